Context: an optimization exercise on an open-source flow, tuned for small area. The choices shown serve that exercise and are no tape-out recipe.
Function was checked by simulation only, so behaviour that the tests miss may differ from the original.
Runs are listed by start time; runs that overlapped did not see each other's results, and the first one shown may already differ from the original design.
The series may have gaps, and a smaller design here may also do less where the tests do not look.
Power is estimated from default activity; no workload was simulated.

### flow/design.v
module in_chan (
    input  wire        clk,
    input  wire        rst_n,
    input  wire        en,           
    input  wire [47:0] tb,           
    input  wire        raw,          
    input  wire        ilow,         
    input  wire        marker,       
    input  wire        src_on,       
    input  wire [2:0]  deb_preset,
    input  wire [15:0] deb_us,
    input  wire        wb_en,
    input  wire [6:0]  wb_ms,
    input  wire        tp_en,
    input  wire [6:0]  tp_win,
    input  wire [7:0]  tp_period,
    input  wire        safety,
    input  wire        fail_val,
    input  wire [2:0]  flt_clr,      
    output reg         valid,
    output reg         deb,          
    output reg         state,        
    output reg         cand,
    output wire        forced,
    output reg         wb_live,
    output reg         tp_live,
    output reg         tp_late_live,
    output reg  [2:0]  flt,          
    output reg  [31:0] edges,
    output reg         edge_v,
    output reg         edge_dir,
    output reg  [47:0] edge_stamp,
    output reg         frc_v,
    output reg         frc_state
);
    localparam [13:0] HOLD_TICKS = 14'd10000;    
    reg [15:0] preset_us;
    always @(*) begin
        case (deb_preset)
            3'd0: preset_us = 16'd1;
            3'd1: preset_us = 16'd10;
            3'd2: preset_us = 16'd100;
            3'd3: preset_us = 16'd1000;
            3'd4: preset_us = 16'd3000;
            3'd5: preset_us = 16'd10000;
            3'd6: preset_us = 16'd20000;
            default: preset_us = 16'd50000;
        endcase
    end
    wire [15:0] t_us      = (deb_us != 16'd0) ? deb_us : preset_us;
    wire [22:0] deb_ticks = t_us * 23'd100;
    wire [23:0] wb_ticks  = wb_ms * 24'd100000;
    wire [16:0] win_ticks = tp_win * 17'd1000;
    wire [25:0] sup_ticks = tp_period * 26'd200000;
    reg        clvl;           
    reg [22:0] cnt;            
    reg [47:0] cstamp;         
    reg        marker_q;
    reg        win_open;
    reg        win_pass;
    reg [16:0] win_cnt;
    reg [13:0] hold_cnt;
    reg [25:0] sup_cnt;
    reg [23:0] wb_cnt;
    reg        valid_n, deb_n, cand_n, clvl_n;
    reg [22:0] cnt_n;
    reg [47:0] cstamp_n;
    reg        win_open_n, win_pass_n;
    reg [16:0] win_cnt_n;
    reg [13:0] hold_cnt_n;
    reg [25:0] sup_cnt_n;
    reg [23:0] wb_cnt_n;
    reg        wb_live_n, tp_live_n, tp_late_live_n;
    reg [2:0]  flt_set;
    reg        accept, win_end, win_abort, tp_pass, tp_fail_ev, sup_expire;
    wire mk_rise = marker & ~marker_q;
    wire [22:0] cnt_inc = cnt + 23'd1;
    always @(*) begin
        valid_n  = valid;
        deb_n    = deb;
        cand_n   = cand;
        clvl_n   = clvl;
        cnt_n    = cnt;
        cstamp_n = cstamp;
        accept   = 1'b0;
        if (!cand) begin
            if (!valid || raw != deb) begin
                cand_n   = 1'b1;
                clvl_n   = raw;
                cnt_n    = 23'd1;
                cstamp_n = tb;
            end
        end else if (raw != clvl) begin
            if (!valid) begin
                clvl_n   = raw;
                cnt_n    = 23'd1;
                cstamp_n = tb;
            end else begin
                cand_n = 1'b0;       
            end
        end else if (cnt_inc >= deb_ticks && !win_open) begin
            accept  = 1'b1;
            cand_n  = 1'b0;
            valid_n = 1'b1;
            deb_n   = clvl;
        end else if (cnt < deb_ticks) begin
            cnt_n = cnt_inc;
        end
        win_open_n = win_open;
        win_pass_n = win_pass;
        win_cnt_n  = win_cnt;
        win_end    = 1'b0;
        win_abort  = 1'b0;
        tp_pass    = 1'b0;
        tp_fail_ev = 1'b0;
        if (win_open) begin
            if (!src_on) begin
                win_abort  = 1'b1;
                win_open_n = 1'b0;
            end else if (win_cnt + 17'd1 >= win_ticks) begin
                win_end    = 1'b1;
                win_open_n = 1'b0;
                if (win_pass || !raw) tp_pass = 1'b1;
                else tp_fail_ev = 1'b1;
            end else begin
                win_cnt_n  = win_cnt + 17'd1;
                win_pass_n = win_pass | ~raw;
            end
        end else if (tp_en && mk_rise && valid && deb && src_on && !cand) begin
            win_open_n = 1'b1;
            win_cnt_n  = 17'd0;
            win_pass_n = 1'b0;
        end
        if (win_end || win_abort)   hold_cnt_n = HOLD_TICKS;
        else if (hold_cnt != 14'd0) hold_cnt_n = hold_cnt - 14'd1;
        else                        hold_cnt_n = hold_cnt;
        sup_expire = 1'b0;
        if (!tp_en || !(valid && deb) || !src_on || tp_pass) begin
            sup_cnt_n = 26'd0;
        end else if (sup_cnt + 26'd1 >= sup_ticks) begin
            sup_cnt_n  = 26'd0;
            sup_expire = 1'b1;
        end else begin
            sup_cnt_n = sup_cnt + 26'd1;
        end
        tp_live_n      = tp_live;
        tp_late_live_n = tp_late_live;
        if (!tp_en) begin
            tp_live_n      = 1'b0;
            tp_late_live_n = 1'b0;
        end else begin
            if (tp_pass)    begin tp_live_n = 1'b0; tp_late_live_n = 1'b0; end
            if (tp_fail_ev) tp_live_n = 1'b1;
            if (sup_expire) tp_late_live_n = 1'b1;
        end
        wb_cnt_n  = wb_cnt;
        wb_live_n = wb_live;
        if (!wb_en || !ilow) begin
            wb_cnt_n  = 24'd0;
            wb_live_n = 1'b0;
        end else if (win_open || hold_cnt != 14'd0 || (tp_en && !src_on)) begin
            wb_cnt_n = wb_cnt;       
        end else if (!wb_live) begin
            if (wb_cnt + 24'd1 >= wb_ticks) wb_live_n = 1'b1;
            else                            wb_cnt_n  = wb_cnt + 24'd1;
        end
        flt_set = {sup_expire, tp_fail_ev, wb_live_n & ~wb_live};
    end
    wire [2:0] present = {tp_late_live, tp_live, wb_live};
    wire [2:0] flt_n   = (flt & ~(flt_clr & ~present)) | flt_set;
    wire       forced_n = safety & (|flt_n);
    wire       state_n  = forced_n ? fail_val : (valid_n & deb_n);
    assign forced = safety & (|flt);
    always @(posedge clk) begin
        if (!rst_n || !en) begin
            valid        <= 1'b0;
            deb          <= 1'b0;
            state        <= 1'b0;
            cand         <= 1'b0;
            clvl         <= 1'b0;
            cnt          <= 23'd0;
            cstamp       <= 48'd0;
            marker_q     <= 1'b0;
            win_open     <= 1'b0;
            win_pass     <= 1'b0;
            win_cnt      <= 17'd0;
            hold_cnt     <= 14'd0;
            sup_cnt      <= 26'd0;
            wb_cnt       <= 24'd0;
            wb_live      <= 1'b0;
            tp_live      <= 1'b0;
            tp_late_live <= 1'b0;
            flt          <= 3'd0;
            edges        <= 32'd0;
            edge_v       <= 1'b0;
            edge_dir     <= 1'b0;
            edge_stamp   <= 48'd0;
            frc_v        <= 1'b0;
            frc_state    <= 1'b0;
        end else begin
            valid        <= valid_n;
            deb          <= deb_n;
            state        <= state_n;
            cand         <= cand_n;
            clvl         <= clvl_n;
            cnt          <= cnt_n;
            cstamp       <= cstamp_n;
            marker_q     <= marker;
            win_open     <= win_open_n;
            win_pass     <= win_pass_n;
            win_cnt      <= win_cnt_n;
            hold_cnt     <= hold_cnt_n;
            sup_cnt      <= sup_cnt_n;
            wb_cnt       <= wb_cnt_n;
            wb_live      <= wb_live_n;
            tp_live      <= tp_live_n;
            tp_late_live <= tp_late_live_n;
            flt          <= flt_n;
            edge_v       <= accept & valid;
            if (accept & valid) begin
                edges      <= edges + 32'd1;
                edge_dir   <= clvl;
                edge_stamp <= cstamp;
            end
            frc_v        <= (forced_n != forced) && (state_n != state);
            if ((forced_n != forced) && (state_n != state))
                frc_state <= state_n;
        end
    end
endmodule
module inch4 (
    input  wire         clk,
    input  wire         rst_n,
    input  wire [47:0]  tb,
    input  wire [3:0]   en,
    input  wire [3:0]   raw,
    input  wire [3:0]   ilow,
    input  wire [3:0]   marker,
    input  wire [3:0]   src_on,
    input  wire [11:0]  deb_preset,
    input  wire [63:0]  deb_us,
    input  wire [3:0]   wb_en,
    input  wire [27:0]  wb_ms,
    input  wire [3:0]   tp_en,
    input  wire [27:0]  tp_win,
    input  wire [31:0]  tp_period,
    input  wire [3:0]   safety,
    input  wire [3:0]   fail_val,
    input  wire [11:0]  report,       
    input  wire [11:0]  flt_clr,
    output wire [3:0]   valid,
    output wire [3:0]   deb,
    output wire [3:0]   state,
    output wire [3:0]   cand,
    output wire [3:0]   forced,
    output wire [3:0]   wb_live,
    output wire [3:0]   tp_live,
    output wire [3:0]   tp_late_live,
    output wire [11:0]  flt,
    output wire [127:0] edges,
    output wire [3:0]   edge_v,
    output wire [3:0]   edge_dir,
    output wire [191:0] edge_stamp,
    output wire [3:0]   frc_v,
    output wire [3:0]   frc_state,
    output reg          in_any
);
    genvar i;
    generate
        for (i = 0; i < 4; i = i + 1) begin : ch
            in_chan u_chan (
                .clk          (clk),
                .rst_n        (rst_n),
                .en           (en[i]),
                .tb           (tb),
                .raw          (raw[i]),
                .ilow         (ilow[i]),
                .marker       (marker[i]),
                .src_on       (src_on[i]),
                .deb_preset   (deb_preset[i*3 +: 3]),
                .deb_us       (deb_us[i*16 +: 16]),
                .wb_en        (wb_en[i]),
                .wb_ms        (wb_ms[i*7 +: 7]),
                .tp_en        (tp_en[i]),
                .tp_win       (tp_win[i*7 +: 7]),
                .tp_period    (tp_period[i*8 +: 8]),
                .safety       (safety[i]),
                .fail_val     (fail_val[i]),
                .flt_clr      (flt_clr[i*3 +: 3]),
                .valid        (valid[i]),
                .deb          (deb[i]),
                .state        (state[i]),
                .cand         (cand[i]),
                .forced       (forced[i]),
                .wb_live      (wb_live[i]),
                .tp_live      (tp_live[i]),
                .tp_late_live (tp_late_live[i]),
                .flt          (flt[i*3 +: 3]),
                .edges        (edges[i*32 +: 32]),
                .edge_v       (edge_v[i]),
                .edge_dir     (edge_dir[i]),
                .edge_stamp   (edge_stamp[i*48 +: 48]),
                .frc_v        (frc_v[i]),
                .frc_state    (frc_state[i])
            );
        end
    endgenerate
    wire [11:0] live_cond = {tp_late_live[3], tp_live[3], wb_live[3],
                             tp_late_live[2], tp_live[2], wb_live[2],
                             tp_late_live[1], tp_live[1], wb_live[1],
                             tp_late_live[0], tp_live[0], wb_live[0]};
    always @(posedge clk) begin
        if (!rst_n) in_any <= 1'b0;
        else        in_any <= |(live_cond & report);
    end
endmodule
### flow/run.sh
#!/bin/bash
# synth_recipe.tcl (not shown) runs the flow's synth.tcl, then flattens the netlist and writes it again
# the make line also repeats each setting of config.mk as NAME=value (left out here)
make -C /OpenROAD-flow-scripts/flow DESIGN_CONFIG=/design/flow/config.mk WORK_HOME=/design/flow/orfs CLKGATE_MAP_FILE= SYNTH_SCRIPT=/design/flow/synth_recipe.tcl finish
### flow/config.mk
export PLATFORM = sky130hd
export DESIGN_NAME = inch4
export DESIGN_NICKNAME = inch4
export VERILOG_FILES = /design/flow/design.v
export SDC_FILE = /design/flow/constraint.sdc
export NUM_CORES = 4
export LEC_CHECK = 0
export CAP_MARGIN = 20
export CORE_MARGIN = 2
export CORE_UTILIZATION = 30
export SLEW_MARGIN = 20
### flow/constraint.sdc
create_clock -name core_clock -period 10.0 [get_ports {clk}]
set_input_delay 2.0000 -clock core_clock [delete_from_list [all_inputs] [get_ports {clk}]]
set_output_delay 2.0000 -clock core_clock [all_outputs]
set_load 0.01 [all_outputs]
==> results of run 1 <==
[worst paths after layout]
path | from | endpoint | slack [ns] | depth (start not counted)
max reg2reg | ch[1].u_chan.wb_cnt[0] | ch[1].u_chan.frc_v | 4.36 | 20
min reg2reg | ch[0].u_chan.cstamp[39] | ch[0].u_chan.edge_stamp[39] | 0.45 | 2
max | deb_us[42] | ch[2].u_chan.cnt[14] | 1.07 | 30
min | ch[0].u_chan.cstamp[39] | ch[0].u_chan.edge_stamp[39] | 0.45 | 2
[Yosys cell counts (14+ instances only)]
cell type | n | area [um^2]
sky130_fd_sc_hd__o211ai_1 | 31 | 233
sky130_fd_sc_hd__nor2_1 | 707 | 2650
sky130_fd_sc_hd__nor3_1 | 144 | 721
sky130_fd_sc_hd__o21a_1 | 39 | 293
sky130_fd_sc_hd__and3_1 | 164 | 1030
sky130_fd_sc_hd__or2_2 | 38 | 238
sky130_fd_sc_hd__and4_1 | 32 | 280
sky130_fd_sc_hd__a21oi_1 | 736 | 3680
sky130_fd_sc_hd__or4_1 | 26 | 195
sky130_fd_sc_hd__nor4_1 | 86 | 538
sky130_fd_sc_hd__xor2_1 | 336 | 2940
sky130_fd_sc_hd__mux2i_1 | 125 | 1250
sky130_fd_sc_hd__buf_1 | 14 | 52.6
sky130_fd_sc_hd__fa_1 | 192 | 3840
sky130_fd_sc_hd__a31o_2 | 18 | 158
sky130_fd_sc_hd__xnor2_1 | 408 | 3570
sky130_fd_sc_hd__nand4_1 | 144 | 901
sky130_fd_sc_hd__clkbuf_1 | 266 | 998
sky130_fd_sc_hd__a21boi_0 | 16 | 120
sky130_fd_sc_hd__o311ai_0 | 18 | 158
sky130_fd_sc_hd__a32o_1 | 14 | 140
sky130_fd_sc_hd__nand3_1 | 321 | 1610
sky130_fd_sc_hd__a211o_1 | 19 | 166
sky130_fd_sc_hd__o31ai_1 | 18 | 135
sky130_fd_sc_hd__buf_4 | 52 | 390
sky130_fd_sc_hd__inv_1 | 740 | 2780
sky130_fd_sc_hd__nand2b_1 | 77 | 482
sky130_fd_sc_hd__o21bai_1 | 42 | 315
sky130_fd_sc_hd__a31oi_1 | 44 | 275
sky130_fd_sc_hd__ha_1 | 1161 | 14500
sky130_fd_sc_hd__nand2_1 | 1082 | 4060
sky130_fd_sc_hd__dfxtp_1 | 1001 | 20000
sky130_fd_sc_hd__a21o_1 | 133 | 998
sky130_fd_sc_hd__buf_2 | 30 | 150
sky130_fd_sc_hd__nor2b_1 | 146 | 913
sky130_fd_sc_hd__and2_1 | 61 | 382
sky130_fd_sc_hd__o21ai_0 | 276 | 1380
sky130_fd_sc_hd__a211oi_1 | 42 | 315
sky130_fd_sc_hd__nor3b_1 | 15 | 113
sky130_fd_sc_hd__or3_1 | 77 | 482
sky130_fd_sc_hd__a2111oi_0 | 14 | 123
sky130_fd_sc_hd__nand3b_1 | 20 | 150
[per-stage QoR]
step | std cells | total power (uW) | setup slack [ns]
finish | 13100 | 14400 | 1.07
global route | 13100 | 15600 | 0.504
CTS | 13100 | 14600 | 1.20
detailed placement | 12800 | 9790 | 0.374
global placement | 12800 | 9770 | 0.384
floorplan | 9112 | 8480 | 1.59
[final cells by class]
| class | count | area (um^2) |
|---|---|---|
| Antenna cell | 12 | 30.0 |
| Clock buffer | 171 | 3510 |
| Clock inverter | 50 | 776 |
| Fill cell | 26000 | 161000 |
| Inverter | 740 | 2780 |
| Multi-Input combinational cell | 7009 | 51300 |
| Sequential cell | 1001 | 20000 |
| Tap cell | 3348 | 4190 |
| Timing Repair Buffer | 746 | 7300 |
[state kept, by name, indices dropped and copies added (netlist names), 12 cells and up]
| name | flops |
|---|---|
| ch.u_chan.hold_cnt | 56 |
| ch.u_chan.cnt | 92 |
| ch.u_chan.cstamp | 192 |
| ch.u_chan.flt | 12 |
| ch.u_chan.wb_cnt | 96 |
| ch.u_chan.edges | 128 |
| ch.u_chan.sup_cnt | 104 |
| ch.u_chan.edge_stamp | 192 |
| ch.u_chan.win_cnt | 68 |
[routing by layer]
metal	up-vias	track usage, %	part of all wire, %
li1	32400	-	-
met1	29500	22.1	45
met2	1220	28.9	47
met3	247	2.91	5.1
met4	8	5.36	2.9
met5	-	0	0.021
[critical path, delay by kind of cell]
family | cells | cell delay [ns]
mux | 1 | 0.21
xor+xnor | 1 | 0.17
fa+ha+maj | 5 | 1.69
compound gates | 10 | 2.65
buf+inv | 4 | 0.76
simple gates | 9 | 2.15
[cell families after synthesis]
logic type / count (synthesis)
AND/OR/NAND/NOR: 3175
flip-flops: 1001
multiplexers: 131
AO/OA/AOI/OAI: 1605
XOR/XNOR: 744
buffers and inverters: 1102
adder cells (fa/ha/maj): 1354
[power breakdown]
part	leakage [uW]	switching, uW	internal [uW]
Sequential	0.00810	105	4120
Combinational	0.0291	3140	2340
Clock	0.00206	1930	2810
==> flow_summary.yaml, run 1 <==
finish:
  layout.core_utilization_pct: 35.8
  fin_area_um2: 89900
  layout_commonest_cell: "sky130_fd_sc_hd__ha_1"
  layout-area-overhead-vs-synth_pct: 19.0
  mostFrequentLayoutCells: "1161 x sky130_fd_sc_hd__ha_1, 1078 x sky130_fd_sc_hd__nand2_1, 1001 x sky130_fd_sc_hd__dfxtp_1"
  final_layout_size_suffix_gt1_share_pct: 4.14
  finish.net_count: 11200
cts:
  clkSinkCount: 1001
  numCtsBuffers: 120
  clock_tree_root: "sky130_fd_sc_hd__clkbuf_16"
  postCtsResizedCells: 0
  post_cts_hold_buffer_count: 0
  cts_setup_buffers: 0
  clock_latency_on_the_worst_skew_pair_ns: 0.80
  ctsHtreeMaxLevel: 3
  cts.clk_slew.worst_paths_ns: 0.07
  clock_tree_buf_depth: 3
  tritoncts: "built"
route:
  detail_route.vias_per_cell: 4.85
  route.detailed.drc: 0
  iteration_count_of_the_initial_detailed_routing_pass: 5
  antenna_left: 0
  detail_route.wl_per_cell_um: 17.2
  dr_total_vias: 63400
  drtIter0Drc: 3739
  totalWireLength_um: 225000
sta:
  max_freq_ghz: 0.112
  slew-limit-headroom_pct: 33.6
  fin_worst_skew_ns: 0.0714
  setup_total_negative_slack_ns: 0
  whs_ns: 0.445
  maxSlewViolCount: 0
  timing_worst_slew_pin_value_ns: 0.992
  timing.final.hold_violations: 0
  period_minus_slack_ns: 8.93
  timing.final.setup_violations: 0
  grt_setup_unrepaired: "no"
  final_min_period_over_clock_period_pct: 89.3
die:
  fp.dieArea_um2: 256000
  die_width_um: 506
  top_level_ports: 655
  die_y_um: 506
  floorplan.rows: 184
  fp.coreArea_um2: 251000
  initial_utilization_pct: 30.1
synth:
  yosys-mux-area-fraction_pct: 1.75
  ys.flop_type: "sky130_fd_sc_hd__dfxtp_1"
  synth_comb_area_leader: "adder cells"
  synth.net_count: 10700
  synth_simple_gate_area_share_pct: 20.0
  synth_enable_flop_cells: 0
  synthXorXnorAreaFrac_pct: 8.63
  yosys_warnings: 2
  ys_async_sr_fraction_pct: 0
  yosys.cell_types.count: 94
  synth_seq_area_share_pct: 26.5
  netlist_instances: 9112
  synth.ff_latch_count: 1001
  synth_fa_ha_area_share_pct: 24.3
  synth_compound_gate_area_share_pct: 13.0
  syn_area_um2: 75500
  postSynthAreaPerCell_um2: 8.29
setup_path:
  path_common_cell: "sky130_fd_sc_hd__ha_1"
  critical_path_peak_fanout: 16
  crit_arrival_ns: 9.64
  worstPathRequired_ns: 10.71
  worst-setup-path-type: "in -> reg"
  worstSetupEndpointType: "flop"
  worst_path_largest_cell_delay_ns: 0.58
  startpoint_kind_of_the_worst_setup_timing_path: "primary input"
  highest_delay_cell_along_the_critical_path: "sky130_fd_sc_hd__a2111oi_0"
global_route:
  grt_max_degree: 81
  antenna_found_initial: 28
  wire_length_of_the_first_global_routing_pass_um: 349000
  grt_use_total_pct: 17.1
  grt_overflow: 0
  number_of_global_route_vias_before_repair: 60600
pwr:
  leakage_uw: 0.0392
  powerDensity_nw_per_um2: 161
  ir_drop_mv: 0.154
place:
  place.detailed.hpwl_um: 175000
  post_dp_cell_area_um2: 85600
  gpl.final_weighted_congestion: 0.851
  buffer_ports.inserted: 654
min_path:
  hp-class: "reg -> reg"
run_status:
  outcome: "no timing/DRC/antenna violations"
job:
  max_cap_violations: 0
==> inputs of run 2 (changes only) <==
==> flow/design.v (replaced) <==
module in_chan (
    input  wire        clk,
    input  wire        rst_n,
    input  wire        en,           
    input  wire [47:0] tb,           
    input  wire        raw,          
    input  wire        ilow,         
    input  wire        marker,       
    input  wire        src_on,       
    input  wire [2:0]  deb_preset,
    input  wire [15:0] deb_us,
    input  wire        wb_en,
    input  wire [6:0]  wb_ms,
    input  wire        tp_en,
    input  wire [6:0]  tp_win,
    input  wire [7:0]  tp_period,
    input  wire        safety,
    input  wire        fail_val,
    input  wire [2:0]  flt_clr,      
    output reg         valid,
    output reg         deb,          
    output reg         state,        
    output reg         cand,
    output wire        forced,
    output reg         wb_live,
    output reg         tp_live,
    output reg         tp_late_live,
    output reg  [2:0]  flt,          
    output reg  [31:0] edges,
    output reg         edge_v,
    output reg         edge_dir,
    output reg  [47:0] edge_stamp,
    output reg         frc_v,
    output reg         frc_state
);
    wire rst = !rst_n || !en;
    reg [15:0] preset_us;
    always @(*) begin
        case (deb_preset)
            3'd0: preset_us = 16'd1;
            3'd1: preset_us = 16'd10;
            3'd2: preset_us = 16'd100;
            3'd3: preset_us = 16'd1000;
            3'd4: preset_us = 16'd3000;
            3'd5: preset_us = 16'd10000;
            3'd6: preset_us = 16'd20000;
            default: preset_us = 16'd50000;
        endcase
    end
    wire [15:0] t_us = deb_us | (preset_us & {16{deb_us == 16'd0}});
    reg        clvl;           
    reg [6:0]  dp;             
    reg [15:0] du;             
    reg [47:0] cstamp;         
    reg        marker_q;
    reg        win_open;
    reg        win_pass;
    reg        hold;           
    reg [9:0]  wp;             
    reg [6:0]  wu;             
    reg [17:0] sp;             
    reg [7:0]  su;             
    reg [16:0] bp;             
    reg [6:0]  bu;             
    wire [6:0] dp_step = {~dp[5:0], ~(dp[6] ^ dp[5])};
    wire dp_99  = !dp[5] & dp[4] & !dp[3] & !dp[2] & !dp[1] & dp[0];       
    wire dp_end = dp[6] & !dp[4] & !dp[3] & dp[2] & dp[1] & !dp[0];        
    wire dsat    = &(du | ~t_us);                               
    wire rdiff   = raw ^ clvl;
    wire start   = !cand && (!valid || (raw != deb));
    wire restart = cand && rdiff && !valid;
    wire accept  = cand && !rdiff && dsat && !win_open;
    wire edge_ev = accept && valid;
    wire [9:0] wp_step = {~wp[8:0], ~(wp[9] ^ wp[6])};
    wire wp_wrap  = wp[9] & !wp[8] & !wp[7] & wp[6] & wp[5] & !wp[4] & wp[3] & wp[2] & wp[1] & !wp[0];   
    wire wdone    = (wp_wrap && (&(wu | ~tp_win))) || (tp_win == 7'd0);
    wire mk_rise  = marker && !marker_q;
    wire open_ev  = !win_open && tp_en && mk_rise && valid && deb && src_on && !cand;
    wire w_abort  = win_open && !src_on;
    wire w_end    = win_open && src_on && wdone;
    wire tp_pass  = w_end && (win_pass || !raw);
    wire tp_fail  = w_end && !(win_pass || !raw);
    wire hold_end = wp_wrap && wu[3] && wu[1];                   
    wire [17:0] sp_step = {~sp[16:0], ~(sp[17] ^ sp[10])};
    wire sp_wrap = sp[17] & !sp[16] & !sp[15] & sp[14] & sp[13] & sp[11] & !sp[10] & !sp[9] & !sp[8] &
                   !sp[7] & !sp[5] & sp[4] & sp[3] & sp[2] & sp[1] & !sp[0];    
    wire sclr    = !tp_en || !(valid && deb) || !src_on || tp_pass;
    wire sdone   = (sp_wrap && (&(su | ~tp_period))) || (tp_period == 8'd0);
    wire expire  = !sclr && sdone;
    wire [16:0] bp_step = {~bp[15:0], ~(bp[16] ^ bp[13])};
    wire bp_wrap = bp[16] & bp[15] & bp[14] & !bp[12] & bp[11] & bp[10] & !bp[9] & !bp[8] & !bp[7] &
                   !bp[6] & bp[5] & !bp[4] & !bp[3] & bp[2] & bp[1] & !bp[0];   
    wire bclr    = !wb_en || !ilow;
    wire paused  = win_open || hold || (tp_en && !src_on);
    wire bdone   = (bp_wrap && (&(bu | ~wb_ms))) || (wb_ms == 7'd0);
    wire wb_rise = !bclr && !paused && !wb_live && bdone;
    wire valid_n = valid || accept;
    wire deb_n   = accept ? clvl : deb;
    wire tp_live_n      = tp_en && (tp_fail || (tp_live && !tp_pass));
    wire tp_late_live_n = tp_en && (expire || (tp_late_live && !tp_pass));
    wire wb_live_n      = !bclr && (wb_live || wb_rise);
    wire [2:0] present = {tp_late_live, tp_live, wb_live};
    wire [2:0] flt_set = {expire, tp_fail, wb_rise};
    wire [2:0] flt_n   = (flt & ~(flt_clr & ~present)) | flt_set;
    wire       forced_n = safety & (|flt_n);
    wire       state_n  = forced_n ? fail_val : (valid_n & deb_n);
    wire       frc_ev   = (forced_n != forced) && (state_n != state);
    assign forced = safety & (|flt);
    always @(posedge clk) begin
        if (!cand) cstamp <= tb;
        if (start || restart) begin
            clvl <= raw;
            dp   <= 7'd0;
            du   <= 16'd0;
        end else begin
            dp <= dp_end ? 7'd0 : dp_step;
            if (dp_99 && !dsat) du <= du + 16'd1;
        end
        win_pass <= win_open && (win_pass || !raw);
        if (open_ev || w_abort || w_end) begin
            wp <= 10'd0;
            wu <= 7'd1;
        end else begin
            wp <= wp_wrap ? 10'd0 : wp_step;
            if (wp_wrap) wu <= wu + 7'd1;
        end
        if (sclr || sdone) begin
            sp <= 18'd0;
            su <= 8'd1;
        end else begin
            sp <= sp_wrap ? 18'd0 : sp_step;
            if (sp_wrap) su <= su + 8'd1;
        end
    end
    always @(posedge clk) begin
        if (rst) begin
            valid        <= 1'b0;
            deb          <= 1'b0;
            state        <= 1'b0;
            cand         <= 1'b0;
            marker_q     <= 1'b0;
            win_open     <= 1'b0;
            hold         <= 1'b0;
            bp           <= 17'd0;
            bu           <= 7'd1;
            wb_live      <= 1'b0;
            tp_live      <= 1'b0;
            tp_late_live <= 1'b0;
            flt          <= 3'd0;
            edges        <= 32'd0;
            edge_v       <= 1'b0;
            edge_dir     <= 1'b0;
            edge_stamp   <= 48'd0;
            frc_v        <= 1'b0;
            frc_state    <= 1'b0;
        end else begin
            valid        <= valid_n;
            deb          <= deb_n;
            state        <= state_n;
            cand         <= cand ? !(rdiff && valid) && !accept : start;
            marker_q     <= marker;
            win_open     <= win_open ? !(w_abort || w_end) : open_ev;
            if (w_abort || w_end) hold <= 1'b1;
            else if (hold_end)    hold <= 1'b0;
            if (bclr) begin
                bp <= 17'd0;
                bu <= 7'd1;
            end else if (!paused) begin
                bp <= bp_wrap ? 17'd0 : bp_step;
                if (bp_wrap) bu <= bu + 7'd1;
            end
            wb_live      <= wb_live_n;
            tp_live      <= tp_live_n;
            tp_late_live <= tp_late_live_n;
            flt          <= flt_n;
            edge_v       <= edge_ev;
            if (edge_ev) begin
                edges      <= edges + 32'd1;
                edge_dir   <= clvl;
                edge_stamp <= cstamp;
            end
            frc_v        <= frc_ev;
            if (frc_ev) frc_state <= state_n;
        end
    end
endmodule
module inch4 (
    input  wire         clk,
    input  wire         rst_n,
    input  wire [47:0]  tb,
    input  wire [3:0]   en,
    input  wire [3:0]   raw,
    input  wire [3:0]   ilow,
    input  wire [3:0]   marker,
    input  wire [3:0]   src_on,
    input  wire [11:0]  deb_preset,
    input  wire [63:0]  deb_us,
    input  wire [3:0]   wb_en,
    input  wire [27:0]  wb_ms,
    input  wire [3:0]   tp_en,
    input  wire [27:0]  tp_win,
    input  wire [31:0]  tp_period,
    input  wire [3:0]   safety,
    input  wire [3:0]   fail_val,
    input  wire [11:0]  report,       
    input  wire [11:0]  flt_clr,
    output wire [3:0]   valid,
    output wire [3:0]   deb,
    output wire [3:0]   state,
    output wire [3:0]   cand,
    output wire [3:0]   forced,
    output wire [3:0]   wb_live,
    output wire [3:0]   tp_live,
    output wire [3:0]   tp_late_live,
    output wire [11:0]  flt,
    output wire [127:0] edges,
    output wire [3:0]   edge_v,
    output wire [3:0]   edge_dir,
    output wire [191:0] edge_stamp,
    output wire [3:0]   frc_v,
    output wire [3:0]   frc_state,
    output reg          in_any
);
    genvar i;
    generate
        for (i = 0; i < 4; i = i + 1) begin : ch
            in_chan u_chan (
                .clk          (clk),
                .rst_n        (rst_n),
                .en           (en[i]),
                .tb           (tb),
                .raw          (raw[i]),
                .ilow         (ilow[i]),
                .marker       (marker[i]),
                .src_on       (src_on[i]),
                .deb_preset   (deb_preset[i*3 +: 3]),
                .deb_us       (deb_us[i*16 +: 16]),
                .wb_en        (wb_en[i]),
                .wb_ms        (wb_ms[i*7 +: 7]),
                .tp_en        (tp_en[i]),
                .tp_win       (tp_win[i*7 +: 7]),
                .tp_period    (tp_period[i*8 +: 8]),
                .safety       (safety[i]),
                .fail_val     (fail_val[i]),
                .flt_clr      (flt_clr[i*3 +: 3]),
                .valid        (valid[i]),
                .deb          (deb[i]),
                .state        (state[i]),
                .cand         (cand[i]),
                .forced       (forced[i]),
                .wb_live      (wb_live[i]),
                .tp_live      (tp_live[i]),
                .tp_late_live (tp_late_live[i]),
                .flt          (flt[i*3 +: 3]),
                .edges        (edges[i*32 +: 32]),
                .edge_v       (edge_v[i]),
                .edge_dir     (edge_dir[i]),
                .edge_stamp   (edge_stamp[i*48 +: 48]),
                .frc_v        (frc_v[i]),
                .frc_state    (frc_state[i])
            );
        end
    endgenerate
    wire [11:0] live_cond = {tp_late_live[3], tp_live[3], wb_live[3],
                             tp_late_live[2], tp_live[2], wb_live[2],
                             tp_late_live[1], tp_live[1], wb_live[1],
                             tp_late_live[0], tp_live[0], wb_live[0]};
    always @(posedge clk) begin
        if (!rst_n) in_any <= 1'b0;
        else        in_any <= |(live_cond & report);
    end
endmodule
==> flow_summary.yaml, run 2 <==
die:
  floorplan.rows: 128
  die_y_um: 355
  fp.coreArea_um2: 122000
  fp.dieArea_um2: 126000
  top_level_ports: 655
  initial_utilization_pct: 30.3
  die_width_um: 355
pwr:
  sw_frac_of_total_pct: 22.5
  p_int_uw: 6460
  seq_power_share_pct: 48.6
  power.share.combinational_pct: 4.1
  powerDensity_nw_per_um2: 172
  power.clock.fraction_pct: 47.3
  ir_drop_mv: 0.158
  leakage_uw: 0.0173
  total_switching_power_uw: 1880
finish:
  top_regs: "ch.u_chan.cstamp (192), ch.u_chan.edge_stamp (192), ch.u_chan.edges (128)"
  layout.core_utilization_pct: 39.7
  fillCellCount: 11900
  final_layout_size_suffix_gt1_share_pct: 5.55
  layout-area-overhead-vs-synth_pct: 31.0
  mostFrequentLayoutCells: "753 x sky130_fd_sc_hd__dfxtp_1, 742 x sky130_fd_sc_hd__nor2_1, 653 x sky130_fd_sc_hd__clkdlybuf4s50_1"
  layout_commonest_cell: "sky130_fd_sc_hd__dfxtp_1"
  finish.net_count: 4678
  fin_area_um2: 48600
synth:
  synth.net_count: 4089
  synthMostInstantiatedCell: "sky130_fd_sc_hd__dfxtp_1"
  yosys_warnings: 2
  top_area_cells_in_the_synthesized_netlist: "sky130_fd_sc_hd__dfxtp_1 41%, sky130_fd_sc_hd__edfxtp_1 16%, sky130_fd_sc_hd__nor2_1 7.5%"
  ys.flop_type: "sky130_fd_sc_hd__dfxtp_1"
  postSynthAreaPerCell_um2: 9.76
  synthDominantCellAreaShare_pct: 40.7
  yosys.cell_types.count: 80
  netlist_instances: 3795
  synth_largest_area_cell: "sky130_fd_sc_hd__dfxtp_1"
  synth_enable_flop_cells: 196
  ys_async_sr_fraction_pct: 0
  synth.ff_latch_count: 949
  syn_area_um2: 37100
  synth_common_cells: "753 x sky130_fd_sc_hd__dfxtp_1, 742 x sky130_fd_sc_hd__nor2_1, 248 x sky130_fd_sc_hd__nand2_1"
  synth_seq_area_share_pct: 56.6
route:
  detail_route.vias_per_cell: 4.73
  detail_route.wl_per_cell_um: 18.6
  routed-wl-met3_um: 10900
  dr_total_vias: 28900
  route.detailed.drc: 0
  antenna_left: 0
  drt-met1-wl_um: 46500
  iteration_count_of_the_initial_detailed_routing_pass: 7
  top_sig_layer: "met5"
  totalWireLength_um: 114000
  drtIter0Drc: 1711
  met2_wirelength_um: 52500
cts:
  postCtsResizedCells: 0
  clock_tree_buf_depth: 3
  clock_tree_root: "sky130_fd_sc_hd__clkbuf_16"
  cts_setup_buffers: 0
  clkSinkCount: 949
  numCtsBuffers: 104
  ctsHtreeMaxLevel: 3
  tritoncts: "built"
  cts.clk_slew.worst_paths_ns: 0.06
  clock_latency_on_the_worst_skew_pair_ns: 0.70
  post_cts_hold_buffer_count: 0
place:
  post_dp_cell_area_um2: 44900
  buffer_ports.inserted: 654
  place.detailed.hpwl_um: 82500
  gpl.final_weighted_congestion: 0.918
setup_path:
  critical_path_peak_fanout: 25
  crit_arrival_ns: 6.00
  worst-setup-path-type: "in -> reg"
  worstSetupEndpointType: "flop"
  worstPathRequired_ns: 10.53
  startpoint_kind_of_the_worst_setup_timing_path: "primary input"
global_route:
  grt_overflow: 0
  antenna_found_initial: 7
  grt_use_total_pct: 17.4
  wire_length_of_the_first_global_routing_pass_um: 170000
  number_of_global_route_vias_before_repair: 28000
  grt_max_degree: 75
job:
  max_cap_violations: 0
sta:
  timing.final.setup_violations: 0
  grt_setup_unrepaired: "no"
  slew-limit-headroom_pct: 31.9
  fin_worst_skew_ns: 0.0525
  timing.final.hold_violations: 0
  timing_worst_slew_pin_value_ns: 1.02
  period_minus_slack_ns: 5.47
  final_min_period_over_clock_period_pct: 54.7
  maxSlewViolCount: 0
  max_freq_ghz: 0.183
  setup_total_negative_slack_ns: 0
run_status:
  outcome: "no timing/DRC/antenna violations"
min_path:
  hp-class: "reg -> reg"
run 2: changes by cell type in the layout (fill, tap and decap cells not counted), moves of 208 or more:
cell	previous run	this run
sky130_fd_sc_hd__ha_1	1161	20
sky130_fd_sc_hd__xor2_1	336	128
sky130_fd_sc_hd__a21oi_1	736	209
sky130_fd_sc_hd__nand2_1	1078	243
sky130_fd_sc_hd__inv_1	740	153
sky130_fd_sc_hd__xnor2_1	408	108
sky130_fd_sc_hd__dfxtp_1	1001	753
sky130_fd_sc_hd__nand3_1	320	98
run 2: worst max-delay path, cell delays in order:
cell                              delay (ns)
sky130_fd_sc_hd__clkdlybuf4s50_1        0.42
sky130_fd_sc_hd__nor2b_1                0.14
sky130_fd_sc_hd__a2111oi_0              0.46
sky130_fd_sc_hd__o2111ai_1              0.30
sky130_fd_sc_hd__nor4b_2                0.74
sky130_fd_sc_hd__nand3_4                0.60
sky130_fd_sc_hd__nor4_2                 0.90
sky130_fd_sc_hd__nand3_1                0.19
sky130_fd_sc_hd__xor2_1                 0.17
sky130_fd_sc_hd__nor2_1                 0.05
run 2: final cells by class:
cell class | count | area [um^2] | share of cell area [%]
Tap cell | 1625 | 2030 | 4.19
Sequential cell | 949 | 21000 | 43.2
Antenna cell | 5 | 12.5 | 0.0258
Multi-Input combinational cell | 2491 | 14600 | 30.1
Inverter | 157 | 589 | 1.21
Clock inverter | 57 | 631 | 1.30
Clock buffer | 135 | 2970 | 6.11
Timing Repair Buffer | 681 | 6740 | 13.9
run 2: kinds of logic (layout without fill, tap and decap cells):
family	Yosys count	in the layout	share of synthesized area, %
AO/OA/AOI/OAI	445	445	7.31
flip-flops	949	949	56.6
XOR/XNOR	236	236	5.58
adder cells (fa/ha/maj)	20	20	0.675
multiplexers	176	176	4.76
buffers and inverters	355	1030	4.21
other	0	5	0
AND/OR/NAND/NOR	1614	1614	20.9
run 2: power groups by stage:
stage | clock network (uW) | logic (uW) | registers, uW
3_3_place_gp | 0 | 340 | 4130
5_1_grt | 4200 | 370 | 4060
2_1_floorplan | 0 | 150 | 4120
4_1_cts | 4060 | 345 | 4050
3_5_place_dp | 0 | 343 | 4140
6_report | 3950 | 341 | 4050
run 2: per-stage QoR:
step	hold WS [ns]	total power (uW)	std cells	setup WS, ns
after floorplan	0.368	4270	3795	5.59
after global placement	0.369	4470	5903	3.89
after detailed placement	0.373	4480	5903	3.85
after CTS	0.383	8460	6095	4.59
after global routing	0.400	8630	6098	4.27
final	0.381	8340	6100	4.53
run 2: final timing paths:
kind,startpoint,endpoint,slack (ns),depth (start not counted)
setup / recovery,deb_us[13],ch[0].u_chan.edges[29],4.53,10
hold / removal,ch[0].u_chan.sp[12],ch[0].u_chan.sp[13],0.38,1
setup reg to reg,ch[0].u_chan.du[2],ch[0].u_chan.edges[29],5.86,9
hold reg to reg,ch[0].u_chan.sp[12],ch[0].u_chan.sp[13],0.38,1
run 2: layer usage:
layer  vias up  GRT usage [%]
met5         -              0
met2       760           28.4
met1     13700           20.4
li1      14200              -
met3       193           7.04
met4         4           6.33
==> inputs of run 3 (changes only) <==
==> flow/flow/run.sh (new file) <==
#!/bin/bash
# Standard ORFS layout with three changes that only affect buffering:
#  - ports are buffered with the smallest buffer (buf_1) instead of the
#    default clkdlybuf4s50_1;
#  - clock tree synthesis uses clkbuf_4/clkbuf_8 and no dummy loads.
# Each tool's output goes to its own log file in this folder.
set -e
cp standard.sh standard.sh.txt 2>/dev/null || true
export BUFFER_PORTS_ARGS="-buffer_cell sky130_fd_sc_hd__buf_1"
export CTS_ARGS="-sink_clustering_enable -repair_clock_nets -dont_use_dummy_load -buf_list {sky130_fd_sc_hd__clkbuf_4 sky130_fd_sc_hd__clkbuf_8}"
bash standard.sh > standard_flow.log 2>&1
==> flow/standard.sh (new file) <==
#!/bin/bash
# synth_recipe.tcl (not shown) runs the flow's synth.tcl, then flattens the netlist and writes it again
# the make line also repeats each setting of config.mk as NAME=value (left out here)
make -C /OpenROAD-flow-scripts/flow DESIGN_CONFIG=/design/flow/config.mk WORK_HOME=/design/flow/orfs CLKGATE_MAP_FILE= SYNTH_SCRIPT=/design/flow/synth_recipe.tcl "${@:-finish}"
removed: flow/run.sh
==> flow_summary.yaml, run 3 <==
setup_path:
  crit_arrival_ns: 5.53
  wp_buf_inv: 1
  worst-setup-path-type: "in -> reg"
  highest_delay_cell_along_the_critical_path: "sky130_fd_sc_hd__nor4_2"
  worstPathRequired_ns: 10.69
  critical_path.cell_chain: "buf_1 > nor2b_1 > a2111oi_0 > o2111ai_1 > nor4b_2 > nand3_4 > nor4_2 > nand3_1 > xor2_1 > nor2_1"
  r2r_end: "ch[0].u_chan.edges[25]"
  startpoint_kind_of_the_worst_setup_timing_path: "primary input"
  reg2reg_depth: 9
  worstSetupEndpointType: "flop"
  worst_path_largest_cell_delay_ns: 0.80
  critical_path_peak_fanout: 25
  worst-r2r-setup-slack_ns: 6.06
  r2r_startpoint: "ch[0].u_chan.du[2]"
  critical_path.top_delay_family: "simple AND/OR/NAND/NOR gates"
die:
  top_level_ports: 655
  floorplan.rows: 128
  fp.dieArea_um2: 126000
  die_y_um: 355
  fp.coreArea_um2: 122000
  die_width_um: 355
  initial_utilization_pct: 30.3
synth:
  synth_enable_flop_cells: 196
  synthDominantCellAreaShare_pct: 40.7
  postSynthAreaPerCell_um2: 9.76
  synth_common_cells: "753 x sky130_fd_sc_hd__dfxtp_1, 742 x sky130_fd_sc_hd__nor2_1, 248 x sky130_fd_sc_hd__nand2_1"
  ys_async_sr_fraction_pct: 0
  top_area_cells_in_the_synthesized_netlist: "sky130_fd_sc_hd__dfxtp_1 41%, sky130_fd_sc_hd__edfxtp_1 16%, sky130_fd_sc_hd__nor2_1 7.5%"
  synth.net_count: 4089
  yosys.cell_types.count: 80
  synth_largest_area_cell: "sky130_fd_sc_hd__dfxtp_1"
  netlist_instances: 3795
  synth.ff_latch_count: 949
  syn_area_um2: 37100
  synthMostInstantiatedCell: "sky130_fd_sc_hd__dfxtp_1"
  synth_seq_area_share_pct: 56.6
  yosys_warnings: 2
  ys.flop_type: "sky130_fd_sc_hd__dfxtp_1"
sta:
  slew-limit-headroom_pct: 28.1
  grt_setup_unrepaired: "no"
  max_freq_ghz: 0.207
  timing.final.setup_violations: 0
  maxSlewViolCount: 0
  fin_worst_skew_ns: 0.108
  final_min_period_over_clock_period_pct: 48.4
  timing.final.hold_violations: 0
  period_minus_slack_ns: 4.84
  final.setup.worst_slack_ns: 5.16
  timing_worst_slew_pin_value_ns: 1.08
  setup_total_negative_slack_ns: 0
global_route:
  grt_max_degree: 85
  antenna_found_initial: 6
  grt_use_total_pct: 17.2
  number_of_global_route_vias_before_repair: 28500
  grt_overflow: 0
  wire_length_of_the_first_global_routing_pass_um: 167000
min_path:
  worst_hold_path.endpoint: "ch[3].u_chan.sp[7]"
  hold_path_depth: 1
  hp-class: "reg -> reg"
  hold_path_startpoint: "ch[3].u_chan.sp[6]"
route:
  totalWireLength_um: 111000
  route.detailed.drc: 0
  iteration_count_of_the_initial_detailed_routing_pass: 5
  dr_total_vias: 29000
  antenna_left: 0
  detail_route.vias_per_cell: 4.77
  drtIter0Drc: 1617
  detail_route.wl_per_cell_um: 18.3
place:
  buffer_ports.inserted: 654
  gpl.final_weighted_congestion: 0.896
  place.detailed.hpwl_um: 81500
  post_place_setup_slack_ns: 4.28
cts:
  clock_tree_buf_depth: 3
  clock_tree_root: "sky130_fd_sc_hd__clkbuf_8"
  cts.clk_slew.worst_paths_ns: 0.06
  tritoncts: "built"
  postCtsResizedCells: 0
  post_cts_hold_buffer_count: 0
  cts_setup_buffers: 0
  numCtsBuffers: 163
  clkSinkCount: 949
  clock_latency_on_the_worst_skew_pair_ns: 0.89
  ctsHtreeMaxLevel: 4
finish:
  mostFrequentLayoutCells: "753 x sky130_fd_sc_hd__dfxtp_1, 742 x sky130_fd_sc_hd__nor2_1, 653 x sky130_fd_sc_hd__buf_1"
  final_layout_size_suffix_gt1_share_pct: 5.38
  layout_commonest_cell: "sky130_fd_sc_hd__dfxtp_1"
  layout-area-overhead-vs-synth_pct: 16.4
  finish.net_count: 4739
  fillCellCount: 12500
  top_regs: "ch.u_chan.cstamp (192), ch.u_chan.edge_stamp (192), ch.u_chan.edges (128)"
job:
  max_cap_violations: 0
pwr:
  powerDensity_nw_per_um2: 166
  ir_drop_mv: 0.117
  leakage_uw: 0.0151
run_status:
  outcome: "no timing/DRC/antenna violations"
-- run 3: per-stage QoR --
stage	std cells	util [%]	hold slack, ns	power [uW]	instance area, um^2
4_1_cts	6068	35.3	0.337	7270	43100
2_1_floorplan	3795	-	0.368	4270	37100
5_1_grt	6073	35.3	0.355	7450	43100
6_report	6076	35.3	0.357	7160	43100
3_3_place_gp	5905	33.4	0.370	4400	40900
3_5_place_dp	5905	33.5	0.373	4410	40900
-- run 3: layout make-up --
cell class / count / area [um^2] / area share (%)
timing repair buffer: 683 / 2670 / 6.20
antenna: 8 / 20.0 / 0.0464
sequential: 949 / 21000 / 48.6
multi-input combinational: 2491 / 14600 / 33.9
tap: 1625 / 2030 / 4.71
clock buffer: 163 / 2240 / 5.20
inverter: 157 / 589 / 1.37
-- run 3: cells by family (layout without fill, tap and decap cells) --
group	Yosys count	count (layout)	share of synthesized area, %
xor+xnor	236	236	5.58
buf+inv	355	1003	4.21
compound gates	445	445	7.31
flops	949	949	56.6
simple gates	1614	1614	20.9
fa+ha+maj	20	20	0.675
mux	176	176	4.76
other cells	0	8	0
-- run 3: power by group --
part	internal (uW)	total, uW	switching [uW]	leakage (uW)
clock network	1430	2830	1410	0.00117
logic	91.6	268	176	0.00588
registers	4010	4060	45.7	0.00809
total	5530	7160	1630	0.0151
-- run 3: how the worst max path moves through the flow --
stage	to	cells after the start	start
floorplan	ch[1].u_chan.edges[21]	10	deb_preset[5]
global placement	ch[0].u_chan.edges[29]	10	deb_us[13]
detailed placement	ch[0].u_chan.edges[25]	10	deb_us[13]
CTS	ch[0].u_chan.edges[23]	10	deb_us[13]
global route	ch[0].u_chan.edges[25]	10	deb_us[13]
finish	ch[0].u_chan.edges[25]	10	deb_us[13]
-- run 3: per-layer routing --
layer	track usage [%]	vias up	routed length (um)
li1	-	14200	-
met1	20.0	13800	46300
met2	27.6	803	50600
met3	7.31	231	10200
met4	7.31	2	4250
met5	0	-	18
==> inputs of run 4 (changes only) <==
--- a/flow/design.v
+++ b/flow/design.v
@@ -106,6 +106,10 @@
     wire       state_n  = forced_n ? fail_val : (valid_n & deb_n);
     wire       frc_ev   = (forced_n != forced) && (state_n != state);
     assign forced = safety & (|flt);
+    wire es_ld = edge_ev && !rst;
+    wire es_hd = !edge_ev && !rst;
+    always @(posedge clk)
+        edge_stamp <= ({48{es_ld}} & cstamp) | ({48{es_hd}} & edge_stamp);
     always @(posedge clk) begin
         if (!cand) cstamp <= tb;
         if (start || restart) begin
@@ -150,7 +154,6 @@
             edges        <= 32'd0;
             edge_v       <= 1'b0;
             edge_dir     <= 1'b0;
-            edge_stamp   <= 48'd0;
             frc_v        <= 1'b0;
             frc_state    <= 1'b0;
         end else begin
@@ -177,7 +180,6 @@
             if (edge_ev) begin
                 edges      <= edges + 32'd1;
                 edge_dir   <= clvl;
-                edge_stamp <= cstamp;
             end
             frc_v        <= frc_ev;
             if (frc_ev) frc_state <= state_n;
==> flow/flow/run.sh (replaced) <==
#!/bin/bash
# Standard ORFS layout (standard.sh) with changes that only affect
# buffering:
#  - ports are buffered with the smallest buffer (buf_1) instead of the
#    default clkdlybuf4s50_1;
#  - clock tree synthesis builds clusters of up to 25 flip-flops driven by
#    clkbuf_16 and inserts no dummy loads.
# The whole ORFS run's output goes to standard_flow.log in this folder
# (ORFS also keeps each step's own log under orfs/logs/).
set -e
export BUFFER_PORTS_ARGS="-buffer_cell sky130_fd_sc_hd__buf_1"
export CTS_ARGS="-sink_clustering_enable -repair_clock_nets -dont_use_dummy_load -buf_list {sky130_fd_sc_hd__clkbuf_16} -sink_clustering_size 25 -sink_clustering_max_diameter 80"
bash standard.sh > standard_flow.log 2>&1
==> flow_summary.yaml, run 4 <==
run_status:
  outcome: "no timing/DRC/antenna violations"
synth:
  synth.ff_latch_count: 949
  synthMostInstantiatedCell: "sky130_fd_sc_hd__dfxtp_1"
  postSynthAreaPerCell_um2: 9.65
  syn_area_um2: 37100
  synth_largest_area_cell: "sky130_fd_sc_hd__dfxtp_1"
  netlist_instances: 3849
  synth.net_count: 4143
  ys.flop_type: "sky130_fd_sc_hd__dfxtp_1"
  synth_common_cells: "753 x sky130_fd_sc_hd__dfxtp_1, 660 x sky130_fd_sc_hd__nor2_1, 393 x sky130_fd_sc_hd__nand2_1"
  ys_async_sr_fraction_pct: 0
  synth_seq_area_share_pct: 56.4
  yosys_warnings: 2
  synthDominantCellAreaShare_pct: 40.6
  synth_enable_flop_cells: 196
  top_area_cells_in_the_synthesized_netlist: "sky130_fd_sc_hd__dfxtp_1 41%, sky130_fd_sc_hd__edfxtp_1 16%, sky130_fd_sc_hd__nor2_1 6.7%"
  yosys.cell_types.count: 90
cts:
  cts.clk_slew.worst_paths_ns: 0.08
  clock_tree_root: "sky130_fd_sc_hd__clkbuf_16"
  clock_latency_on_the_worst_skew_pair_ns: 0.69
  postCtsResizedCells: 0
  clkSinkCount: 949
  clock_tree_buf_depth: 3
  tritoncts: "built"
  ctsHtreeMaxLevel: 2
  cts_setup_buffers: 0
  numCtsBuffers: 55
  post_cts_hold_buffer_count: 0
die:
  top_level_ports: 655
  die_y_um: 356
  initial_utilization_pct: 30.1
  fp.dieArea_um2: 127000
  die_width_um: 356
  floorplan.rows: 129
  fp.coreArea_um2: 123000
finish:
  layoutNonFillerInstCount: 6034
  layout-area-overhead-vs-synth_pct: 14.1
  fin_area_um2: 42400
  layout.core_utilization_pct: 34.4
  finish.net_count: 4688
  mostFrequentLayoutCells: "753 x sky130_fd_sc_hd__dfxtp_1, 660 x sky130_fd_sc_hd__nor2_1, 653 x sky130_fd_sc_hd__buf_1"
  top_regs: "ch.u_chan.cstamp (192), ch.u_chan.edge_stamp (192), ch.u_chan.edges (128)"
  layout_commonest_cell: "sky130_fd_sc_hd__dfxtp_1"
  final_layout_size_suffix_gt1_share_pct: 3.35
route:
  detail_route.vias_per_cell: 4.75
  iteration_count_of_the_initial_detailed_routing_pass: 5
  detail_route.wl_per_cell_um: 18.4
  route.detailed.drc: 0
  drtIter0Drc: 2023
  totalWireLength_um: 111000
  dr_total_vias: 28600
  antenna_left: 0
sta:
  setup_total_negative_slack_ns: 0
  period_minus_slack_ns: 4.78
  grt_setup_unrepaired: "no"
  maxSlewViolCount: 0
  timing_worst_slew_pin_value_ns: 1.08
  max_freq_ghz: 0.209
  final_min_period_over_clock_period_pct: 47.8
  timing.final.setup_violations: 0
  whs_ns: 0.357
  slew-limit-headroom_pct: 27.8
  timing.final.hold_violations: 0
  fin_worst_skew_ns: 0.0885
global_route:
  number_of_global_route_vias_before_repair: 27100
  antenna_found_initial: 17
  grt_use_total_pct: 16.8
  grt_overflow: 0
  wire_length_of_the_first_global_routing_pass_um: 165000
  grt_max_degree: 67
pwr:
  total_switching_power_uw: 1490
  p_int_uw: 5110
  ir_drop_mv: 0.145
  leakage_uw: 0.0151
  powerDensity_nw_per_um2: 156
  sw_frac_of_total_pct: 22.6
  power.share.combinational_pct: 4.6
  power.clock.fraction_pct: 33.4
  seq_power_share_pct: 62.0
setup_path:
  worst_path_largest_cell_delay_ns: 0.57
  crit_arrival_ns: 5.31
  startpoint_kind_of_the_worst_setup_timing_path: "primary input"
  highest_delay_cell_along_the_critical_path: "sky130_fd_sc_hd__nor3_4"
  worstSetupEndpointType: "flop"
  critical_path_peak_fanout: 17
  critical_path.top_delay_family: "simple AND/OR/NAND/NOR gates"
  worstPathRequired_ns: 10.54
  critical_path.cell_chain: "buf_1 > xor2_1 > a2111oi_4 > o211ai_2 > a221oi_4 > nand3_4 > nor3_4 > nand3_2 > or3_1 > a21oi_1"
  worst-setup-path-type: "in -> reg"
  wp_buf_inv: 1
place:
  place.detailed.instances: 5973
  place.detailed.hpwl_um: 81600
  gpl.final_weighted_congestion: 0.889
  post_dp_cell_area_um2: 41000
  buffer_ports.inserted: 654
min_path:
  hp-class: "reg -> reg"
job:
  max_cap_violations: 0
## run 4: cell count changes after synthesis, sizes merged, moves of 6 or more
cell    delta
a21oi     +15
and3       -7
inv        +8
mux2i     -55
nand2    +144
nand4     +11
nor2      -82
nor3      +14
o211ai     +6
or3       -21
xor2      +14
## run 4: power by group through the flow
stage | Sequential, uW | Clock, uW | Combinational [uW]
floorplan | 4170 | 0 | 174
global placement | 4180 | 0 | 298
detailed placement | 4180 | 0 | 305
CTS | 4090 | 2290 | 306
global route | 4110 | 2410 | 337
finish | 4090 | 2210 | 302
## run 4: area by class of cell
type                            count  area [um^2]
Clock buffer                       55         1380
Sequential cell                   949        21000
Tap cell                         1637         2050
Inverter                          165          619
Antenna cell                        5         12.5
Fill cell                       12700        80900
Multi-Input combinational cell   2538        14700
Timing Repair Buffer              685         2690
## run 4: path summary, 6_finish.rpt
path	start	endpoint	slack (ns)	cells after the start
min reg2reg	ch[1].u_chan.sp[13]	ch[1].u_chan.sp[14]	0.36	1
max reg2reg	ch[1].u_chan.du[11]	ch[1].u_chan.edges[13]	6.32	9
max	deb_preset[3]	ch[1].u_chan.edges[13]	5.22	10
min	ch[1].u_chan.sp[13]	ch[1].u_chan.sp[14]	0.36	1
## run 4: kinds of logic (layout without fill, tap and decap cells)
kind of cell / Yosys count / after routing / share of synthesized area (%)
simple gates: 1673 / 1673 / 21.5
flops: 949 / 949 / 56.4
compound gates: 468 / 468 / 7.81
buf+inv: 362 / 905 / 4.22
xor+xnor: 254 / 254 / 5.99
mux: 123 / 123 / 3.33
fa+ha+maj: 20 / 20 / 0.674
other cells: 0 / 5 / 0
## run 4: stage by stage
stage               power, uW  setup slack, ns
floorplan                4340             5.63
global placement         4480             4.65
detailed placement       4490             4.55
CTS                      6690             5.22
global route             6860             4.92
finish                   6600             5.22
## run 4: routing by layer
layer,track usage (%),part of all wire (%),vias up
met5,0,0.051,-
li1,-,-,14100
met2,28.3,47,762
met4,5.03,2.9,8
met1,20.2,42,13600
met3,5.79,8.7,169
==> inputs of run 5 (changes only) <==
--- a/flow/config.mk
+++ b/flow/config.mk
@@ -7,5 +7,5 @@
 export LEC_CHECK = 0
 export CAP_MARGIN = 20
 export CORE_MARGIN = 2
-export CORE_UTILIZATION = 30
+export CORE_UTILIZATION = 60
 export SLEW_MARGIN = 20
==> flow_summary.yaml, run 5 <==
cts:
  cts.clk_slew.worst_paths_ns: 0.10
  numCtsBuffers: 46
  ctsHtreeMaxLevel: 2
  clock_tree_buf_depth: 3
  cts_setup_buffers: 0
  clkSinkCount: 949
  post_cts_hold_buffer_count: 0
  clock_latency_on_the_worst_skew_pair_ns: 0.62
  clock_tree_root: "sky130_fd_sc_hd__clkbuf_16"
  tritoncts: "built"
  postCtsResizedCells: 0
global_route:
  antenna_found_initial: 11
  grt_max_degree: 94
  grt_use_total_pct: 30.7
  number_of_global_route_vias_before_repair: 27000
  wire_length_of_the_first_global_routing_pass_um: 153000
  grt_overflow: 0
route:
  detail_route.wl_per_cell_um: 19.5
  route.detailed.drc: 0
  dr_total_vias: 28900
  totalWireLength_um: 101000
  detail_route.vias_per_cell: 5.58
  drtIter0Drc: 2155
  iteration_count_of_the_initial_detailed_routing_pass: 5
  antenna_left: 0
die:
  die_y_um: 253
  floorplan.rows: 91
  fp.coreArea_um2: 61500
  fp.dieArea_um2: 63900
  die_width_um: 253
  initial_utilization_pct: 60.4
  top_level_ports: 655
setup_path:
  r2r_startpoint: "ch[3].u_chan.cand"
  critical_path_peak_fanout: 13
  crit_arrival_ns: 5.42
  worst-r2r-setup-slack_ns: 5.20
  worstPathRequired_ns: 10.45
  worst_setup_path_startpoint: "deb_preset[7]"
  reg2reg_depth: 9
  worst-setup-path-type: "in -> reg"
  highest_delay_cell_along_the_critical_path: "sky130_fd_sc_hd__nor4_1"
  startpoint_kind_of_the_worst_setup_timing_path: "primary input"
  worstSetupEndpointType: "flop"
  critical_path.top_delay_family: "simple AND/OR/NAND/NOR gates"
  critical_path_depth: 10
  worst_path_largest_cell_delay_ns: 0.88
  r2r_end: "ch[3].u_chan.edges[9]"
  wp_buf_inv: 1
  crit_path_to: "ch[2].u_chan.edges[6]"
  critical_path.cell_chain: "buf_1 > nor2b_1 > o21ai_0 > a221oi_1 > a41oi_1 > nor4_1 > and2_1 > and3_1 > xnor2_1 > nor2_1"
synth:
  synth_largest_area_cell: "sky130_fd_sc_hd__dfxtp_1"
  syn_area_um2: 37100
  netlist_instances: 3849
  postSynthAreaPerCell_um2: 9.65
  yosys.cell_types.count: 90
  synth.ff_latch_count: 949
  synthDominantCellAreaShare_pct: 40.6
  ys.flop_type: "sky130_fd_sc_hd__dfxtp_1"
  ys_async_sr_fraction_pct: 0
  synth_enable_flop_cells: 196
  synthMostInstantiatedCell: "sky130_fd_sc_hd__dfxtp_1"
  top_area_cells_in_the_synthesized_netlist: "sky130_fd_sc_hd__dfxtp_1 41%, sky130_fd_sc_hd__edfxtp_1 16%, sky130_fd_sc_hd__nor2_1 6.7%"
  synth_seq_area_share_pct: 56.4
  synth.net_count: 4143
  synth_common_cells: "753 x sky130_fd_sc_hd__dfxtp_1, 660 x sky130_fd_sc_hd__nor2_1, 393 x sky130_fd_sc_hd__nand2_1"
  yosys_warnings: 2
pwr:
  ir_drop_mv: 0.172
  seq_power_share_pct: 64.4
  power.clock.fraction_pct: 31.0
  total_switching_power_uw: 1400
  p_int_uw: 4960
  leakage_uw: 0.0150
  sw_frac_of_total_pct: 22.0
  power.share.combinational_pct: 4.5
  powerDensity_nw_per_um2: 155
finish:
  layout_commonest_cell: "sky130_fd_sc_hd__dfxtp_1"
  top_regs: "ch.u_chan.cstamp (192), ch.u_chan.edge_stamp (192), ch.u_chan.edges (128)"
  layout-area-overhead-vs-synth_pct: 10.6
  layoutNonFillerInstCount: 5174
  final_layout_size_suffix_gt1_share_pct: 2.99
  mostFrequentLayoutCells: "753 x sky130_fd_sc_hd__dfxtp_1, 660 x sky130_fd_sc_hd__nor2_1, 653 x sky130_fd_sc_hd__buf_1"
  fin_area_um2: 41100
  fillCellCount: 5080
  finish.net_count: 4673
job:
  max_cap_violations: 0
run_status:
  outcome: "no timing/DRC/antenna violations"
place:
  place.detailed.instances: 5120
  post_dp_cell_area_um2: 39900
  buffer_ports.inserted: 654
  place.detailed.hpwl_um: 73800
  gpl.final_weighted_congestion: 0.935
sta:
  slew-limit-headroom_pct: 27.2
  grt_setup_unrepaired: "no"
  max_freq_ghz: 0.201
  whs_ns: 0.383
  final_min_period_over_clock_period_pct: 49.8
  period_minus_slack_ns: 4.98
  timing.final.setup_violations: 0
  timing_worst_slew_pin_value_ns: 1.09
  maxSlewViolCount: 0
  fin_worst_skew_ns: 0.0518
  setup_total_negative_slack_ns: 0
  timing.final.hold_violations: 0
min_path:
  hp-class: "reg -> reg"
run 5: worst reg2reg max path, cell delays in order (launching register included):
cell and delay, ns:
sky130_fd_sc_hd__dfxtp_1 0.54, sky130_fd_sc_hd__clkinv_2 0.83, sky130_fd_sc_hd__nor2_1 0.70, sky130_fd_sc_hd__o2111ai_1 0.56, sky130_fd_sc_hd__nor4_4 0.36, sky130_fd_sc_hd__buf_4 0.56, sky130_fd_sc_hd__and3_1 0.66, sky130_fd_sc_hd__nand2_1 0.15
sky130_fd_sc_hd__xnor2_1 0.15, sky130_fd_sc_hd__nor2b_1 0.12
run 5: metrics by stage:
| step | total power (uW) | utilization [%] | worst slack, ns |
|---|---|---|---|
| 3_3_place_gp | 4460 | 64.9 | 4.59 |
| 2_1_floorplan | 4340 | - | 5.63 |
| 6_report | 6360 | 66.8 | 5.02 |
| 5_1_grt | 6580 | 66.8 | 4.71 |
| 4_1_cts | 6410 | 66.7 | 5.13 |
| 3_5_place_dp | 4470 | 64.9 | 4.50 |
run 5: layer usage:
layer / global-route usage [%] / vias up / share of wire [%]
met5: 0 / - / 0.026
met1: 40.5 / 13700 / 43
met2: 48.1 / 835 / 45
li1: - / 14100 / -
met4: 13.1 / 4 / 4.6
met3: 7.67 / 204 / 7.7
run 5: worst min-delay path by stage:
| stage | from | end | slack (ns) | depth (start not counted) |
|---|---|---|---|---|
| 4_1_cts | ch[0].u_chan.sp[5] | ch[0].u_chan.sp[6] | 0.38 | 1 |
| 3_5_place_dp | ch[0].u_chan.sp[12] | ch[0].u_chan.sp[13] | 0.37 | 1 |
| 5_1_grt | ch[0].u_chan.sp[5] | ch[0].u_chan.sp[6] | 0.39 | 1 |
| 2_1_floorplan | ch[0].u_chan.sp[12] | ch[0].u_chan.sp[13] | 0.37 | 1 |
| 6_report | ch[0].u_chan.sp[5] | ch[0].u_chan.sp[6] | 0.38 | 1 |
| 3_3_place_gp | ch[1].u_chan.sp[12] | ch[1].u_chan.sp[13] | 0.37 | 1 |
run 5: final cells by class:
type | count | area (um^2) | area share, %
sequential | 949 | 21000 | 51.0
multi-input combinational | 2538 | 14700 | 35.7
timing repair buffer | 679 | 2660 | 6.49
clock buffer | 46 | 1150 | 2.80
tap | 790 | 988 | 2.41
inverter | 165 | 621 | 1.51
antenna | 7 | 17.5 | 0.0426
run 5: cells by family (layout without fill, tap and decap cells):
kind of cell | after synthesis | count (layout) | share of synthesized area, %
and+or+nand+nor | 1673 | 1673 | 21.5
DFF | 949 | 949 | 56.4
AOI/OAI and AO/OA | 468 | 468 | 7.81
adders and majority gates | 20 | 20 | 0.674
muxes | 123 | 123 | 3.33
xor gates and xnor gates | 254 | 254 | 5.99
other | 0 | 7 | 0
buffers and inverters | 362 | 890 | 4.22
run 5: power groups by stage:
stage | combinational [uW] | sequential [uW] | clock (uW)
after floorplan | 174 | 4170 | 0
after global placement | 283 | 4180 | 0
after detailed placement | 287 | 4180 | 0
after CTS | 289 | 4100 | 2020
after global routing | 321 | 4110 | 2150
final | 289 | 4100 | 1970
==> inputs of run 6 (changes only) <==
--- a/flow/design.v
+++ b/flow/design.v
@@ -50,22 +50,22 @@
     wire [15:0] t_us = deb_us | (preset_us & {16{deb_us == 16'd0}});
     reg        clvl;           
     reg [6:0]  dp;             
-    reg [15:0] du;             
+    reg [15:0] du_n;           
     reg [47:0] cstamp;         
     reg        marker_q;
     reg        win_open;
     reg        win_pass;
     reg        hold;           
     reg [9:0]  wp;             
-    reg [6:0]  wu;             
+    reg [6:0]  wu_n;           
     reg [17:0] sp;             
-    reg [7:0]  su;             
+    reg [7:0]  su_n;           
     reg [16:0] bp;             
-    reg [6:0]  bu;             
+    reg [6:0]  bu_n;           
     wire [6:0] dp_step = {~dp[5:0], ~(dp[6] ^ dp[5])};
     wire dp_99  = !dp[5] & dp[4] & !dp[3] & !dp[2] & !dp[1] & dp[0];       
     wire dp_end = dp[6] & !dp[4] & !dp[3] & dp[2] & dp[1] & !dp[0];        
-    wire dsat    = &(du | ~t_us);                               
+    wire dsat    = ~|(du_n & t_us);                             
     wire rdiff   = raw ^ clvl;
     wire start   = !cand && (!valid || (raw != deb));
     wire restart = cand && rdiff && !valid;
@@ -73,26 +73,26 @@
     wire edge_ev = accept && valid;
     wire [9:0] wp_step = {~wp[8:0], ~(wp[9] ^ wp[6])};
     wire wp_wrap  = wp[9] & !wp[8] & !wp[7] & wp[6] & wp[5] & !wp[4] & wp[3] & wp[2] & wp[1] & !wp[0];   
-    wire wdone    = (wp_wrap && (&(wu | ~tp_win))) || (tp_win == 7'd0);
+    wire wdone    = (wp_wrap && !(|(wu_n & tp_win))) || (tp_win == 7'd0);
     wire mk_rise  = marker && !marker_q;
     wire open_ev  = !win_open && tp_en && mk_rise && valid && deb && src_on && !cand;
     wire w_abort  = win_open && !src_on;
     wire w_end    = win_open && src_on && wdone;
     wire tp_pass  = w_end && (win_pass || !raw);
     wire tp_fail  = w_end && !(win_pass || !raw);
-    wire hold_end = wp_wrap && wu[3] && wu[1];                   
+    wire hold_end = wp_wrap && !wu_n[3] && !wu_n[1];             
     wire [17:0] sp_step = {~sp[16:0], ~(sp[17] ^ sp[10])};
     wire sp_wrap = sp[17] & !sp[16] & !sp[15] & sp[14] & sp[13] & sp[11] & !sp[10] & !sp[9] & !sp[8] &
                    !sp[7] & !sp[5] & sp[4] & sp[3] & sp[2] & sp[1] & !sp[0];    
     wire sclr    = !tp_en || !(valid && deb) || !src_on || tp_pass;
-    wire sdone   = (sp_wrap && (&(su | ~tp_period))) || (tp_period == 8'd0);
+    wire sdone   = (sp_wrap && !(|(su_n & tp_period))) || (tp_period == 8'd0);
     wire expire  = !sclr && sdone;
     wire [16:0] bp_step = {~bp[15:0], ~(bp[16] ^ bp[13])};
     wire bp_wrap = bp[16] & bp[15] & bp[14] & !bp[12] & bp[11] & bp[10] & !bp[9] & !bp[8] & !bp[7] &
                    !bp[6] & bp[5] & !bp[4] & !bp[3] & bp[2] & bp[1] & !bp[0];   
     wire bclr    = !wb_en || !ilow;
     wire paused  = win_open || hold || (tp_en && !src_on);
-    wire bdone   = (bp_wrap && (&(bu | ~wb_ms))) || (wb_ms == 7'd0);
+    wire bdone   = (bp_wrap && !(|(bu_n & wb_ms))) || (wb_ms == 7'd0);
     wire wb_rise = !bclr && !paused && !wb_live && bdone;
     wire valid_n = valid || accept;
     wire deb_n   = accept ? clvl : deb;
@@ -115,25 +115,25 @@
         if (start || restart) begin
             clvl <= raw;
             dp   <= 7'd0;
-            du   <= 16'd0;
+            du_n <= 16'hffff;
         end else begin
             dp <= dp_end ? 7'd0 : dp_step;
-            if (dp_99 && !dsat) du <= du + 16'd1;
+            if (dp_99 && !dsat) du_n <= du_n - 16'd1;
         end
         win_pass <= win_open && (win_pass || !raw);
         if (open_ev || w_abort || w_end) begin
             wp <= 10'd0;
-            wu <= 7'd1;
+            wu_n <= 7'h7e;
         end else begin
             wp <= wp_wrap ? 10'd0 : wp_step;
-            if (wp_wrap) wu <= wu + 7'd1;
+            if (wp_wrap) wu_n <= wu_n - 7'd1;
         end
         if (sclr || sdone) begin
             sp <= 18'd0;
-            su <= 8'd1;
+            su_n <= 8'hfe;
         end else begin
             sp <= sp_wrap ? 18'd0 : sp_step;
-            if (sp_wrap) su <= su + 8'd1;
+            if (sp_wrap) su_n <= su_n - 8'd1;
         end
     end
     always @(posedge clk) begin
@@ -146,7 +146,7 @@
             win_open     <= 1'b0;
             hold         <= 1'b0;
             bp           <= 17'd0;
-            bu           <= 7'd1;
+            bu_n         <= 7'h7e;
             wb_live      <= 1'b0;
             tp_live      <= 1'b0;
             tp_late_live <= 1'b0;
@@ -167,10 +167,10 @@
             else if (hold_end)    hold <= 1'b0;
             if (bclr) begin
                 bp <= 17'd0;
-                bu <= 7'd1;
+                bu_n <= 7'h7e;
             end else if (!paused) begin
                 bp <= bp_wrap ? 17'd0 : bp_step;
-                if (bp_wrap) bu <= bu + 7'd1;
+                if (bp_wrap) bu_n <= bu_n - 7'd1;
             end
             wb_live      <= wb_live_n;
             tp_live      <= tp_live_n;
==> flow/flow/run.sh (replaced) <==
#!/bin/bash
# Layout flow: the standard flow (standard.sh) with changes that only
# affect combinational logic and buffering; every register of the standard
# synthesis is kept, with its name and cell type.
#  1. standard synthesis (bash standard.sh synth), unchanged;
#  2. the combinational logic of that netlist is mapped again by ABC with an
#     area-oriented script (flow/reopt.abc); flip-flops are black boxes;
#  3. the rest of the standard flow, with ports buffered by buf_1 (the
#     default picks clkdlybuf4s50_1) and a clock tree of clkbuf_16 clusters
#     of up to 25 flip-flops without dummy loads.
# Each tool writes its full output to its own log in this folder.
set -euo pipefail
export BUFFER_PORTS_ARGS="-buffer_cell sky130_fd_sc_hd__buf_1"
export CTS_ARGS="-sink_clustering_enable -repair_clock_nets -dont_use_dummy_load -buf_list {sky130_fd_sc_hd__clkbuf_16} -sink_clustering_size 25 -sink_clustering_max_diameter 80"

bash standard.sh synth > synth.log 2>&1

RES=$PWD/orfs/results/$FLOW_PLATFORM/inch4/base
PLAT=$FLOW_HOME/platforms/$FLOW_PLATFORM
LIB=$(ls $PLAT/lib/sky130_fd_sc_hd__tt_025C_1v80.lib)
DONT_USE=$(sed -n '/DONT_USE_CELLS +=/,/^#/p' $PLAT/config.mk | grep -o 'sky130_fd_sc_hd__[A-Za-z0-9_]*' | sed 's/^/-dont_use /' | tr '\n' ' ')
YOSYS=yosys
[ -x /OpenROAD-flow-scripts/tools/install/yosys/bin/yosys ] && YOSYS=/OpenROAD-flow-scripts/tools/install/yosys/bin/yosys

cp $RES/1_2_yosys.v $RES/1_2_yosys_standard.v
FLOPS=$(grep -o 'sky130_fd_sc_hd__[a-z]*df[a-z]*_[0-9]*' $RES/1_2_yosys_standard.v | sort -u | tr '\n' ' ')
cat > reopt.ys <<EOF
read_liberty -ignore_miss_func $LIB
blackbox $FLOPS
read_verilog $RES/1_2_yosys_standard.v
hierarchy -top $FLOW_TOP
flatten
rename -hide w:_*_.*
opt -fast
abc -liberty $LIB $DONT_USE -script $PWD/flow/reopt.abc
opt_clean -purge
splitnets
opt_clean -purge
insbuf -buf sky130_fd_sc_hd__buf_4 A X
tee -o reopt_stat.txt stat -liberty $LIB
write_verilog -noattr -nohex -nodec $RES/1_2_yosys.v
EOF
$YOSYS -s reopt.ys > reopt.log 2>&1
rm -f $RES/1_synth.odb $RES/1_synth.sdc

bash standard.sh > standard_flow.log 2>&1
==> flow/flow/reopt.abc (new file) <==
strash
dc2
dch -f
amap
strash
dc2
dch -f
amap
strash
dch -f
amap
==> flow_summary.yaml, run 6 <==
cts:
  clock_tree_buf_depth: 3
  clock_tree_root: "sky130_fd_sc_hd__clkbuf_16"
  ctsHtreeMaxLevel: 2
  clkSinkCount: 949
  tritoncts: "built"
  cts.clk_slew.worst_paths_ns: 0.09
  cts_setup_buffers: 0
  post_cts_hold_buffer_count: 0
  clock_latency_on_the_worst_skew_pair_ns: 0.61
  numCtsBuffers: 45
  postCtsResizedCells: 0
route:
  route.detailed.drc: 0
  detail_route.vias_per_cell: 6.00
  antenna_left: 0
  detail_route.wl_per_cell_um: 21.4
  totalWireLength_um: 100000
  drtIter0Drc: 2305
  iteration_count_of_the_initial_detailed_routing_pass: 8
  dr_total_vias: 28100
global_route:
  antenna_found_initial: 11
  grt_overflow: 0
  number_of_global_route_vias_before_repair: 26800
  grt_use_total_pct: 34.0
  grt_max_degree: 78
  wire_length_of_the_first_global_routing_pass_um: 150000
die:
  floorplan.rows: 85
  fp.dieArea_um2: 56900
  die_y_um: 239
  fp.coreArea_um2: 54100
  top_level_ports: 655
  initial_utilization_pct: 61.0
  die_width_um: 239
pwr:
  power.clock.fraction_pct: 30.5
  leakage_uw: 0.0128
  design_power_total_uw: 6370
  power.share.combinational_pct: 4.4
  seq_power_share_pct: 65.1
  total_switching_power_uw: 1400
  p_int_uw: 4970
  sw_frac_of_total_pct: 21.9
  powerDensity_nw_per_um2: 170
  ir_drop_mv: 0.179
finish:
  fin_area_um2: 37400
  mostFrequentLayoutCells: "753 x sky130_fd_sc_hd__dfxtp_1, 732 x sky130_fd_sc_hd__nor2_1, 654 x sky130_fd_sc_hd__buf_1"
  finish.net_count: 4264
  seqCellArea_um2: 21000
  fillCellCount: 4159
  layout-area-overhead-vs-synth_pct: 13.4
  layout_commonest_cell: "sky130_fd_sc_hd__dfxtp_1"
  top_regs: "ch.u_chan.cstamp (192), ch.u_chan.edge_stamp (192), ch.u_chan.edges (128)"
  multi_input_area_um2: 10800
  final_layout_size_suffix_gt1_share_pct: 2.31
sta:
  setup_total_negative_slack_ns: 0
  timing.final.hold_violations: 0
  timing_worst_slew_pin_value_ns: 1.03
  final_min_period_over_clock_period_pct: 80.9
  slew-limit-headroom_pct: 31.1
  fin_worst_skew_ns: 0.0512
  max_freq_ghz: 0.124
  period_minus_slack_ns: 8.09
  grt_setup_unrepaired: "no"
  maxSlewViolCount: 0
  timing.final.setup_violations: 0
  whs_ns: 0.387
synth:
  netlist_instances: 3309
  synth.net_count: 3583
  yosys_warnings: 2
  postSynthAreaPerCell_um2: 9.97
  syn_area_um2: 33000
place:
  gpl.final_weighted_congestion: 0.954
  buffer_ports.inserted: 654
  place.detailed.hpwl_um: 72900
  post_dp_cell_area_um2: 36300
setup_path:
  worst-setup-path-type: "in -> reg"
  crit_arrival_ns: 8.53
  worstPathRequired_ns: 10.45
  worstSetupEndpointType: "flop"
  worst_path_largest_cell_delay_ns: 0.39
  highest_delay_cell_along_the_critical_path: "sky130_fd_sc_hd__a21boi_0"
  startpoint_kind_of_the_worst_setup_timing_path: "primary input"
  critical_path_peak_fanout: 51
run_status:
  outcome: "no timing/DRC/antenna violations"
min_path:
  hp-class: "reg -> reg"
job:
  max_cap_violations: 0
-- run 6: worst paths after layout --
check                       startpoint  slack [ns]  cells past startpoint                     end
setup / recovery         deb_preset[8]        1.91                     36  ch[2].u_chan.edges[31]
setup reg to reg  ch[2].u_chan.du_n[7]        3.38                     34  ch[2].u_chan.edges[31]
hold / removal      ch[2].u_chan.sp[6]        0.39                      1      ch[2].u_chan.sp[7]
hold reg to reg     ch[2].u_chan.sp[6]        0.39                      1      ch[2].u_chan.sp[7]
-- run 6: area by class of cell --
class	instances	area share, %
antenna	7	0.0468
clock buffer	45	3.01
inverter	264	2.65
multi-input combinational	2050	28.9
sequential	949	56.0
tap	696	2.33
timing repair buffer	680	7.08
-- run 6: power groups by stage --
stage / clock [uW] / combinational (uW) / sequential (uW)
2_1_floorplan: 0 / 151 / 4210
3_3_place_gp: 0 / 264 / 4220
3_5_place_dp: 0 / 278 / 4230
4_1_cts: 1960 / 279 / 4140
5_1_grt: 2090 / 311 / 4160
6_report: 1940 / 283 / 4140
-- run 6: metal layers --
metal	up-vias	wire length (um)	track usage [%]
met3	246	9450	9.16
met5	-	41	0
li1	13200	-	-
met2	1196	48600	58.6
met1	13400	37900	40.5
met4	8	4220	13.8
-- run 6: critical path: cells and delay by family --
kind                   cells  cell delay [ns]
and+or+nand+nor           25             4.39
AOI/OAI and AO/OA          6             1.27
buffers and inverters      5             0.80
-- run 6: through the flow --
step | cells | utilization (%) | setup slack, ns
5_1_grt | 4690 | 69.1 | 1.25
3_5_place_dp | 4639 | 67.0 | 1.48
6_report | 4691 | 69.1 | 1.91
2_1_floorplan | 3309 | - | 0.736
3_3_place_gp | 4638 | 67.0 | 1.78
4_1_cts | 4684 | 69.1 | 2.06
==> inputs of run 7 (changes only) <==
--- a/flow/flow/run.sh
+++ b/flow/flow/run.sh
@@ -4,7 +4,8 @@
 # synthesis is kept, with its name and cell type.
 #  1. standard synthesis (bash standard.sh synth), unchanged;
 #  2. the combinational logic of that netlist is mapped again by ABC with an
-#     area-oriented script (flow/reopt.abc); flip-flops are black boxes;
+#     area-oriented script (flow/reopt.abc), twice; flip-flops are black
+#     boxes, so every register and its name stay as synthesis made them;
 #  3. the rest of the standard flow, with ports buffered by buf_1 (the
 #     default picks clkdlybuf4s50_1) and a clock tree of clkbuf_16 clusters
 #     of up to 25 flip-flops without dummy loads.
@@ -24,16 +25,21 @@
 
 cp $RES/1_2_yosys.v $RES/1_2_yosys_standard.v
 FLOPS=$(grep -o 'sky130_fd_sc_hd__[a-z]*df[a-z]*_[0-9]*' $RES/1_2_yosys_standard.v | sort -u | tr '\n' ' ')
+REMAP="flatten
+rename -hide w:_*_.*
+opt -fast
+abc -liberty $LIB $DONT_USE -script $PWD/flow/reopt.abc
+opt_clean -purge"
 cat > reopt.ys <<EOF
 read_liberty -ignore_miss_func $LIB
 blackbox $FLOPS
 read_verilog $RES/1_2_yosys_standard.v
 hierarchy -top $FLOW_TOP
-flatten
-rename -hide w:_*_.*
-opt -fast
-abc -liberty $LIB $DONT_USE -script $PWD/flow/reopt.abc
-opt_clean -purge
+tee -o reopt_stat_before.txt stat -liberty $LIB
+$REMAP
+$REMAP
+setundef -zero
+hilomap -singleton -hicell sky130_fd_sc_hd__conb_1 HI -locell sky130_fd_sc_hd__conb_1 LO
 splitnets
 opt_clean -purge
 insbuf -buf sky130_fd_sc_hd__buf_4 A X
==> flow/flow/reopt.abc (replaced) <==
strash
dc2
dch -f
amap
strash
dc2
dch -f
amap
strash
dc2
dch -f
amap
strash
dc2
dch -f
amap
strash
dch -f
amap
==> flow_summary.yaml, run 7 <==
synth:
  syn_area_um2: 32900
  netlist_instances: 3244
  postSynthAreaPerCell_um2: 10.1
  yosys_warnings: 2
  synth.net_count: 3518
route:
  detail_route.wl_per_cell_um: 19.4
  detail_route.vias_per_cell: 5.79
  drtIter0Drc: 1753
  iteration_count_of_the_initial_detailed_routing_pass: 6
  dr_total_vias: 26800
  route.detailed.drc: 0
  antenna_left: 0
  totalWireLength_um: 89800
cts:
  tritoncts: "built"
  cts_setup_buffers: 0
  clock_tree_root: "sky130_fd_sc_hd__clkbuf_16"
  ctsHtreeMaxLevel: 2
  postCtsResizedCells: 0
  cts.clk_slew.worst_paths_ns: 0.09
  clock_tree_buf_depth: 3
  post_cts_hold_buffer_count: 0
  clkSinkCount: 949
  clock_latency_on_the_worst_skew_pair_ns: 0.62
  numCtsBuffers: 45
die:
  fp.coreArea_um2: 54000
  fp.dieArea_um2: 56700
  top_level_ports: 655
  die_width_um: 238
  initial_utilization_pct: 60.8
  die_y_um: 238
  floorplan.rows: 85
place:
  gpl.final_weighted_congestion: 0.928
  buffer_ports.inserted: 654
  post_place_setup_slack_ns: 1.85
  post_dp_cell_area_um2: 36100
  place.detailed.hpwl_um: 64900
sta:
  fin_worst_skew_ns: 0.0556
  timing.final.hold_violations: 0
  maxSlewViolCount: 0
  setup_total_negative_slack_ns: 0
  final_min_period_over_clock_period_pct: 76.3
  timing.final.setup_violations: 0
  final.setup.worst_slack_ns: 2.37
  slew-limit-headroom_pct: 32.3
  period_minus_slack_ns: 7.63
  max_freq_ghz: 0.131
  grt_setup_unrepaired: "no"
  timing_worst_slew_pin_value_ns: 0.989
finish:
  layout_commonest_cell: "sky130_fd_sc_hd__dfxtp_1"
  layout-area-overhead-vs-synth_pct: 13.3
  finish.net_count: 4195
  mostFrequentLayoutCells: "753 x sky130_fd_sc_hd__dfxtp_1, 654 x sky130_fd_sc_hd__buf_1, 601 x sky130_fd_sc_hd__nor2_1"
  top_regs: "ch.u_chan.cstamp (192), ch.u_chan.edge_stamp (192), ch.u_chan.edges (128)"
  layout.core_utilization_pct: 68.9
  final_layout_size_suffix_gt1_share_pct: 2.07
  fin_area_um2: 37200
setup_path:
  critical_path_peak_fanout: 7
  worst_path_largest_cell_delay_ns: 0.79
  path_common_cell: "sky130_fd_sc_hd__and3_1"
  startpoint_kind_of_the_worst_setup_timing_path: "primary input"
  worstPathRequired_ns: 10.51
  highest_delay_cell_along_the_critical_path: "sky130_fd_sc_hd__a2111oi_0"
  worstSetupEndpointType: "flop"
  crit_arrival_ns: 8.15
  worst-setup-path-type: "in -> reg"
run_status:
  outcome: "no timing/DRC/antenna violations"
global_route:
  grt_overflow: 0
  antenna_found_initial: 22
  number_of_global_route_vias_before_repair: 25400
  grt_max_degree: 80
  grt_use_total_pct: 30.6
  wire_length_of_the_first_global_routing_pass_um: 137000
job:
  max_cap_violations: 0
pwr:
  ir_drop_mv: 0.145
  design_power_total_uw: 6310
  powerDensity_nw_per_um2: 169
  leakage_uw: 0.0132
min_path:
  hp-class: "reg -> reg"
-- run 7: changes by cell type in the layout (fill, tap and decap cells not counted), sizes merged, moves of 16 or more --
cell / previous run / this run
o22ai: 232 / 91
nor2: 734 / 604
a22o: 7 / 106
and3: 59 / 118
nand2: 200 / 244
o21ai: 68 / 108
nor3: 144 / 181
a211oi: 46 / 20
nand3: 36 / 17
clkinv: 256 / 272
-- run 7: per-stage QoR --
stage	instances	hold slack [ns]
3_5_place_dp	4570	0.378
6_report	4630	0.388
3_3_place_gp	4570	0.369
5_1_grt	4623	0.392
2_1_floorplan	3244	0.368
4_1_cts	4615	0.390
-- run 7: metal layers --
metal,track usage (%),vias up,share of wire [%]
li1,-,12900,-
met1,37.0,12800,39
met2,52.4,902,48
met3,6.93,212,7.6
met4,14.1,18,4.8
met5,0,-,0.12
-- run 7: cell type report --
type | instances | area [um^2]
clock buffers | 45 | 1130
fillers | 4200 | 16800
multi-input cells | 1973 | 10600
inverters | 276 | 1040
diodes | 15 | 37.5
repair buffers | 676 | 2620
flip-flops and latches | 949 | 21000
well taps | 696 | 871
-- run 7: where the power goes --
part	internal, uW	switching, uW
Sequential	4040	65.6
Clock	806	1130
Combinational	89.1	173
Total	4940	1370
-- run 7: path summary, 6_finish.rpt --
path / from / end / slack (ns) / depth (start not counted)
hold / removal: ch[1].u_chan.sp[6] / ch[1].u_chan.sp[7] / 0.39 / 1
setup reg to reg: ch[2].u_chan.du_n[10] / ch[2].u_chan.edges[31] / 3.75 / 28
setup / recovery: deb_preset[8] / ch[2].u_chan.edges[31] / 2.37 / 30
hold reg to reg: ch[1].u_chan.sp[6] / ch[1].u_chan.sp[7] / 0.39 / 1
-- run 7: worst max-delay path, delay by kind of cell --
kind | cells | cell delay (ns)
buffers and inverters | 3 | 0.55
and+or+nand+nor | 23 | 4.28
AOI/OAI and AO/OA | 4 | 1.29
==> inputs of run 8 (changes only) <==
--- a/flow/flow/run.sh
+++ b/flow/flow/run.sh
@@ -8,11 +8,11 @@
 #     boxes, so every register and its name stay as synthesis made them;
 #  3. the rest of the standard flow, with ports buffered by buf_1 (the
 #     default picks clkdlybuf4s50_1) and a clock tree of clkbuf_16 clusters
-#     of up to 25 flip-flops without dummy loads.
+#     of up to 28 flip-flops without dummy loads.
 # Each tool writes its full output to its own log in this folder.
 set -euo pipefail
 export BUFFER_PORTS_ARGS="-buffer_cell sky130_fd_sc_hd__buf_1"
-export CTS_ARGS="-sink_clustering_enable -repair_clock_nets -dont_use_dummy_load -buf_list {sky130_fd_sc_hd__clkbuf_16} -sink_clustering_size 25 -sink_clustering_max_diameter 80"
+export CTS_ARGS="-sink_clustering_enable -repair_clock_nets -dont_use_dummy_load -buf_list {sky130_fd_sc_hd__clkbuf_16} -sink_clustering_size 28 -sink_clustering_max_diameter 100"
 
 bash standard.sh synth > synth.log 2>&1
 
--- a/flow/config.mk
+++ b/flow/config.mk
@@ -7,5 +7,5 @@
 export LEC_CHECK = 0
 export CAP_MARGIN = 20
 export CORE_MARGIN = 2
-export CORE_UTILIZATION = 60
+export CORE_UTILIZATION = 70
 export SLEW_MARGIN = 20
==> flow_summary.yaml, run 8 <==
pwr:
  powerDensity_nw_per_um2: 167
  p_int_uw: 4840
  leakage_uw: 0.0132
  ir_drop_mv: 0.228
  seq_power_share_pct: 66.5
  design_power_total_uw: 6190
  total_switching_power_uw: 1340
  power.share.combinational_pct: 4.2
  power.clock.fraction_pct: 29.3
  sw_frac_of_total_pct: 21.7
route:
  dr_total_vias: 28000
  drtIter0Drc: 2815
  antenna_left: 0
  route.detailed.drc: 0
  detail_route.wl_per_cell_um: 20.8
  detail_route.vias_per_cell: 6.18
  totalWireLength_um: 94100
  iteration_count_of_the_initial_detailed_routing_pass: 9
cts:
  clock_latency_on_the_worst_skew_pair_ns: 0.63
  clock_tree_root: "sky130_fd_sc_hd__clkbuf_16"
  cts.clk_slew.worst_paths_ns: 0.10
  clkSinkCount: 949
  cts_setup_buffers: 0
  numCtsBuffers: 39
  ctsHtreeMaxLevel: 2
  clock_tree_buf_depth: 3
  tritoncts: "built"
  postCtsResizedCells: 0
  post_cts_hold_buffer_count: 0
setup_path:
  worst_setup_path_startpoint: "deb_preset[8]"
  crit_path_to: "ch[2].u_chan.edges[31]"
  startpoint_kind_of_the_worst_setup_timing_path: "primary input"
  critical_path_peak_fanout: 7
  path_common_cell: "sky130_fd_sc_hd__and3_1"
  critical_path.top_delay_family: "simple AND/OR/NAND/NOR gates"
  crit_arrival_ns: 8.11
  worstPathRequired_ns: 10.51
  wp_buf_inv: 3
  critical_path_depth: 30
  worstSetupEndpointType: "flop"
  r2r_startpoint: "ch[2].u_chan.du_n[10]"
  reg2reg_depth: 28
  r2r_end: "ch[2].u_chan.edges[31]"
  highest_delay_cell_along_the_critical_path: "sky130_fd_sc_hd__a2111oi_0"
  worst_path_largest_cell_delay_ns: 0.85
  worst-r2r-setup-slack_ns: 3.86
  worst-setup-path-type: "in -> reg"
place:
  buffer_ports.inserted: 654
  gpl.final_weighted_congestion: 0.949
  place.detailed.hpwl_um: 67600
finish:
  top_regs: "ch.u_chan.cstamp (192), ch.u_chan.edge_stamp (192), ch.u_chan.edges (128)"
  multi_input_area_um2: 10600
  seqCellArea_um2: 21000
  mostFrequentLayoutCells: "753 x sky130_fd_sc_hd__dfxtp_1, 654 x sky130_fd_sc_hd__buf_1, 601 x sky130_fd_sc_hd__nor2_1"
  layout_commonest_cell: "sky130_fd_sc_hd__dfxtp_1"
  final_layout_size_suffix_gt1_share_pct: 1.99
  finish.net_count: 4190
  layout-area-overhead-vs-synth_pct: 12.5
  fillCellCount: 2952
sta:
  period_minus_slack_ns: 7.60
  fin_worst_skew_ns: 0.0621
  max_freq_ghz: 0.132
  timing.final.setup_violations: 0
  slew-limit-headroom_pct: 27.9
  final_min_period_over_clock_period_pct: 76.0
  timing_worst_slew_pin_value_ns: 1.05
  grt_setup_unrepaired: "no"
  timing.final.hold_violations: 0
  setup_total_negative_slack_ns: 0
  maxSlewViolCount: 0
die:
  initial_utilization_pct: 70.7
  die_y_um: 221
  fp.coreArea_um2: 46500
  floorplan.rows: 79
  fp.dieArea_um2: 48700
  die_width_um: 221
  top_level_ports: 655
synth:
  netlist_instances: 3244
  syn_area_um2: 32900
  synth.net_count: 3518
  postSynthAreaPerCell_um2: 10.1
  yosys_warnings: 2
global_route:
  grt_use_total_pct: 36.7
  number_of_global_route_vias_before_repair: 26000
  wire_length_of_the_first_global_routing_pass_um: 139000
  grt_max_degree: 70
  grt_overflow: 0
  antenna_found_initial: 7
run_status:
  outcome: "no timing/DRC/antenna violations"
job:
  max_cap_violations: 0
min_path:
  hp-class: "reg -> reg"
## run 8: area by class of cell
class | count | area share [%]
tap | 607 | 2.05
inverter | 276 | 2.80
timing repair buffer | 677 | 7.11
sequential | 949 | 56.7
clock buffer | 39 | 2.64
multi-input combinational | 1973 | 28.6
antenna | 11 | 0.0744
## run 8: worst reg2reg max path: cells and delay by family (launching register included)
family          cells  cell delay, ns
buf+inv             1            0.17
simple gates       23            4.21
flops               1            0.36
compound gates      4            1.33
## run 8: per-layer routing
metal | vias to the layer above | part of all wire [%] | global-route usage (%) | wire, um
li1 | 12900 | - | - | -
met3 | 326 | 9.6 | 7.75 | 9030
met5 | - | 0.011 | 0 | 10
met1 | 13300 | 36 | 43.1 | 33900
met4 | 2 | 6.2 | 21.7 | 5860
met2 | 1498 | 48 | 62.3 | 45300
## run 8: how the worst min path moves through the flow
stage | startpoint | slack [ns] | end | depth (start not counted)
global route | ch[2].u_chan.sp[12] | 0.40 | ch[2].u_chan.sp[13] | 1
detailed placement | ch[2].u_chan.sp[6] | 0.37 | ch[2].u_chan.sp[7] | 1
floorplan | ch[0].u_chan.sp[12] | 0.37 | ch[0].u_chan.sp[13] | 1
CTS | ch[2].u_chan.sp[12] | 0.38 | ch[2].u_chan.sp[13] | 1
global placement | ch[3].u_chan.sp[6] | 0.37 | ch[3].u_chan.sp[7] | 1
finish | ch[1].u_chan.sp[14] | 0.38 | ch[1].u_chan.sp[15] | 1
## run 8: stage by stage
step | area [um^2] | utilization (%) | worst slack, ns | hold slack (ns) | std cells
floorplan | 32900 | - | 2.62 | 0.368 | 3244
global placement | 36000 | 77.4 | 2.25 | 0.370 | 4482
detailed placement | 36000 | 77.4 | 1.96 | 0.371 | 4482
CTS | 36900 | 79.5 | 2.58 | 0.384 | 4521
global route | 37000 | 79.6 | 1.75 | 0.404 | 4526
finish | 37000 | 79.6 | 2.40 | 0.380 | 4532
## run 8: power by group through the flow
stage	combinational (uW)	clock [uW]	sequential, uW
after CTS	258	1820	4110
final	262	1810	4110
after global placement	241	0	4190
after global routing	287	1940	4130
after detailed placement	256	0	4200
after floorplan	137	0	4180
==> inputs of run 9 (changes only) <==
--- a/flow/flow/run.sh
+++ b/flow/flow/run.sh
@@ -2,10 +2,9 @@
 # Layout flow: the standard flow (standard.sh) with changes that only
 # affect combinational logic and buffering; every register of the standard
 # synthesis is kept, with its name and cell type.
-#  1. standard synthesis (bash standard.sh synth), unchanged;
 #  2. the combinational logic of that netlist is mapped again by ABC with an
-#     area-oriented script (flow/reopt.abc), twice; flip-flops are black
-#     boxes, so every register and its name stay as synthesis made them;
+#     area-oriented script (flow/reopt.abc); flip-flops are black boxes,
+#     so every register and its name stay as synthesis made them;
 #  3. the rest of the standard flow, with ports buffered by buf_1 (the
 #     default picks clkdlybuf4s50_1) and a clock tree of clkbuf_16 clusters
 #     of up to 28 flip-flops without dummy loads.
@@ -37,7 +36,6 @@
 hierarchy -top $FLOW_TOP
 tee -o reopt_stat_before.txt stat -liberty $LIB
 $REMAP
-$REMAP
 setundef -zero
 hilomap -singleton -hicell sky130_fd_sc_hd__conb_1 HI -locell sky130_fd_sc_hd__conb_1 LO
 splitnets
--- a/flow/config.mk
+++ b/flow/config.mk
@@ -5,6 +5,7 @@
 export SDC_FILE = /design/flow/constraint.sdc
 export NUM_CORES = 4
 export LEC_CHECK = 0
+export ABC_AREA = 1
 export CAP_MARGIN = 20
 export CORE_MARGIN = 2
 export CORE_UTILIZATION = 70
==> flow_summary.yaml, run 9 <==
run_status:
  outcome: "no timing/DRC/antenna violations"
global_route:
  grtUsageMet1_pct: 43.7
  grt_overflow: 0
  global_route.peak_usage_layer: "met2"
  grt_max_degree: 52
  grt_use_total_pct: 36.2
  antenna_found_initial: 13
  gr-usage-met3_pct: 8.17
  wire_length_of_the_first_global_routing_pass_um: 136000
  number_of_global_route_vias_before_repair: 25300
  globalRouteMet2Util_pct: 59.7
route:
  detail_route.vias_per_cell: 6.10
  route.detailed.drc: 0
  totalWireLength_um: 91500
  iteration_count_of_the_initial_detailed_routing_pass: 6
  antenna_left: 0
  detail_route.wl_per_cell_um: 20.7
  drtIter0Drc: 2431
  dr_total_vias: 27000
sta:
  slew-limit-headroom_pct: 34.4
  timing.final.hold_violations: 0
  setup_total_negative_slack_ns: 0
  period_minus_slack_ns: 8.03
  max_freq_ghz: 0.125
  timing.final.setup_violations: 0
  final_min_period_over_clock_period_pct: 80.3
  fin_worst_skew_ns: 0.0754
  maxSlewViolCount: 0
  timing_worst_slew_pin_value_ns: 0.973
  whs_ns: 0.361
  grt_setup_unrepaired: "no"
place:
  gpl.final_weighted_congestion: 0.973
  place.detailed.hpwl_um: 66500
  post_dp_cell_area_um2: 35700
  buffer_ports.inserted: 654
pwr:
  leakage_uw: 0.0132
  p_int_uw: 4780
  total_switching_power_uw: 1290
  power.clock.fraction_pct: 29.6
  powerDensity_nw_per_um2: 165
  ir_drop_mv: 0.212
  sw_frac_of_total_pct: 21.2
  power.share.combinational_pct: 3.7
  seq_power_share_pct: 66.7
cts:
  post_cts_hold_buffer_count: 0
  tritoncts: "built"
  clock_latency_on_the_worst_skew_pair_ns: 0.63
  clock_tree_buf_depth: 3
  numCtsBuffers: 39
  ctsHtreeMaxLevel: 2
  cts_setup_buffers: 0
  cts.clk_slew.worst_paths_ns: 0.10
  clock_tree_root: "sky130_fd_sc_hd__clkbuf_16"
  postCtsResizedCells: 0
  clkSinkCount: 949
die:
  fp.dieArea_um2: 48400
  die_width_um: 220
  die_y_um: 220
  fp.coreArea_um2: 46300
  top_level_ports: 655
  initial_utilization_pct: 70.5
  floorplan.rows: 79
setup_path:
  critical_path_peak_fanout: 4
  r2r_startpoint: "ch[1].u_chan.du_n[1]"
  worstPathRequired_ns: 10.52
  highest_delay_cell_along_the_critical_path: "sky130_fd_sc_hd__nor2_1"
  r2r_end: "ch[1].u_chan.edges[31]"
  worstSetupEndpointType: "flop"
  startpoint_kind_of_the_worst_setup_timing_path: "primary input"
  path_common_cell: "sky130_fd_sc_hd__and3_1"
  worst-setup-path-type: "in -> reg"
  worst-r2r-setup-slack_ns: 4.06
  reg2reg_depth: 28
  crit_arrival_ns: 8.55
  worst_path_largest_cell_delay_ns: 0.56
synth:
  syn_area_um2: 32600
  yosys_warnings: 2
  netlist_instances: 3135
  synth.net_count: 3409
  postSynthAreaPerCell_um2: 10.4
min_path:
  hp-class: "reg -> reg"
  hold_path_startpoint: "ch[2].u_chan.wp[0]"
  worst_hold_path.endpoint: "ch[2].u_chan.wp[1]"
  hold_path_depth: 1
finish:
  layout_commonest_cell: "sky130_fd_sc_hd__dfxtp_1"
  finish.net_count: 4080
  mostFrequentLayoutCells: "753 x sky130_fd_sc_hd__dfxtp_1, 654 x sky130_fd_sc_hd__buf_1, 568 x sky130_fd_sc_hd__nor2_1"
  fin_area_um2: 36700
  top_regs: "ch.u_chan.cstamp (192), ch.u_chan.edge_stamp (192), ch.u_chan.edges (128)"
  layout-area-overhead-vs-synth_pct: 12.6
  final_layout_size_suffix_gt1_share_pct: 1.97
  fillCellCount: 2965
job:
  max_cap_violations: 0
==> run 9: critical path: cells and delay by family <==
kind | cells | cell delay, ns
buf+inv | 2 | 0.34
compound gates | 3 | 0.54
simple gates | 28 | 5.67
==> run 9: worst max-delay path by stage <==
stage	cells past startpoint	slack [ns]	start	end
final	33	1.97	deb_us[11]	ch[0].u_chan.edges[31]
after global routing	33	1.47	deb_us[11]	ch[0].u_chan.edges[31]
after CTS	33	2.11	deb_us[11]	ch[0].u_chan.edges[31]
after detailed placement	33	1.52	deb_us[11]	ch[0].u_chan.edges[31]
after global placement	32	1.92	deb_us[11]	ch[0].u_chan.edges[31]
after floorplan	30	2.16	deb_us[39]	ch[2].u_chan.edges[31]
==> run 9: through the flow <==
stage / setup WS [ns] / instances / utilization (%) / total power (uW)
2_1_floorplan: 2.16 / 3135 / - / 4230
3_3_place_gp: 1.92 / 4372 / 77.2 / 4340
3_5_place_dp: 1.52 / 4372 / 77.2 / 4360
4_1_cts: 2.11 / 4411 / 79.3 / 6080
5_1_grt: 1.47 / 4423 / 79.4 / 6230
6_report: 1.97 / 4424 / 79.4 / 6070
==> run 9: power groups by stage <==
stage | clock network (uW) | logic [uW] | registers, uW
after floorplan | 0 | 108 | 4130
after detailed placement | 0 | 221 | 4140
after CTS | 1800 | 222 | 4050
after global placement | 0 | 212 | 4130
final | 1800 | 226 | 4050
after global routing | 1920 | 247 | 4060
==> run 9: cell type report <==
cell class              count  area (um^2)  area share, %
diodes                     13         32.5         0.0885
clock buffers              39          976           2.66
inverters                 240          901           2.45
multi-input cells        1901        10500           28.6
flip-flops and latches    949        21000           57.1
well taps                 607          759           2.07
repair buffers            675         2610           7.11
==> run 9: layer usage <==
| layer | routed length [um] | part of all wire, % |
|---|---|---|
| met3 | 8530 | 9.3 |
| met2 | 43200 | 47 |
| met5 | 13 | 0.014 |
| met4 | 5450 | 6.0 |
| met1 | 34300 | 37 |
==> inputs of run 10 (changes only) <==
--- a/flow/config.mk
+++ b/flow/config.mk
@@ -8,5 +8,5 @@
 export ABC_AREA = 1
 export CAP_MARGIN = 20
 export CORE_MARGIN = 2
-export CORE_UTILIZATION = 70
+export CORE_UTILIZATION = 80
 export SLEW_MARGIN = 20
==> flow_summary.yaml, run 10 <==
run_status:
  outcome: "stopped before the end"
  outcome.stop_stage: "global routing (5_1_grt)"
  first-error: "[ERROR GRT-0232] Routing congestion too high. Check the congestion heatmap in the GUI."
global_route:
  antenna_found_initial: 22
  grt_use_total_pct: 73.0
  grt_overflow: 107
  grt_max_degree: 52
place:
  gpl.final_weighted_congestion: 1.03
  post_place_setup_slack_ns: 1.23
  buffer_ports.inserted: 654
  place.detailed.hpwl_um: 72800
cts:
  numCtsBuffers: 39
  post_cts_hold_buffer_count: 0
  postCtsResizedCells: 0
  clock_tree_buf_depth: 3
  clock_tree_root: "sky130_fd_sc_hd__clkbuf_16"
  ctsHtreeMaxLevel: 2
  cts_setup_buffers: 0
die:
  die_y_um: 206
  initial_utilization_pct: 81.6
  die_width_um: 206
  top_level_ports: 655
  floorplan.rows: 73
synth:
  netlist_instances: 3135
  postSynthAreaPerCell_um2: 10.4
  synth.net_count: 3409
  yosys_warnings: 2
  syn_area_um2: 32600
==> run 10: metal layers <==
metal,GRT usage (%),GRT overflow
met2,89.9,45
met3,59.1,12
met5,34.3,0
met1,74.6,7
met4,63.8,43
==> run 10: worst max-delay path by stage <==
| stage | startpoint | endpoint | slack [ns] | cells after the start |
|---|---|---|---|---|
| after CTS | deb_us[51] | ch[3].u_chan.edges[31] | 1.61 | 30 |
| after floorplan | deb_us[39] | ch[2].u_chan.edges[31] | 2.16 | 30 |
| after detailed placement | deb_us[27] | ch[1].u_chan.edges[31] | 1.23 | 32 |
| after global placement | deb_us[20] | ch[1].u_chan.edges[31] | 1.63 | 33 |
==> run 10: power groups by stage <==
stage | clock network, uW | logic [uW] | registers [uW]
after floorplan | 0 | 108 | 4130
after global placement | 0 | 210 | 4130
after detailed placement | 0 | 226 | 4140
after CTS | 1820 | 236 | 4070
==> run 10: stage by stage <==
stage / instance area, um^2 / cells
CTS: 36600 / 4330
detailed placement: 35600 / 4291
global placement: 35600 / 4291
floorplan: 32600 / 3135
==> inputs of run 11 (changes only) <==
--- a/flow/flow/run.sh
+++ b/flow/flow/run.sh
@@ -7,11 +7,11 @@
 #     so every register and its name stay as synthesis made them;
 #  3. the rest of the standard flow, with ports buffered by buf_1 (the
 #     default picks clkdlybuf4s50_1) and a clock tree of clkbuf_16 clusters
-#     of up to 28 flip-flops without dummy loads.
+#     of up to 32 flip-flops without dummy loads.
 # Each tool writes its full output to its own log in this folder.
 set -euo pipefail
 export BUFFER_PORTS_ARGS="-buffer_cell sky130_fd_sc_hd__buf_1"
-export CTS_ARGS="-sink_clustering_enable -repair_clock_nets -dont_use_dummy_load -buf_list {sky130_fd_sc_hd__clkbuf_16} -sink_clustering_size 28 -sink_clustering_max_diameter 100"
+export CTS_ARGS="-sink_clustering_enable -repair_clock_nets -dont_use_dummy_load -buf_list {sky130_fd_sc_hd__clkbuf_16} -sink_clustering_size 32 -sink_clustering_max_diameter 100"
 
 bash standard.sh synth > synth.log 2>&1
 
==> flow_summary.yaml, run 11 <==
synth:
  netlist_instances: 3135
  synth.net_count: 3409
  yosys_warnings: 2
  postSynthAreaPerCell_um2: 10.4
  syn_area_um2: 32600
cts:
  ctsHtreeMaxLevel: 2
  postCtsResizedCells: 0
  post_cts_hold_buffer_count: 0
  clock_tree_buf_depth: 3
  clock_tree_root: "sky130_fd_sc_hd__clkbuf_16"
  cts_setup_buffers: 0
  numCtsBuffers: 35
global_route:
  grt_use_total_pct: 75.3
  grt_overflow: 103
  grt_max_degree: 52
  antenna_found_initial: 31
place:
  gpl.final_weighted_congestion: 1.03
  post_place_setup_slack_ns: 1.23
  buffer_ports.inserted: 654
  place.detailed.hpwl_um: 72800
die:
  die_width_um: 206
  top_level_ports: 655
  die_y_um: 206
  initial_utilization_pct: 81.6
  floorplan.rows: 73
sta:
  timing.worst_endpoint.kind: "register input"
  worstEndpointGrtRepair: "ch[3].u_chan.edges[31]$_SDFFE_PP0P_/D"
run_status:
  first-error: "[ERROR GRT-0232] Routing congestion too high. Check the congestion heatmap in the GUI."
  outcome: "stopped before the end"
  outcome.stop_stage: "global routing (5_1_grt)"
[run 11: worst min path at each step]
stage	end	start	slack, ns
CTS	ch[3].u_chan.sp[7]	ch[3].u_chan.sp[6]	0.38
detailed placement	ch[2].u_chan.sp[13]	ch[2].u_chan.sp[12]	0.37
global placement	ch[3].u_chan.sp[13]	ch[3].u_chan.sp[12]	0.37
floorplan	ch[0].u_chan.sp[13]	ch[0].u_chan.sp[12]	0.37
[run 11: power by group through the flow]
| stage | Clock [uW] | Sequential (uW) | Combinational [uW] |
|---|---|---|---|
| 2_1_floorplan | 0 | 4130 | 108 |
| 3_3_place_gp | 0 | 4130 | 210 |
| 4_1_cts | 1730 | 4060 | 235 |
| 3_5_place_dp | 0 | 4140 | 226 |
[run 11: metrics by stage]
stage	area [um^2]	power, uW	std cells	hold WS, ns
3_3_place_gp	35600	4340	4291	0.370
2_1_floorplan	32600	4230	3135	0.368
4_1_cts	36500	6030	4326	0.380
3_5_place_dp	35600	4370	4291	0.371
[run 11: per-layer routing]
| metal | global-route usage (%) | overflow |
|---|---|---|
| met2 | 91.3 | 47 |
| met1 | 76.2 | 6 |
| met5 | 39.5 | 2 |
| met4 | 66.6 | 38 |
| met3 | 63.0 | 10 |

-- what the ideal ports hide --
No port has a modelled driver above. Below, the same layouts with a new extraction and two added sets of constraints. Step 1, drivers: a clkbuf_16 drives clk and a buf_2 each remaining input, both assumed. Step 2 moves the port delays by t, midway between the first and last clock arrival at a register: inputs arrive t later, outputs are due t later. That takes back most of the time a late clock gives input paths. a / b / c = no drivers / after step 1 / after step 2; a / b = the first two.
run	shift t [ns]	setup WS [ns]	worst slew at a driven data input, ns	pins driven straight from the clock port
run 1	0.855	1.069 / 1.138 / 0.282	0.20	1
run 2	0.749	4.533 / 4.576 / 3.827	0.14	1
run 3	0.915	5.159 / 5.215 / 4.300	0.12	1
run 4	0.696	5.224 / 5.061 / 4.566	0.21	1
run 5	0.657	5.024 / 5.014 / 4.356	0.12	1
run 6	0.657	1.915 / 1.955 / 1.298	0.11	1
run 7	0.657	2.366 / 2.387 / 1.730	0.12	1
run 8	0.660	2.399 / 2.405 / 1.745	0.14	1
run 9	0.652	1.974 / 2.013 / 1.361	0.16	1
After both steps every run listed still meets setup and hold. For run 3, which loses most, drivers alone change the setup slack by +0.056 ns; drivers and shift together by -0.859 ns.
